What follows belongs to an exercise in optimizing a design on an open flow for small area; a production flow would make more cautious choices.
RTL that was checked went through simulation tests only; none was proved equivalent to the original.
Runs are listed by start time; runs that overlapped did not see each other's results, and the first one shown may already differ from the original design.
Not every run is shown, and edits may drop behaviour that the tests do not exercise.
For run 1, only the layout was checked, not whether the RTL still works.

### design/flow/constraint.sdc
create_clock -name core_clock -period 12.0 [get_ports {clk}]
set_input_delay 2.4000 -clock core_clock [delete_from_list [all_inputs] [get_ports {clk}]]
set_output_delay 2.4000 -clock core_clock [all_outputs]
set_load 0.01 [all_outputs]
### design/flow/design.v
`timescale 1ns/1ps
module acq_decim (
    input  wire        clk,
    input  wire        rst,
    input  wire        start,
    input  wire [2:0]  order,
    input  wire [10:0] ratio,
    input  wire [31:0] cal_ofs,
    input  wire [31:0] cal_gain,
    input  wire        x_valid,
    input  wire [13:0] x,
    output reg         res_valid,
    output reg  [29:0] res_f,
    output reg  [31:0] res_v,
    output reg         res_clip,
    output reg         res_sat
);
    localparam [2:0] ST_IDLE = 3'd0,
                     ST_ACC  = 3'd1,
                     ST_PREP = 3'd2,
                     ST_DIV  = 3'd3,
                     ST_CAL  = 3'd4;
    reg [2:0] state;
    wire [12:0] w_last = order * (ratio - 11'd1);    
    reg [12:0] idx;         
    reg [10:0] phase;       
    reg [2:0]  blk;         
    reg        last_in;     
    reg        clip;
    reg signed [31:0] a1, a2, a3, a4;
    reg signed [31:0] tap;
    always @(*) begin
        tap = 32'sd0;
        if (phase == 11'd0) begin
            case ({order, blk})
                {3'd1, 3'd0}: tap =  32'sd1;
                {3'd1, 3'd1}: tap = -32'sd1;
                {3'd2, 3'd0}: tap =  32'sd1;
                {3'd2, 3'd1}: tap = -32'sd2;
                {3'd2, 3'd2}: tap =  32'sd1;
                {3'd3, 3'd0}: tap =  32'sd1;
                {3'd3, 3'd1}: tap = -32'sd3;
                {3'd3, 3'd2}: tap =  32'sd3;
                {3'd3, 3'd3}: tap = -32'sd1;
                {3'd4, 3'd0}: tap =  32'sd1;
                {3'd4, 3'd1}: tap = -32'sd4;
                {3'd4, 3'd2}: tap =  32'sd6;
                {3'd4, 3'd3}: tap = -32'sd4;
                {3'd4, 3'd4}: tap =  32'sd1;
                default:      tap =  32'sd0;
            endcase
        end
    end
    wire signed [31:0] a1_n = a1 + tap;
    wire signed [31:0] a2_n = a2 + a1_n;
    wire signed [31:0] a3_n = a3 + a2_n;
    wire signed [31:0] a4_n = a4 + a3_n;
    reg signed [31:0] h_cur;
    always @(*) begin
        case (order)
            3'd1:    h_cur = a1_n;
            3'd2:    h_cur = a2_n;
            3'd3:    h_cur = a3_n;
            default: h_cur = a4_n;
        endcase
    end
    reg signed [31:0] h_r;
    reg signed [13:0] x_r;
    reg               mac_go;
    reg signed [54:0] acc;
    wire signed [45:0] mac_prod = h_r * x_r;
    reg [40:0] dvs;
    reg [2:0]  pow_left;
    wire [51:0] dvs_mul = dvs * ratio;
    wire signed [71:0] num  = {acc, 17'd0} + {31'd0, dvs};
    wire               num_neg = num[71];
    wire        [71:0] num_mag = num_neg ? (-num) : num;
    wire        [72:0] dvs2 = {31'd0, dvs, 1'b0};
    reg        [72:0] rem;
    reg        [72:0] dsh;
    reg        [30:0] quo;
    reg        [4:0]  step;
    reg               neg;
    wire [72:0] rem_sub = rem - dsh;
    wire        rem_ge  = (rem >= dsh);
    reg  signed [29:0] f_r;
    reg  signed [32:0] diff_r;
    reg  signed [31:0] gain_r;
    reg  signed [64:0] prod_r;
    reg         [1:0]  cal_step;
    wire signed [32:0] cal_diff = $signed({{3{f_r[29]}}, f_r}) - $signed({cal_ofs[31], cal_ofs});
    wire signed [64:0] cal_prod = diff_r * gain_r;
    wire signed [65:0] cal_rnd  = $signed({prod_r[64], prod_r}) + 66'sd524288;
    wire signed [45:0] cal_v    = cal_rnd[65:20];
    wire               v_hi     = cal_v > 46'sd2147483647;
    wire               v_lo     = cal_v < -46'sd2147483648;
    always @(posedge clk) begin
        if (rst) begin
            state     <= ST_IDLE;
            res_valid <= 1'b0;
            mac_go    <= 1'b0;
        end else begin
            res_valid <= 1'b0;
            mac_go    <= 1'b0;
            case (state)
                ST_IDLE: begin
                    if (start) begin
                        state    <= ST_ACC;
                        idx      <= 13'd0;
                        phase    <= 11'd0;
                        blk      <= 3'd0;
                        last_in  <= 1'b0;
                        clip     <= 1'b0;
                        a1       <= 32'sd0;
                        a2       <= 32'sd0;
                        a3       <= 32'sd0;
                        a4       <= 32'sd0;
                        acc      <= 55'sd0;
                        dvs      <= 41'd1;
                        pow_left <= order;
                    end
                end
                ST_ACC: begin
                    if (pow_left != 3'd0) begin
                        dvs      <= dvs_mul[40:0];
                        pow_left <= pow_left - 3'd1;
                    end
                    if (mac_go)
                        acc <= acc + {{9{mac_prod[45]}}, mac_prod};
                    if (x_valid && !last_in) begin
                        a1     <= a1_n;
                        a2     <= a2_n;
                        a3     <= a3_n;
                        a4     <= a4_n;
                        h_r    <= h_cur;
                        x_r    <= x;
                        mac_go <= 1'b1;
                        if (x == 14'h2000 || x == 14'h1fff)
                            clip <= 1'b1;
                        idx <= idx + 13'd1;
                        if (phase == ratio - 11'd1) begin
                            phase <= 11'd0;
                            blk   <= blk + 3'd1;
                        end else begin
                            phase <= phase + 11'd1;
                        end
                        if (idx == w_last)
                            last_in <= 1'b1;
                    end
                    if (last_in && !mac_go && pow_left == 3'd0)
                        state <= ST_PREP;
                end
                ST_PREP: begin
                    neg   <= num_neg;
                    rem   <= num_neg ? ({1'b0, num_mag} + dvs2 - 73'd1) : {1'b0, num_mag};
                    dsh   <= dvs2 << 30;
                    quo   <= 31'd0;
                    step  <= 5'd0;
                    state <= ST_DIV;
                end
                ST_DIV: begin
                    if (rem_ge)
                        rem <= rem_sub;
                    quo  <= {quo[29:0], rem_ge};
                    dsh  <= dsh >> 1;
                    step <= step + 5'd1;
                    if (step == 5'd30) begin
                        state    <= ST_CAL;
                        cal_step <= 2'd0;
                    end
                end
                ST_CAL: begin
                    cal_step <= cal_step + 2'd1;
                    if (cal_step == 2'd0) begin
                        diff_r <= cal_diff;
                        gain_r <= cal_gain;
                    end
                    if (cal_step == 2'd1)
                        prod_r <= cal_prod;
                    if (cal_step == 2'd2) begin
                        state     <= ST_IDLE;
                        res_valid <= 1'b1;
                        res_f     <= f_r;
                        res_clip  <= clip;
                        res_sat   <= v_hi | v_lo;
                        res_v     <= v_hi ? 32'h7fffffff :
                                     v_lo ? 32'h80000000 : cal_v[31:0];
                    end
                end
                default: state <= ST_IDLE;
            endcase
        end
    end
    always @(posedge clk) begin
        if (state == ST_DIV && step == 5'd30)
            f_r <= neg ? -$signed({1'b0, quo[29:0], rem_ge}) : $signed({1'b0, quo[29:0], rem_ge});
    end
endmodule
### design/flow/config.mk
export PLATFORM = sky130hd
export DESIGN_NAME = acq_decim
export DESIGN_NICKNAME = acq_decim
export VERILOG_FILES = /design/flow/design.v
export SDC_FILE = /design/flow/constraint.sdc
export NUM_CORES = 4
export LEC_CHECK = 0
export CAP_MARGIN = 20
export CORE_MARGIN = 2
export CORE_UTILIZATION = 40
export SLEW_MARGIN = 20
### design/flow/run.sh
#!/bin/bash
# synth_recipe.tcl (not shown) runs the flow's synth.tcl, then flattens the netlist and writes it again
# the make line also repeats each setting of config.mk as NAME=value (left out here)
make -C /OpenROAD-flow-scripts/flow DESIGN_CONFIG=/design/flow/config.mk WORK_HOME=/design/flow/orfs CLKGATE_MAP_FILE= SYNTH_SCRIPT=/design/flow/synth_recipe.tcl finish
==> results of run 1 <==
[layout make-up]
class                   instances  area [sq um]  share of cell area
flip-flops and latches        694         20800               0.169
clock buffers                 102          2450              0.0199
multi-input cells            9016         83100               0.677
inverters                    2104          7900              0.0643
diodes                          5          12.5            0.000102
repair buffers                348          3040              0.0247
clock inverters                71           828             0.00674
well taps                    3743          4680              0.0381
[state kept, by name, indices dropped and copies added, names as in the netlist, 5 cells and up]
register	flops
h_r	32
dvs	41
rem	73
prod_r	46
phase	11
gain_r	32
a1	32
diff_r	33
quo	29
res_v	32
acc	55
f_r	30
idx	13
a2	32
x_r	14
step	5
a3	32
res_f	30
dsh	72
a4	32
[final timing paths]
kind | from | endpoint | slack [ns] | cells past startpoint
worst min register to register | f_r[0] | res_f[0] | 0.46 | 0
worst max-delay path | order[1] | h_r[28] | 0.56 | 40
worst max register to register | x_r[13] | acc[52] | 1.50 | 35
worst min-delay path | f_r[0] | res_f[0] | 0.46 | 0
[worst register-to-register path: cells and delay by family, from the launching register on]
kind / cells / cell delay, ns
adders and majority gates: 8 / 3.85
AOI/OAI and AO/OA: 15 / 3.75
and+or+nand+nor: 6 / 1.12
buffers and inverters: 4 / 0.72
xor gates and xnor gates: 2 / 0.37
DFF: 1 / 0.36
[logic make-up after synthesis]
logic type               count (synthesis)
AND/OR/NAND/NOR                       3787
adder cells (fa/ha/maj)               2639
XOR/XNOR                               724
buffers and inverters                 2655
multiplexers                            15
flip-flops                             694
AO/OA/AOI/OAI                         1851
[layer usage]
layer	track usage	part of all wire	vias to the layer above	wire length, um
li1	-	-	39200	-
met1	0.294	0.43	42700	137000
met2	0.383	0.48	2225	153000
met3	0.0246	0.049	495	15400
met4	0.0697	0.035	6	11000
met5	0	0.00013	-	41
[through the flow]
step	utilization	instances	instance area [sq um]
after detailed placement	0.423	15900	120000
after global placement	0.423	15900	120000
after CTS	0.435	16100	123000
after global routing	0.435	16100	123000
after floorplan	-	12400	114000
final	0.435	16100	123000
[cell usage in the layout, fill, tap and decap left out, types with 16 or more instances in the layout]
master              n
a21boi_0           18
or2_2              25
or4_1              16
ha_1              797
a21o_1            335
a31oi_1            60
edfxtp_1          689
a21oi_1           537
xor2_1            264
o21ai_0           371
clkbuf_16          97
o22ai_1            28
inv_1            2099
fa_1             1842
nor3_1            115
o21a_1             69
o31ai_1            35
nor2b_1            88
and2_1            684
o21bai_1           64
nand4_1            75
a211oi_1           89
and3_1             74
nand3_1           158
o211ai_1           29
or3_1              47
xnor2_1           453
nor4_1             24
nand2_1          1653
and4_1             22
buf_4             185
nor2_1            638
clkdlybuf4s50_1   157
nand2b_1          123
==> out/metrics.csv, run 1 <==
stage,metric,value,unit
setup_path,cp_max_fo,6,
global_routing,antenna_found_initial,10,
synth,synth-seq-cells,694,
synth,synth_area_leader_cell,fa_1,
final_layout,drive_gt1_frac,0.0349,
sta,relSlewSlack,0.291,
die,fp.dieW,537,um
setup_path,crit_path_start_kind,input port,
synth,synthCells,12400,
synth,synth-compound-area-share,0.104,
setup_path,cp.required,12.57,ns
drt,ant_nets,0,
global_routing,grt_pass1_vias,88400,
setup_path,crit_path_frequent_cell,o21ai_0,
global_routing,grt.overflow.total,0,
drt,dr.pass1.iters,8,
cts,htree_levels,3,
placed_design,post-place-ws,-0.0885,ns
synth,synthMostInstantiatedCell,inv_1,
cts,cts_tree,done,
synth,syn-cell-area,114000,sq um
synth,yosys.area_share.xor_xnor,0.0564,
placed_design,hpwlAfterDp,246000,um
cts,clk_pin_slew_worst_paths,0.06,ns
synth,synth_edf_count,689,
drt,drc,0,
cts,cts_root_buf,clkbuf_16,
setup_path,critical_path.max_stage_delay,0.56,ns
cts,cts_buffers,97,
setup_path,crit_type,input port to flip-flop,
global_routing,grt_max_degree,210,
drt,drt_iter0_markers,5330,
die,initial_core_util,0.403,
global_routing,grt_pass1_wl,505000,um
run,drv_cap,0,
setup_path,crit_family,compound AO/OA/AOI/OAI gates,
die,fp.dieArea,289000,sq um
die,rows,195,
synth,synth.area.mux_share,0.00135,
sta,min_period,11.44,ns
synth,syn_area_per_cell,9.20,sq um
die,ios,161,
sta,layout_setup_ws,0.563,ns
placed_design,port_buffers,160,
cts,clk_latency,0.85,ns
sta,rsz0062_at_grt,no,
synth,yosysTopAreaCellShare,0.324,
die,die_height,537,um
sta,setup_viol,0,
sta,whs,0.461,ns
setup_path,end_kind,flip-flop,
drt,vias_per_cell,5.27,
synth,synth_commonest_cells,"inv_1, fa_1, nand2_1",
synth,ys.flop_type,edfxtp_1,
cts,ctsHoldBuffers,0,
cts,ctsResizeCount,0,
drt,drt-total-wl,316000,um
final_layout,synthToLayoutAreaGrowth,7.94,%
final_layout,nets,15000,
sta,fin_worst_skew,0.0961,ns
cts,clock_path_buffers,4,
setup_path,worstPathArrival,12.01,ns
synth,synthAdderAreaFrac,0.412,
sta,final_hold_viol_count,0,
die,core-area,283000,sq um
synth,yosysUniqueCellTypes,89,
sta,slew_violations,0,
cts,cts_sinks,694,
synth,ys_warn_count,1,
global_routing,track_usage,0.223,
synth,synthSimpleGateAreaFrac,0.156,
sta,tightest_slew,1.05,ns
placed_design,routabilityCongestion,0.910,
synth,synth_comb_area_leader,adder cells,
sta,post-route-period-util,0.953,
run_status,status,no timing/DRC/antenna violations,
synth,seq_area_frac_synth,0.183,
setup_path,crit_buf_inv,4,
sta,max_freq,87.4,MHz
drt,num_vias,84700,
synth,synth.area.top_cells,"fa_1, edfxtp_1, ha_1, inv_1, nand2_1",
drt,wl_per_cell,19.7,um
setup_path,crit_slowest_cell,a2111oi_0,
synth,ys_async_sr_fraction,0,
final_layout,fillCellCount,27800,
sta,tns,0,ns
cts,post_cts_buffers,0,
hold_path,min_path_type,flip-flop to flip-flop,
Power of run 1 is not shown: default switching activity piles up to over one toggle a cycle in this logic, so the estimate is an artifact.
==> inputs of run 2 (changes only) <==
==> design/flow/design.v (replaced) <==
`timescale 1ns/1ps
module acq_decim (
    input  wire        clk,
    input  wire        rst,
    input  wire        start,
    input  wire [2:0]  order,
    input  wire [10:0] ratio,
    input  wire [31:0] cal_ofs,
    input  wire [31:0] cal_gain,
    input  wire        x_valid,
    input  wire [13:0] x,
    output reg         res_valid,
    output wire [29:0] res_f,
    output wire [31:0] res_v,
    output wire        res_clip,
    output wire        res_sat
);
    localparam [2:0] ST_IDLE = 3'd0,
                     ST_ACC  = 3'd1,
                     ST_MUL  = 3'd2,
                     ST_DIV  = 3'd3,
                     ST_CAL  = 3'd4;
    reg [2:0]  st;
    reg [4:0]  cnt;
    reg        busy;       
    reg [10:0] pd;         
    reg [2:0]  blk;        
    reg        tflag;      
    reg        clip;
    reg signed [2:0]  a1;
    reg signed [11:0] a2;
    reg signed [20:0] a3;
    reg        [30:0] a4;
    reg [53:0] S;
    reg signed [31:0] phi;
    reg        [13:0] xr;
    reg        cy;
    reg        eprev;
    wire k1 = (order == 3'd1);
    wire k2 = (order == 3'd2);
    wire k3 = (order == 3'd3);
    wire k4 = (order == 3'd4);
    reg signed [2:0] tap;
    always @(*) begin
        tap = 3'sd0;
        if (tflag) begin
            case ({order, blk})
                {3'd1, 3'd1}: tap = -3'sd1;
                {3'd2, 3'd1}: tap = -3'sd2;
                {3'd3, 3'd1}: tap = -3'sd3;
                {3'd3, 3'd2}: tap =  3'sd3;
                default:      tap =  3'sd0;
            endcase
        end
    end
    wire signed [2:0] tap4 = (tflag && k4) ?
                             ((blk == 3'd2) ? -3'sd2 : (blk == 3'd1 || blk == 3'd3) ? -3'sd4 : 3'sd0) : 3'sd0;
    wire signed [2:0] tap_lo = (k4) ? 3'sd0 : tap;
    wire signed [2:0]  a1_n = a1 + tap4;
    wire signed [11:0] a2_n = a2 + (k3 ? {{9{tap_lo[2]}}, tap_lo} : {{9{a1[2]}}, a1});
    wire signed [20:0] a3_n = a3 + (k2 ? {{18{tap_lo[2]}}, tap_lo} : {{9{a2[11]}}, a2});
    wire        [30:0] a4_n = a4 + (k1 ? {{28{tap_lo[2]}}, tap_lo} : {{10{a3[20]}}, a3});
    wire               h_end = (a4_n == 31'd0);
    wire cal = (st == ST_CAL);
    wire step0 = (cnt == 5'd0);
    wire [30:0] q31 = {S[13:0], a3[16:0]};
    wire [29:0] fp  = q31[30:1] + {29'd0, q31[0]};           
    wire [29:0] fs  = {~fp[29], fp[28:0]};                    
    wire [33:0] fse = {{4{fs[29]}}, fs};
    wire [33:0] ose = ~{{2{cal_ofs[31]}}, cal_ofs};
    wire [1:0]  fdig = fse[{cnt, 1'b0} +: 2];
    wire [1:0]  odig = ose[{cnt, 1'b0} +: 2];
    wire [2:0]  esum = {1'b0, fdig} + {1'b0, odig} + {2'b0, (step0 ? 1'b1 : cy)};
    wire        e_lo = esum[0];
    wire        e_hi = esum[1];
    wire bb2 = cal ? e_hi : ((cnt == 5'd6) ? 1'b0 : xr[2]);
    wire bb1 = cal ? e_lo : xr[1];
    wire bb0 = cal ? (step0 ? 1'b0 : eprev) : (step0 ? 1'b0 : xr[0]);
    wire d_neg = bb2 & ~(bb1 & bb0);
    wire d_one = bb1 ^ bb0;
    wire d_two = (bb2 & ~bb1 & ~bb0) | (~bb2 & bb1 & bb0);
    wire [33:0] mcand = cal ? {{2{cal_gain[31]}}, cal_gain} : {2'b00, a4, 1'b0};
    wire [33:0] mag   = d_two ? {mcand[32:0], 1'b0} : (d_one ? mcand : 34'd0);
    wire [33:0] addend = d_neg ? ~mag : mag;
    wire [33:0] opa = step0 ? (cal ? 34'd524288 : (xr[0] ? {3'b000, a4} : 34'd0))
                            : {{2{phi[31]}}, phi};
    wire [33:0] bsum = opa + addend + {33'd0, d_neg};
    wire [40:0] dvs  = {phi[26:0], xr};
    wire [41:0] dsub = {1'b0, S[53:13]} - {1'b0, dvs};
    wire        dge  = ~dsub[41];
    wire sat = ~((&phi[31:17]) | ~(|phi[31:17]));
    assign res_f    = fs;
    assign res_v    = sat ? (phi[31] ? 32'h80000000 : 32'h7fffffff) : {phi[17:0], xr};
    assign res_sat  = sat;
    assign res_clip = clip;
    always @(posedge clk) begin
        if (rst) begin
            st        <= ST_IDLE;
            res_valid <= 1'b0;
            busy      <= 1'b0;
        end else begin
            res_valid <= 1'b0;
            case (st)
                ST_IDLE: begin
                    if (start) begin
                        st    <= ST_ACC;
                        busy  <= 1'b0;
                        pd    <= ratio;
                        blk   <= 3'd0;
                        clip  <= 1'b0;
                        a1    <= k4 ? 3'sd1 : 3'sd0;
                        a2    <= (k4 | k3) ? 12'sd1 : 12'sd0;
                        a3    <= (k1) ? 21'sd0 : 21'sd1;
                        a4    <= 31'd1;
                        S     <= 54'd0;
                    end
                end
                ST_ACC: begin
                    if (busy) begin
                        cnt <= cnt + 5'd1;
                        if (cnt != 5'd7) begin
                            phi <= bsum[33:2];
                            xr  <= {bsum[1:0], xr[13:2]};
                        end
                        if (cnt == 5'd0) a1 <= a1_n;
                        if (cnt == 5'd1) a2 <= a2_n;
                        if (cnt == 5'd2) a3 <= a3_n;
                        if (cnt == 5'd7) begin
                            busy <= 1'b0;
                            S    <= S + {10'd0, phi[29:0], xr};
                            a4   <= a4_n;
                            if (h_end) begin
                                a4  <= {20'd0, ratio};
                                phi <= 32'd0;
                                xr  <= {3'd0, ratio};
                                a3  <= 21'd0;
                                blk <= order - 3'd1;
                                cnt <= 5'd0;
                                st  <= k1 ? ST_DIV : ST_MUL;
                            end
                        end
                    end
                    if (x_valid) begin
                        busy <= 1'b1;
                        cnt  <= 5'd0;
                        xr   <= {~x[13], x[12:0]};
                        if (x == 14'h2000 || x == 14'h1fff)
                            clip <= 1'b1;
                        if (pd == 11'd1) begin
                            pd    <= ratio;
                            blk   <= blk + 3'd1;
                            tflag <= 1'b1;
                        end else begin
                            pd    <= pd - 11'd1;
                            tflag <= 1'b0;
                        end
                    end
                end
                ST_MUL: begin
                    cnt <= cnt + 5'd1;
                    if (cnt != 5'd7) begin
                        phi <= bsum[33:2];
                        xr  <= {bsum[1:0], xr[13:2]};
                    end else begin
                        cnt <= 5'd0;
                        if (blk == 3'd1) begin
                            st <= ST_DIV;
                        end else begin
                            blk <= blk - 3'd1;
                            a4  <= {phi[16:0], xr};
                            phi <= 32'd0;
                            xr  <= {3'd0, ratio};
                        end
                    end
                end
                ST_DIV: begin
                    cnt <= cnt + 5'd1;
                    S   <= {(dge ? dsub[39:0] : S[52:13]), S[12:0], a3[16]};
                    a3  <= {a3[20:17], a3[15:0], dge};
                    if (cnt == 5'd30) begin
                        st  <= ST_CAL;
                        cnt <= 5'd0;
                    end
                end
                ST_CAL: begin
                    cnt   <= cnt + 5'd1;
                    phi   <= bsum[33:2];
                    xr    <= {bsum[1:0], xr[13:2]};
                    cy    <= esum[2];
                    eprev <= e_hi;
                    if (cnt == 5'd16) begin
                        st        <= ST_IDLE;
                        res_valid <= 1'b1;
                    end
                end
                default: st <= ST_IDLE;
            endcase
        end
    end
endmodule
==> out/metrics.csv, run 2 <==
stage,metric,value,unit,change
run_status,status,no timing/DRC/antenna violations,,unchanged
synth,syn-cell-area,22000,sq um,was 114000 sq um
synth,synthMostInstantiatedCell,nand2_1,,was inv_1
die,core-area,54800,sq um,was 283000 sq um
die,fp.dieArea,57000,sq um,was 289000 sq um
sta,setup_viol,0,,unchanged
setup_path,reg2regPathDepth,31,,was 35
sta,min_period,9.85,ns,was 11.44 ns
global_routing,antenna_found_initial,1,,was 10
cts,ctsHoldBuffers,0,,unchanged
final_layout,fillCellCount,5395,,was 27800
cts,post_cts_buffers,0,,unchanged
sta,relSlewSlack,0.252,,was 0.291
sta,final_hold_viol_count,0,,unchanged
global_routing,grt_pass1_vias,20300,,was 88400
setup_path,cp-endpoint,phi[30],,was h_r[28]
sta,fin_worst_skew,0.0247,ns,was 0.0961 ns
die,rows,86,,was 195
cts,cts_tree,done,,unchanged
synth,synth_commonest_cells,"nand2_1, a21oi_1, ha_1",,"was inv_1, fa_1, nand2_1"
final_layout,largestRegisters,"S: 54 flops, phi: 32 flops, a4: 31 flops",,"was rem: 73 flops, dsh: 72 flops, acc: 55 flops"
sta,rsz0062_at_grt,no,,unchanged
placed_design,post-place-ws,1.92,ns,was -0.0885 ns
sta,max_freq,102,MHz,was 87.4 MHz
hold_path,min_path_type,flip-flop to flip-flop,,unchanged
sta,layout_setup_ws,2.15,ns,was 0.563 ns
die,die_height,239,um,was 537 um
synth,synth.area.top_cells,"edfxtp_1, ha_1, xnor2_1, nand2_1, a21oi_1",,"was fa_1, edfxtp_1, ha_1, inv_1, nand2_1"
cts,cts_buffers,17,,was 97
setup_path,rr_endpoint,phi[30],,was acc[52]
die,initial_core_util,0.402,,was 0.403
setup_path,worstPathArrival,10.10,ns,was 12.01 ns
synth,synthCells,2673,,was 12400
synth,synth.area.mux_share,0.0437,,was 0.00135
setup_path,crit_path_start_kind,flip-flop,,was input port
global_routing,grt_pass1_wl,118000,um,was 505000 um
final_layout,seq_area,5810,sq um,was 20800 sq um
drt,vias_per_cell,6.16,,was 5.27
final_layout,layout_common_cells,"nand2_1, a21oi_1, ha_1, edfxtp_1, xnor2_1",,"was inv_1, fa_1, nand2_1, ha_1, edfxtp_1"
drt,drt_iter0_markers,2137,,was 5330
cts,clk_latency,0.52,ns,was 0.85 ns
synth,yosysUniqueCellTypes,88,,was 89
synth,synthAdderAreaFrac,0.120,,was 0.412
synth,ys_async_sr_fraction,0,,unchanged
final_layout,synthToLayoutAreaGrowth,13.1,%,was 7.94%
final_layout,final_common_cell,nand2_1,,was inv_1
global_routing,grt_max_degree,62,,was 210
sta,tightest_slew,1.12,ns,was 1.05 ns
sta,slew_violations,0,,unchanged
synth,syn_area_per_cell,8.24,sq um,was 9.20 sq um
synth,synth_comb_area_leader,compound AO/OA/AOI/OAI gates,,was adder cells
global_routing,grt.overflow.total,0,,unchanged
final_layout,regMostFlops,S,,was rem
synth,synth_area_leader_cell,edfxtp_1,,was fa_1
cts,clk_pin_slew_worst_paths,0.10,ns,was 0.06 ns
final_layout,insertedDiodeCount,0,,was 5
drt,dr.pass1.iters,6,,was 8
setup_path,end_kind,flip-flop,,unchanged
synth,seq_area_frac_synth,0.263,,was 0.183
final_layout,nets,3050,,was 15000
placed_design,hpwlAfterDp,59600,um,was 246000 um
synth,yosysTopAreaCellShare,0.259,,was 0.324
final_layout,largest_reg_flops,54,,was 73
die,ios,161,,unchanged
placed_design,port_buffers,160,,unchanged
cts,clock_path_buffers,2,,was 4
placed_design,routabilityCongestion,0.943,,was 0.910
setup_path,worstReg2RegStart,a3[5],,was x_r[13]
setup_path,crit_slowest_cell,edfxtp_1,,was a2111oi_0
cts,ctsResizeCount,0,,unchanged
cts,htree_levels,4,,was 3
synth,synthSimpleGateAreaFrac,0.175,,was 0.156
sta,tns,0,ns,unchanged
synth,synth-seq-cells,195,,was 694
synth,yosys.area_share.xor_xnor,0.0949,,was 0.0564
cts,cts_sinks,195,,was 694
drt,drc,0,,unchanged
die,fp.dieW,239,um,was 537 um
synth,ys_warn_count,1,,unchanged
global_routing,track_usage,0.267,,was 0.223
setup_path,critical_path.max_stage_delay,0.55,ns,was 0.56 ns
synth,synth-compound-area-share,0.260,,was 0.104
setup_path,cp_max_fo,52,,was 6
final_layout,drive_gt1_frac,0.0449,,was 0.0349
run,drv_cap,0,,unchanged
synth,ys.flop_type,edfxtp_1,,unchanged
sta,post-route-period-util,0.821,,was 0.953
setup_path,reg2reg_slack,2.15,ns,was 1.50 ns
final_layout,multiInputGateArea,15400,sq um,was 83100 sq um
setup_path,startpoint,a3[5],,was order[1]
drt,drt-total-wl,77400,um,was 316000 um
synth,synth_edf_count,190,,was 689
setup_path,crit_type,flip-flop to flip-flop,,was input port to flip-flop
cts,cts_root_buf,clkbuf_16,,unchanged
drt,num_vias,21300,,was 84700
drt,ant_nets,0,,unchanged
setup_path,cp.required,12.25,ns,was 12.57 ns
drt,wl_per_cell,22.3,um,was 19.7 um
[run 2: area by class of cell]
cell class / count / share of cell area
clock buffer: 17 / 0.0171
clock inverter: 15 / 0.00828
inverter: 108 / 0.0163
multi-input combinational: 2235 / 0.616
sequential: 195 / 0.233
tap: 704 / 0.0353
timing repair buffer: 191 / 0.0736
[run 2: worst min path at each step]
stage | from | end | slack [ns] | depth (start not counted)
after detailed placement | a3[20] | a3[20] | 0.64 | 2
after CTS | a3[20] | a3[20] | 0.66 | 2
after global routing | pd[0] | pd[0] | 0.69 | 1
after global placement | a3[20] | a3[20] | 0.61 | 2
after floorplan | a3[18] | a3[18] | 0.58 | 2
final | a3[20] | a3[20] | 0.67 | 2
[run 2: cells by family (layout without fill, tap and decap cells)]
| logic type | count (synthesis) | after routing |
|---|---|---|
| DFF | 195 | 195 |
| adders and majority gates | 206 | 206 |
| AOI/OAI and AO/OA | 885 | 885 |
| and+or+nand+nor | 834 | 834 |
| buffers and inverters | 243 | 331 |
| xor gates and xnor gates | 237 | 237 |
| muxes | 73 | 73 |
[run 2: per-stage QoR]
step            util  area, sq um  instances  hold WS [ns]
4_1_cts        0.455        24900       3465         0.662
3_5_place_dp   0.443        24300       3433         0.639
2_1_floorplan      -        22000       2673         0.584
6_report       0.455        24900       3465         0.671
5_1_grt        0.455        24900       3465         0.695
3_3_place_gp   0.443        24300       3433         0.615
[run 2: worst max-delay path, delay by kind of cell, from the launching register on]
family	cells	cell delay (ns)
AO/OA/AOI/OAI	13	3.60
AND/OR/NAND/NOR	9	2.28
adder cells (fa/ha/maj)	3	1.48
buffers and inverters	2	0.58
XOR/XNOR	3	0.58
flip-flops	1	0.55
multiplexers	1	0.47
[run 2: routing by layer]
layer	track usage	vias up	wire length [um]
met5	0	-	13
met4	0.103	2	2860
met3	0.0402	152	4930
met2	0.443	808	36300
met1	0.350	10300	33200
li1	-	10100	-
Power of run 2 is not shown: the default activity estimate is doubtful for this run.
==> inputs of run 3 (changes only) <==
==> design/flow/design.v (replaced) <==
`timescale 1ns/1ps
module acq_rca #(parameter W = 8) (
    input  wire [W-1:0] a,
    input  wire [W-1:0] b,
    input  wire         ci,
    output wire [W-1:0] s,
    output wire         co
);
    wire [W:0] c;
    assign c[0] = ci;
    genvar i;
    generate
        for (i = 0; i < W; i = i + 1) begin : g
            assign s[i]   = a[i] ^ b[i] ^ c[i];
            assign c[i+1] = (a[i] & b[i]) | (c[i] & (a[i] ^ b[i]));
        end
    endgenerate
    assign co = c[W];
endmodule
module acq_csel #(parameter W = 16, parameter WL = 8) (
    input  wire [W-1:0] a,
    input  wire [W-1:0] b,
    input  wire         ci,
    output wire [W-1:0] s,
    output wire         co
);
    wire [WL-1:0]   sl;
    wire            cl;
    wire [W-WL-1:0] s0, s1;
    wire            c0, c1;
    acq_rca #(WL)   u_l  (.a(a[WL-1:0]), .b(b[WL-1:0]), .ci(ci),   .s(sl), .co(cl));
    acq_rca #(W-WL) u_h0 (.a(a[W-1:WL]), .b(b[W-1:WL]), .ci(1'b0), .s(s0), .co(c0));
    acq_rca #(W-WL) u_h1 (.a(a[W-1:WL]), .b(b[W-1:WL]), .ci(1'b1), .s(s1), .co(c1));
    assign s  = {(cl ? s1 : s0), sl};
    assign co = cl ? c1 : c0;
endmodule
module acq_csel3 #(parameter W = 41, parameter W0 = 14, parameter W1 = 14) (
    input  wire [W-1:0] a,
    input  wire [W-1:0] b,
    input  wire         ci,
    output wire [W-1:0] s,
    output wire         co
);
    localparam W2 = W - W0 - W1;
    wire [W0-1:0] sl;
    wire          cl;
    wire [W1-1:0] sm0, sm1;
    wire          cm0, cm1;
    wire [W2-1:0] sh0, sh1;
    wire          ch0, ch1;
    acq_rca #(W0) u_l  (.a(a[W0-1:0]),       .b(b[W0-1:0]),       .ci(ci),   .s(sl),  .co(cl));
    acq_rca #(W1) u_m0 (.a(a[W0+W1-1:W0]),   .b(b[W0+W1-1:W0]),   .ci(1'b0), .s(sm0), .co(cm0));
    acq_rca #(W1) u_m1 (.a(a[W0+W1-1:W0]),   .b(b[W0+W1-1:W0]),   .ci(1'b1), .s(sm1), .co(cm1));
    acq_rca #(W2) u_h0 (.a(a[W-1:W0+W1]),    .b(b[W-1:W0+W1]),    .ci(1'b0), .s(sh0), .co(ch0));
    acq_rca #(W2) u_h1 (.a(a[W-1:W0+W1]),    .b(b[W-1:W0+W1]),    .ci(1'b1), .s(sh1), .co(ch1));
    wire cmid = cl ? cm1 : cm0;
    assign s  = {(cmid ? sh1 : sh0), (cl ? sm1 : sm0), sl};
    assign co = cmid ? ch1 : ch0;
endmodule
module acq_inc #(parameter W = 8) (
    input  wire [W-1:0] a,
    input  wire         ci,
    output wire [W-1:0] s,
    output wire         co
);
    wire [W:0] c;
    assign c[0] = ci;
    genvar i;
    generate
        for (i = 0; i < W; i = i + 1) begin : g
            assign s[i]   = a[i] ^ c[i];
            assign c[i+1] = a[i] & c[i];
        end
    endgenerate
    assign co = c[W];
endmodule
module acq_decim (
    input  wire        clk,
    input  wire        rst,
    input  wire        start,
    input  wire [2:0]  order,
    input  wire [10:0] ratio,
    input  wire [31:0] cal_ofs,
    input  wire [31:0] cal_gain,
    input  wire        x_valid,
    input  wire [13:0] x,
    output reg         res_valid,
    output wire [29:0] res_f,
    output wire [31:0] res_v,
    output wire        res_clip,
    output wire        res_sat
);
    localparam [2:0] ST_IDLE = 3'd0,
                     ST_ACC  = 3'd1,
                     ST_MUL  = 3'd2,
                     ST_DIV  = 3'd3,
                     ST_CAL  = 3'd4;
    reg [2:0]  st;
    reg [4:0]  cnt;
    reg        busy;       
    reg        sp1, sp2;   
    reg        sc;         
    reg        ps;         
    reg [10:0] pd;         
    reg [2:0]  blk;        
    reg        tflag;      
    reg        clip;
    reg [2:0]  a1;
    reg [11:0] a2;
    reg [20:0] a3;
    reg [30:0] a4;
    reg [53:0] S;
    reg [31:0] phi;
    reg [13:0] xr;
    reg        cy;
    reg        eh, el, ep;
    reg        rx;         
    reg  [1:0] ordm;
    wire k1 = (ordm == 2'd0);
    wire k2 = (ordm == 2'd1);
    wire k3 = (ordm == 2'd2);
    wire k4 = (ordm == 2'd3);
    wire [2:0] ordr = {1'b0, ordm} + 3'd1;
    reg [2:0] tap;
    always @(*) begin
        tap = 3'd0;
        if (tflag) begin
            case ({ordr, blk})
                {3'd1, 3'd1}: tap = 3'b111;    
                {3'd2, 3'd1}: tap = 3'b110;    
                {3'd3, 3'd1}: tap = 3'b101;    
                {3'd3, 3'd2}: tap = 3'b011;    
                default:      tap = 3'd0;
            endcase
        end
    end
    wire [2:0] tap4 = (tflag && k4) ?
                      ((blk == 3'd2) ? 3'b110 : (blk == 3'd1 || blk == 3'd3) ? 3'b100 : 3'd0) : 3'd0;
    wire [2:0]  a1_n;
    wire [11:0] a2_n;
    wire [20:0] a3_n;
    wire [11:0] a2_b = k3 ? {{9{tap[2]}}, tap} : {{9{a1[2]}}, a1};
    wire [20:0] a3_b = (k1 | k2) ? {{18{tap[2]}}, tap} : {{9{a2[11]}}, a2};
    wire [30:0] a4_b = {{10{a3[20]}}, a3};
    acq_rca  #(3)      u_a1 (.a(a1), .b(tap4), .ci(1'b0), .s(a1_n), .co());
    acq_rca  #(12)     u_a2 (.a(a2), .b(a2_b), .ci(1'b0), .s(a2_n), .co());
    acq_rca  #(21)     u_a3 (.a(a3), .b(a3_b), .ci(1'b0), .s(a3_n), .co());
    wire h_end = ((a4 ^ a4_b) == {(a4[29:0] | a4_b[29:0]), 1'b0});
    wire cal   = (st == ST_CAL);
    wire div   = (st == ST_DIV);
    wire aup   = (st == ST_ACC) && (cnt == 5'd7);
    wire step0 = cal ? (cnt == 5'd1) : (cnt == 5'd0);
    wire rneg  = (cnt == 5'd0) ? S[53] : rx;
    wire bb2 = cal ? eh : xr[1];
    wire bb1 = cal ? el : xr[0];
    wire bb0 = step0 ? 1'b0 : ep;
    wire fix   = div | aup;                      
    wire d_neg = fix ? (div & ~rneg) : (bb2 & ~(bb1 & bb0));
    wire d_one = fix | (bb1 ^ bb0);
    wire d_two = ~fix & ((bb2 & ~bb1 & ~bb0) | (~bb2 & bb1 & bb0));
    wire [40:0] mcand  = cal ? {{9{cal_gain[31]}}, cal_gain} :
                         div ? {phi[26:0], xr} : {10'd0, a4};
    wire [40:0] mag    = d_two ? {mcand[39:0], 1'b0} : (d_one ? mcand : 41'd0);
    wire [40:0] addend = d_neg ? ~mag : mag;
    wire [40:0] opa    = div   ? S[53:13] :
                         aup   ? {{10{a4_b[30]}}, a4_b} :
                         step0 ? (cal ? 41'd524288 : 41'd0) : {{9{phi[31]}}, phi};
    wire [40:0] bsum;
    acq_csel3 #(41, 14, 14) u_alu (.a(opa), .b(addend), .ci(d_neg), .s(bsum), .co());
    wire [21:0] s1_s;
    wire        s1_c;
    wire [21:0] s2_s;
    wire        s2_c;
    wire [9:0]  s3_s;
    acq_rca #(22) u_s1 (.a(S[21:0]),  .b({phi[7:0], xr}), .ci(1'b0), .s(s1_s), .co(s1_c));
    acq_rca #(22) u_s2 (.a(S[43:22]), .b(phi[29:8]),      .ci(sc),   .s(s2_s), .co(s2_c));
    acq_rca #(10) u_s3 (.a(S[53:44]), .b({10{ps}}), .ci(sc), .s(s3_s), .co());
    wire [40:0] dsub = bsum;
    wire        dge  = ~bsum[40];
    wire [30:0] q31 = {S[13:0], a3[16:0]};
    wire [29:0] fs;                                            
    acq_inc #(30) u_fp (.a(q31[30:1]), .ci(q31[0]), .s(fs), .co());
    wire [33:0] fse = {{4{fs[29]}}, fs};
    wire [33:0] ose = ~{{2{cal_ofs[31]}}, cal_ofs};
    wire [1:0]  fdig = fse[{cnt, 1'b0} +: 2];
    wire [1:0]  odig = ose[{cnt, 1'b0} +: 2];
    wire [1:0]  esum;
    wire        ecy;
    acq_rca #(2) u_e (.a(fdig), .b(odig), .ci((cnt == 5'd0) ? 1'b1 : cy), .s(esum), .co(ecy));
    wire sat = ~((&phi[31:17]) | ~(|phi[31:17]));
    assign res_f    = fs;
    assign res_v    = sat ? {phi[31], {31{~phi[31]}}} : {phi[17:0], xr};
    assign res_sat  = sat;
    assign res_clip = clip;
    always @(posedge clk) begin
        if (rst) begin
            st        <= ST_IDLE;
            res_valid <= 1'b0;
            busy      <= 1'b0;
            sp1       <= 1'b0;
            sp2       <= 1'b0;
        end else begin
            res_valid <= 1'b0;
            sp1 <= 1'b0;
            sp2 <= sp1;
            if (sp1) begin
                S[43:22] <= s2_s;
                sc       <= s2_c;
                ps       <= phi[30];
            end
            if (sp2)
                S[53:44] <= s3_s;
            case (st)
                ST_IDLE: begin
                    if (start) begin
                        st    <= ST_ACC;
                        busy  <= 1'b0;
                        pd    <= ratio;
                        blk   <= 3'd0;
                        clip  <= 1'b0;
                        ordm  <= order[1:0] - 2'd1;
                        a1    <= (order == 3'd4) ? 3'd1 : 3'd0;
                        a2    <= (order == 3'd4 || order == 3'd3) ? 12'd1 : 12'd0;
                        a3    <= (order == 3'd1) ? 21'd0 : 21'd1;
                        a4    <= 31'd1;
                        S     <= 54'd0;
                    end
                end
                ST_ACC: begin
                    if (busy) begin
                        cnt <= cnt + 5'd1;
                        if (cnt != 5'd7) begin
                            phi <= bsum[33:2];
                            xr  <= {bsum[1:0], xr[13:2]};
                            ep  <= xr[1];
                        end
                        if (cnt == 5'd0) a1 <= a1_n;
                        if (cnt == 5'd1) a2 <= a2_n;
                        if (cnt == 5'd2) a3 <= a3_n;
                        if (cnt == 5'd7) begin
                            busy     <= 1'b0;
                            S[21:0]  <= s1_s;
                            sc       <= s1_c;
                            sp1      <= 1'b1;
                            a4       <= bsum[30:0];
                            if (h_end) begin
                                a4  <= {20'd0, ratio};
                                xr  <= {3'd0, ratio};
                                a3  <= 21'd0;
                                blk <= {1'b0, ordm};
                                cnt <= 5'd0;
                                st  <= ST_MUL;
                            end
                        end
                    end
                    if (x_valid) begin
                        busy <= 1'b1;
                        cnt  <= 5'd0;
                        xr   <= x;
                        if (x == 14'h2000 || x == 14'h1fff)
                            clip <= 1'b1;
                        if (pd == 11'd1) begin
                            pd    <= ratio;
                            blk   <= blk + 3'd1;
                            tflag <= 1'b1;
                        end else begin
                            pd    <= pd - 11'd1;
                            tflag <= 1'b0;
                        end
                    end
                end
                ST_MUL: begin
                    cnt <= cnt + 5'd1;
                    if (blk == 3'd0) begin
                        if (cnt == 5'd1) begin
                            phi <= 32'd0;
                            cnt <= 5'd0;
                            st  <= ST_DIV;
                        end
                    end else if (cnt != 5'd7) begin
                        phi <= bsum[33:2];
                        xr  <= {bsum[1:0], xr[13:2]};
                        ep  <= xr[1];
                    end else begin
                        cnt <= 5'd0;
                        if (blk == 3'd1) begin
                            st <= ST_DIV;
                        end else begin
                            blk <= blk - 3'd1;
                            a4  <= {phi[16:0], xr};
                            xr  <= {3'd0, ratio};
                        end
                    end
                end
                ST_DIV: begin
                    cnt <= cnt + 5'd1;
                    S   <= {dsub[39:0], S[12:0], a3[16]};
                    rx  <= dsub[40];
                    a3  <= {a3[20:17], a3[15:0], dge};
                    if (cnt == 5'd30) begin
                        st  <= ST_CAL;
                        cnt <= 5'd0;
                    end
                end
                ST_CAL: begin
                    cnt <= cnt + 5'd1;
                    eh  <= esum[1];
                    el  <= esum[0];
                    cy  <= ecy;
                    ep  <= (cnt == 5'd0) ? 1'b0 : eh;
                    if (cnt != 5'd0) begin
                        phi <= bsum[33:2];
                        xr  <= {bsum[1:0], xr[13:2]};
                    end
                    if (cnt == 5'd17) begin
                        st        <= ST_IDLE;
                        res_valid <= 1'b1;
                    end
                end
                default: st <= ST_IDLE;
            endcase
        end
    end
endmodule
--- a/design/flow/config.mk
+++ b/design/flow/config.mk
@@ -11 +11,3 @@
 export SLEW_MARGIN = 20
+export SYNTH_HIERARCHICAL = 1
+export SYNTH_MINIMUM_KEEP_SIZE = 0
==> out/metrics.csv, run 3 <==
stage,metric,value,unit,change
final_layout,nets,2361,,was 3050
drt,vias_per_cell,6.00,,was 6.16
final_layout,synthToLayoutAreaGrowth,16.0,%,was 13.1%
synth,syn-cell-area,19600,sq um,was 22000 sq um
setup_path,cp.required,12.39,ns,was 12.25 ns
cts,cts_sinks,204,,was 195
setup_path,crit_slowest_cell,nor2_1,,was edfxtp_1
global_routing,grt.overflow.total,0,,unchanged
synth,synthCells,1923,,was 2673
hold_path,min_path_type,flip-flop to flip-flop,,unchanged
drt,wl_per_cell,25.3,um,was 22.3 um
setup_path,crit_type,flip-flop to flip-flop,,unchanged
sta,tightest_slew,1.07,ns,was 1.12 ns
global_routing,grt_max_degree,67,,was 62
cts,cts_tree,done,,unchanged
synth,ys_warn_count,7,,was 1
sta,max_freq,95.3,MHz,was 102 MHz
sta,min_period,10.49,ns,was 9.85 ns
cts,post_cts_buffers,0,,unchanged
final_layout,drive_gt1_frac,0.0831,,was 0.0449
die,core-area,48600,sq um,was 54800 sq um
cts,clk_pin_slew_worst_paths,0.06,ns,was 0.10 ns
cts,cts_root_buf,clkbuf_16,,unchanged
sta,tns,0,ns,unchanged
drt,drt_iter0_markers,1488,,was 2137
die,rows,81,,was 86
drt,drt-total-wl,67600,um,was 77400 um
placed_design,port_buffers,160,,unchanged
synth,syn_area_per_cell,10.2,sq um,was 8.24 sq um
setup_path,critical_path.max_stage_delay,0.60,ns,was 0.55 ns
die,fp.dieW,225,um,was 239 um
placed_design,routabilityCongestion,0.936,,was 0.943
cts,clk_latency,0.58,ns,was 0.52 ns
cts,cts_buffers,27,,was 17
die,initial_core_util,0.402,,about the same
drt,dr.pass1.iters,6,,unchanged
sta,post-route-period-util,0.874,,was 0.821
drt,drc,0,,unchanged
run_status,status,no timing/DRC/antenna violations,,unchanged
die,fp.dieArea,50700,sq um,was 57000 sq um
sta,relSlewSlack,0.281,,was 0.252
final_layout,layout_common_cells,"inv_1, edfxtp_1, fa_1, clkdlybuf4s50_1, nor2_1",,"was nand2_1, a21oi_1, ha_1, edfxtp_1, xnor2_1"
setup_path,crit_path_frequent_cell,fa_1,,
placed_design,place_area,21800,sq um,was 24300 sq um
setup_path,end_kind,flip-flop,,unchanged
global_routing,grt_pass1_wl,102000,um,was 118000 um
cts,ctsHoldBuffers,0,,unchanged
final_layout,final_common_cell,inv_1,,was nand2_1
final_layout,largestRegisters,"S: 54 flops, phi: 32 flops, a4: 31 flops",,unchanged
sta,fin_worst_skew,0.0268,ns,was 0.0247 ns
setup_path,cp_max_fo,13,,was 52
final_layout,regMostFlops,S,,unchanged
final_layout,stdcell_area,22700,sq um,was 24900 sq um
die,ios,161,,unchanged
global_routing,antenna_found_initial,1,,unchanged
sta,whs,0.631,ns,was 0.671 ns
sta,final_hold_viol_count,0,,unchanged
global_routing,grt_pass1_vias,16000,,was 20300
final_layout,fin_util,0.466,,was 0.455
run,drv_cap,0,,unchanged
setup_path,worstPathArrival,10.88,ns,was 10.10 ns
placed_design,hpwlAfterDp,50500,um,was 59600 um
cts,ctsResizeCount,0,,unchanged
cts,clock_path_buffers,3,,was 2
drt,num_vias,16000,,was 21300
drt,ant_nets,0,,unchanged
die,die_height,225,um,was 239 um
sta,setup_viol,0,,unchanged
sta,rsz0062_at_grt,no,,unchanged
final_layout,largest_reg_flops,54,,unchanged
setup_path,reg2reg_slack,1.51,ns,was 2.15 ns
setup_path,crit_path_start_kind,flip-flop,,unchanged
sta,slew_violations,0,,unchanged
cts,htree_levels,1,,was 4
final_layout,fillCellCount,4558,,was 5395
global_routing,track_usage,0.268,,was 0.267
## run 3: cell type report
type / instances / area, sq um / area share
diodes: 1 / 2.50 / 0.000110
flip-flops and latches: 204 / 6060 / 0.267
repair buffers: 199 / 1910 / 0.0844
inverters: 199 / 747 / 0.0329
multi-input cells: 1393 / 12300 / 0.544
clock inverters: 9 / 82.6 / 0.00364
clock buffers: 41 / 768 / 0.0339
well taps: 622 / 778 / 0.0343
## run 3: path summary, 6_finish.rpt
path	start	endpoint	cells past startpoint
max	ordm[0]	a3[20]	31
min	phi[30]	ps	0
max reg2reg	ordm[0]	a3[20]	31
min reg2reg	phi[30]	ps	0
## run 3: worst max-delay path: cells and delay by family, from the launching register on
family / cells / cell delay, ns
AO/OA/AOI/OAI: 1 / 0.05
buffers and inverters: 5 / 0.41
AND/OR/NAND/NOR: 2 / 0.70
adder cells (fa/ha/maj): 22 / 8.20
flip-flops: 1 / 0.51
multiplexers: 1 / 0.43
## run 3: stage by stage
stage	instances	setup WS, ns
after floorplan	1929	2.35
after global placement	2616	1.58
after detailed placement	2616	1.46
after CTS	2666	1.50
after global routing	2667	1.08
final	2668	1.51
## run 3: routing by layer
layer	vias to the layer above	routed length, um	global-route usage
li1	7094	-	-
met1	8009	29200	0.378
met2	782	30400	0.424
met3	132	5860	0.0456
met4	0	2140	0.0773
met5	-	0	0
Power of run 3 is not shown: the default activity estimate is doubtful for this run.
==> inputs of run 4 (changes only) <==
--- a/design/flow/config.mk
+++ b/design/flow/config.mk
@@ -9,3 +9,3 @@
 export CORE_MARGIN = 2
-export CORE_UTILIZATION = 40
+export CORE_UTILIZATION = 65
 export SLEW_MARGIN = 20
==> out/metrics.csv, run 4 <==
stage,metric,value,unit,change
run_status,status,no timing/DRC/antenna violations,,unchanged
cts,cts_tree,done,,unchanged
setup_path,cp_max_fo,13,,unchanged
placed_design,port_buffers,160,,unchanged
drt,dr.pass1.iters,6,,unchanged
setup_path,worstReg2RegStart,ordm[0],,unchanged
sta,relSlewSlack,0.263,,was 0.281
global_routing,track_usage,0.411,,was 0.268
final_layout,final_common_cell,inv_1,,unchanged
drt,wl_per_cell,26.1,um,was 25.3 um
sta,slew_violations,0,,unchanged
global_routing,grt_pass1_vias,16500,,was 16000
final_layout,layout_common_cells,"inv_1, edfxtp_1, fa_1, clkdlybuf4s50_1, nor2_1",,unchanged
hold_path,min_path_type,flip-flop to flip-flop,,unchanged
setup_path,critical_path.max_stage_delay,0.62,ns,was 0.60 ns
final_layout,drive_gt1_frac,0.0791,,was 0.0831
final_layout,largest_reg_flops,54,,unchanged
placed_design,routabilityCongestion,0.976,,was 0.936
drt,drt_iter0_markers,1831,,was 1488
cts,clk_latency,0.54,ns,was 0.58 ns
cts,ctsResizeCount,0,,unchanged
cts,post_cts_buffers,0,,unchanged
synth,ys_warn_count,7,,unchanged
setup_path,crit_path_start_kind,flip-flop,,unchanged
setup_path,worstPathArrival,11.03,ns,was 10.88 ns
synth,synthCells,1923,,unchanged
cts,ctsHoldBuffers,0,,unchanged
drt,drt-total-wl,63300,um,was 67600 um
cts,cts_sinks,204,,unchanged
synth,syn-cell-area,19600,sq um,unchanged
global_routing,grt_pass1_wl,97300,um,was 102000 um
cts,cts_buffers,25,,was 27
final_layout,fillCellCount,2088,,was 4558
sta,layout_setup_ws,1.35,ns,was 1.51 ns
die,fp.dieW,177,um,was 225 um
global_routing,antenna_found_initial,0,,was 1
drt,drc,0,,unchanged
global_routing,grt_max_degree,68,,was 67
sta,setup_viol,0,,unchanged
global_routing,grt.overflow.total,0,,unchanged
sta,whs,0.604,ns,was 0.631 ns
final_layout,nets,2356,,was 2361
final_layout,synthToLayoutAreaGrowth,13.6,%,was 16.0%
sta,max_freq,93.9,MHz,was 95.3 MHz
die,ios,161,,unchanged
setup_path,crit_type,flip-flop to flip-flop,,unchanged
final_layout,insertedDiodeCount,0,,was 1
sta,tightest_slew,1.10,ns,was 1.07 ns
drt,ant_nets,0,,unchanged
die,initial_core_util,0.660,,was 0.402
setup_path,startpoint,ordm[0],,unchanged
sta,rsz0062_at_grt,no,,unchanged
sta,final_hold_viol_count,0,,unchanged
setup_path,end_kind,flip-flop,,unchanged
placed_design,hpwlAfterDp,46400,um,was 50500 um
die,rows,63,,was 81
synth,syn_area_per_cell,10.2,sq um,unchanged
placed_design,post-place-ws,1.46,ns,about the same
run,drv_cap,0,,unchanged
setup_path,cp.required,12.38,ns,was 12.39 ns
cts,clock_path_buffers,3,,unchanged
sta,tns,0,ns,unchanged
die,core-area,29600,sq um,was 48600 sq um
setup_path,crit_slowest_cell,nor2_1,,unchanged
final_layout,largestRegisters,"S: 54 flops, phi: 32 flops, a4: 31 flops",,unchanged
setup_path,reg2reg_slack,1.35,ns,was 1.51 ns
drt,num_vias,16500,,was 16000
sta,post-route-period-util,0.887,,was 0.874
sta,fin_worst_skew,0.0110,ns,was 0.0268 ns
drt,vias_per_cell,6.79,,was 6.00
sta,min_period,10.65,ns,was 10.49 ns
setup_path,crit_path_frequent_cell,fa_1,,unchanged
cts,clk_pin_slew_worst_paths,0.07,ns,was 0.06 ns
hold_path,min_from,phi[30],,unchanged
die,die_height,177,um,was 225 um
cts,htree_levels,1,,unchanged
cts,cts_root_buf,clkbuf_16,,unchanged
final_layout,regMostFlops,S,,unchanged
die,fp.dieArea,31500,sq um,was 50700 sq um
run 4: cell count changes in the layout (fill, tap and decap cells not counted), sizes merged:
cell and delta:
clkbuf -13, clkinv +6, buf -3, clkinvlp +2, diode -1, inv -1
run 4: cell type report:
class / instances / area (sq um) / share of cell area
Sequential cell: 204 / 6060 / 0.273
Inverter: 199 / 747 / 0.0336
Clock inverter: 16 / 101 / 0.00456
Multi-Input combinational cell: 1393 / 12300 / 0.555
Tap cell: 390 / 488 / 0.0220
Timing Repair Buffer: 196 / 1870 / 0.0842
Clock buffer: 28 / 637 / 0.0287
run 4: layer usage:
layer  track usage  up-vias  part of all wire
met5             0        -                 0
met4         0.200        0             0.056
met3        0.0921      236              0.12
met2         0.616     1161              0.44
met1         0.568     8006              0.39
li1              -     7070                 -
run 4: final timing paths:
kind,depth (start not counted),end
setup reg to reg,31,a3[20]
setup / recovery,31,a3[20]
hold reg to reg,0,ps
hold / removal,0,ps
run 4: worst max-delay path, delay by kind of cell (launching register included):
family	cells	cell delay [ns]
AO/OA/AOI/OAI	1	0.06
adder cells (fa/ha/maj)	22	8.36
buffers and inverters	5	0.42
flip-flops	1	0.50
multiplexers	1	0.44
AND/OR/NAND/NOR	2	0.71
run 4: per-stage QoR:
step	cells	instance area [sq um]	utilization
2_1_floorplan	1929	19600	-
3_3_place_gp	2382	21500	0.725
3_5_place_dp	2382	21500	0.725
4_1_cts	2426	22200	0.750
5_1_grt	2426	22200	0.750
6_report	2426	22200	0.750
Power of run 4 is not shown: the default activity estimate is doubtful for this run.
==> inputs of run 5 (changes only) <==
--- a/design/flow/design.v
+++ b/design/flow/design.v
@@ -100,5 +100,4 @@
     reg        busy;       
-    reg        sp1, sp2;   
+    reg        sp1;        
     reg        sc;         
-    reg        ps;         
     reg [10:0] pd;         
@@ -166,3 +165,4 @@
                          aup   ? {{10{a4_b[30]}}, a4_b} :
-                         step0 ? (cal ? 41'd524288 : 41'd0) : {{9{phi[31]}}, phi};
+                         step0 ? (cal ? 41'd524288 : (st == ST_ACC) ? {27'd0, S[13:0]} : 41'd0) :
+                                 {{9{phi[31]}}, phi};
     wire [40:0] bsum;
@@ -171,8 +171,5 @@
     wire        s1_c;
-    wire [21:0] s2_s;
-    wire        s2_c;
-    wire [9:0]  s3_s;
-    acq_rca #(22) u_s1 (.a(S[21:0]),  .b({phi[7:0], xr}), .ci(1'b0), .s(s1_s), .co(s1_c));
-    acq_rca #(22) u_s2 (.a(S[43:22]), .b(phi[29:8]),      .ci(sc),   .s(s2_s), .co(s2_c));
-    acq_rca #(10) u_s3 (.a(S[53:44]), .b({10{ps}}), .ci(sc), .s(s3_s), .co());
+    wire [17:0] s2_s;
+    acq_rca #(22) u_s1 (.a(S[35:14]), .b(phi[21:0]), .ci(1'b0), .s(s1_s), .co(s1_c));
+    acq_rca #(18) u_s2 (.a(S[53:36]), .b({{8{phi[31]}}, phi[31:22]}), .ci(sc), .s(s2_s), .co());
     wire [40:0] dsub = bsum;
@@ -200,3 +197,2 @@
             sp1       <= 1'b0;
-            sp2       <= 1'b0;
         end else begin
@@ -204,10 +200,4 @@
             sp1 <= 1'b0;
-            sp2 <= sp1;
-            if (sp1) begin
-                S[43:22] <= s2_s;
-                sc       <= s2_c;
-                ps       <= phi[30];
-            end
-            if (sp2)
-                S[53:44] <= s3_s;
+            if (sp1)
+                S[53:36] <= s2_s;
             case (st)
@@ -241,3 +231,4 @@
                             busy     <= 1'b0;
-                            S[21:0]  <= s1_s;
+                            S[13:0]  <= xr;
+                            S[35:14] <= s1_s;
                             sc       <= s1_c;
@@ -274,3 +265,3 @@
                     if (blk == 3'd0) begin
-                        if (cnt == 5'd1) begin
+                        if (cnt == 5'd0) begin
                             phi <= 32'd0;
==> out/metrics.csv, run 5 <==
stage,metric,value,unit,change
run,drv_cap,0,,unchanged
drt,vias_per_cell,6.75,,was 6.79
global_routing,grt_max_degree,60,,was 68
die,die_height,173,um,was 177 um
setup_path,cp_max_fo,20,,was 13
setup_path,crit_path_start_kind,flip-flop,,unchanged
final_layout,largest_reg_flops,54,,unchanged
sta,fin_worst_skew,0.0296,ns,was 0.0110 ns
setup_path,crit_slowest_cell,mux2i_4,,was nor2_1
die,rows,61,,was 63
global_routing,grt_pass1_wl,92900,um,was 97300 um
drt,wl_per_cell,25.5,um,was 26.1 um
drt,drc,0,,unchanged
drt,dr.pass1.iters,8,,was 6
final_layout,fillCellCount,1994,,was 2088
drt,ant_nets,0,,unchanged
cts,htree_levels,1,,unchanged
setup_path,cp.required,12.30,ns,was 12.38 ns
sta,whs,0.622,ns,was 0.604 ns
cts,cts_root_buf,clkbuf_16,,unchanged
die,fp.dieArea,30000,sq um,was 31500 sq um
cts,ctsResizeCount,0,,unchanged
global_routing,grt.overflow.total,0,,unchanged
drt,num_vias,15900,,was 16500
cts,post_cts_buffers,0,,unchanged
setup_path,crit_type,flip-flop to flip-flop,,unchanged
final_layout,nets,2288,,was 2356
synth,ys_warn_count,7,,unchanged
setup_path,rr_endpoint,a4[28],,was a3[20]
final_layout,insertedDiodeCount,0,,unchanged
hold_path,min_path_cells,1,,was 0
final_layout,synthToLayoutAreaGrowth,14.7,%,was 13.6%
hold_path,hold_path_end,S[6],,was ps
sta,tns,0,ns,unchanged
die,fp.dieW,173,um,was 177 um
run_status,status,no timing/DRC/antenna violations,,unchanged
cts,ctsHoldBuffers,0,,unchanged
synth,syn_area_per_cell,10.0,sq um,was 10.2 sq um
sta,min_period,10.99,ns,was 10.65 ns
hold_path,min_path_type,flip-flop to flip-flop,,unchanged
setup_path,end_kind,flip-flop,,unchanged
die,ios,161,,unchanged
setup_path,worstPathArrival,11.30,ns,was 11.03 ns
sta,final_hold_viol_count,0,,unchanged
setup_path,reg2regPathDepth,30,,was 31
synth,synthCells,1857,,was 1923
setup_path,crit_path_frequent_cell,fa_1,,unchanged
sta,relSlewSlack,0.210,,was 0.263
hold_path,min_from,S[5],,was phi[30]
setup_path,reg2reg_slack,1.01,ns,was 1.35 ns
cts,cts_buffers,24,,was 25
cts,clock_path_buffers,3,,unchanged
final_layout,regMostFlops,S,,unchanged
placed_design,port_buffers,160,,unchanged
sta,rsz0062_at_grt,no,,unchanged
cts,clk_pin_slew_worst_paths,0.06,ns,was 0.07 ns
placed_design,routabilityCongestion,0.974,,was 0.976
die,core-area,28000,sq um,was 29600 sq um
cts,cts_sinks,202,,was 204
global_routing,antenna_found_initial,0,,unchanged
setup_path,worstReg2RegStart,cnt[1],,was ordm[0]
sta,max_freq,91.0,MHz,was 93.9 MHz
final_layout,final_common_cell,edfxtp_1,,was inv_1
die,initial_core_util,0.664,,was 0.660
cts,clk_latency,0.55,ns,was 0.54 ns
placed_design,hpwlAfterDp,43900,um,was 46400 um
synth,syn-cell-area,18600,sq um,was 19600 sq um
final_layout,largestRegisters,"S: 54 flops, phi: 32 flops, a4: 31 flops",,unchanged
drt,drt-total-wl,60200,um,was 63300 um
global_routing,track_usage,0.401,,was 0.411
sta,post-route-period-util,0.916,,was 0.887
setup_path,critical_path.max_stage_delay,0.75,ns,was 0.62 ns
sta,slew_violations,0,,unchanged
drt,drt_iter0_markers,2130,,was 1831
final_layout,drive_gt1_frac,0.0777,,was 0.0791
cts,cts_tree,done,,unchanged
sta,tightest_slew,1.18,ns,was 1.10 ns
global_routing,grt_pass1_vias,15900,,was 16500
sta,setup_viol,0,,unchanged
final_layout,layout_common_cells,"edfxtp_1, inv_1, nand2_1, clkdlybuf4s50_1, nor2_1",,"was inv_1, edfxtp_1, fa_1, clkdlybuf4s50_1, nor2_1"
-- run 5: routing by layer --
metal  share of wire  track usage
met3            0.13        0.112
met2            0.45        0.616
met1            0.37        0.546
met5               0            0
met4           0.044        0.154
-- run 5: final cells by class --
class / instances / area, sq um / share of cell area
inverter: 183 / 687 / 0.0322
multi-input combinational: 1350 / 11500 / 0.539
tap: 378 / 473 / 0.0222
timing repair buffer: 204 / 1940 / 0.0909
clock inverter: 11 / 77.6 / 0.00364
sequential: 202 / 6010 / 0.282
clock buffer: 32 / 652 / 0.0306
-- run 5: through the flow --
| step | setup slack, ns | area [sq um] | cells | utilization |
|---|---|---|---|---|
| final | 1.01 | 21300 | 2360 | 0.762 |
| after global routing | 0.636 | 21300 | 2360 | 0.762 |
| after CTS | 1.14 | 21300 | 2360 | 0.762 |
| after detailed placement | 1.20 | 20600 | 2317 | 0.736 |
| after global placement | 1.35 | 20600 | 2316 | 0.735 |
| after floorplan | 2.47 | 18600 | 1863 | - |
-- run 5: critical path, delay by kind of cell, from the launching register on --
family | cells | cell delay (ns)
adders and majority gates | 16 | 5.53
muxes | 3 | 1.66
AOI/OAI and AO/OA | 3 | 0.91
and+or+nand+nor | 2 | 0.90
buffers and inverters | 5 | 0.80
DFF | 1 | 0.74
xor gates and xnor gates | 1 | 0.19
-- run 5: worst max-delay path by stage --
stage	startpoint	endpoint	cells past startpoint
6_report	cnt[1]	a4[28]	30
5_1_grt	cnt[1]	phi[26]	30
4_1_cts	cnt[1]	phi[26]	30
3_5_place_dp	cnt[1]	phi[26]	30
3_3_place_gp	cnt[1]	phi[26]	30
2_1_floorplan	ordm[0]	a3[20]	31
Power of run 5 is not shown: the default activity estimate is doubtful for this run.
==> inputs of run 6 (changes only) <==
==> design/flow/flow/run.sh (new file) <==
#!/bin/bash
set -uo pipefail
bash standard.sh \
  "BUFFER_PORTS_ARGS=-buffer_cell sky130_fd_sc_hd__buf_1" \
  "CTS_ARGS=-sink_clustering_enable -repair_clock_nets -dont_use_dummy_load" \
  finish > flow_make.log 2>&1
rc=$?
tail -40 flow_make.log
exit $rc
==> design/flow/standard.sh (new file) <==
#!/bin/bash
# synth_recipe.tcl (not shown) runs the flow's synth.tcl, then flattens the netlist and writes it again
# the make line also repeats each setting of config.mk as NAME=value (left out here)
make -C /OpenROAD-flow-scripts/flow DESIGN_CONFIG=/design/flow/config.mk WORK_HOME=/design/flow/orfs CLKGATE_MAP_FILE= SYNTH_SCRIPT=/design/flow/synth_recipe.tcl "${@:-finish}"
removed: design/flow/run.sh
==> out/metrics.csv, run 6 <==
stage,metric,value,unit,change
run_status,status,no timing/DRC/antenna violations,,unchanged
cts,post_cts_buffers,0,,unchanged
synth,syn_area_per_cell,10.0,sq um,unchanged
hold_path,min_from,S[12],,was S[5]
sta,rsz0062_at_grt,no,,unchanged
die,fp.dieArea,30000,sq um,unchanged
hold_path,min_path_cells,1,,unchanged
setup_path,crit_path_start_kind,flip-flop,,unchanged
drt,ant_nets,0,,unchanged
cts,ctsHoldBuffers,0,,unchanged
cts,cts_sinks,202,,unchanged
drt,num_vias,15700,,was 15900
setup_path,crit_type,flip-flop to flip-flop,,unchanged
die,ios,161,,unchanged
drt,drc,0,,unchanged
setup_path,rr_endpoint,phi[26],,was a4[28]
drt,drt_iter0_markers,2355,,was 2130
setup_path,end_kind,flip-flop,,unchanged
sta,max_freq,94.5,MHz,was 91.0 MHz
die,initial_core_util,0.664,,unchanged
cts,cts_root_buf,clkbuf_16,,unchanged
sta,relSlewSlack,0.245,,was 0.210
placed_design,hpwlAfterDp,43700,um,was 43900 um
global_routing,grt.overflow.total,0,,unchanged
final_layout,layout_common_cells,"edfxtp_1, inv_1, nand2_1, buf_1, nor2_1",,"was edfxtp_1, inv_1, nand2_1, clkdlybuf4s50_1, nor2_1"
cts,clk_pin_slew_worst_paths,0.06,ns,about the same
final_layout,multiInputGateArea,11500,sq um,about the same
global_routing,grt_pass1_vias,15400,,was 15900
cts,clock_path_buffers,3,,unchanged
cts,cts_tree,done,,unchanged
final_layout,final_common_cell,edfxtp_1,,unchanged
sta,tightest_slew,1.13,ns,was 1.18 ns
die,core-area,28000,sq um,unchanged
final_layout,drive_gt1_frac,0.0759,,was 0.0777
final_layout,seq_area,6010,sq um,unchanged
global_routing,antenna_found_initial,1,,was 0
global_routing,grt_pass1_wl,90800,um,was 92900 um
setup_path,crit_path_frequent_cell,fa_1,,unchanged
synth,syn-cell-area,18600,sq um,unchanged
setup_path,crit_slowest_cell,or4b_1,,was mux2i_4
global_routing,grt_max_degree,57,,was 60
global_routing,track_usage,0.396,,was 0.401
drt,wl_per_cell,25.3,um,was 25.5 um
setup_path,reg2regPathDepth,29,,was 30
die,die_height,173,um,unchanged
run,drv_cap,0,,unchanged
sta,post-route-period-util,0.882,,was 0.916
final_layout,fillCellCount,2165,,was 1994
drt,dr.pass1.iters,9,,was 8
synth,synthCells,1857,,unchanged
cts,clk_latency,0.54,ns,was 0.55 ns
final_layout,largest_reg_flops,54,,unchanged
placed_design,post-place-ws,1.55,ns,was 1.20 ns
hold_path,min_path_type,flip-flop to flip-flop,,unchanged
die,rows,61,,unchanged
final_layout,regMostFlops,S,,unchanged
hold_path,hold_path_end,S[13],,was S[6]
sta,setup_viol,0,,unchanged
setup_path,cp_max_fo,15,,was 20
placed_design,routabilityCongestion,0.989,,was 0.974
drt,drt-total-wl,59200,um,was 60200 um
setup_path,worstPathArrival,10.87,ns,was 11.30 ns
sta,tns,0,ns,unchanged
drt,vias_per_cell,6.71,,was 6.75
synth,ys_warn_count,7,,unchanged
final_layout,largestRegisters,"S: 54 flops, phi: 32 flops, a4: 31 flops",,unchanged
final_layout,insertedDiodeCount,0,,unchanged
setup_path,worstReg2RegStart,cnt[2],,was cnt[1]
cts,ctsResizeCount,0,,unchanged
final_layout,synthToLayoutAreaGrowth,8.75,%,was 14.7%
cts,htree_levels,1,,unchanged
sta,final_hold_viol_count,0,,unchanged
placed_design,port_buffers,160,,unchanged
sta,min_period,10.58,ns,was 10.99 ns
setup_path,reg2reg_slack,1.42,ns,was 1.01 ns
sta,fin_worst_skew,0.0302,ns,was 0.0296 ns
setup_path,cp.required,12.29,ns,was 12.30 ns
setup_path,critical_path.max_stage_delay,0.87,ns,was 0.75 ns
final_layout,nets,2289,,was 2288
die,fp.dieW,173,um,unchanged
cts,cts_buffers,25,,was 24
sta,slew_violations,0,,unchanged
sta,layout_setup_ws,1.42,ns,was 1.01 ns
[run 6: layer usage]
layer  global-route usage  share of wire
met3               0.0789           0.13
met1                0.562           0.38
met2                0.604           0.45
met5                    0        0.00022
met4                0.155          0.042
[run 6: area by class of cell]
type	count	share of cell area
clock buffers	25	0.0309
inverters	183	0.0340
multi-input cells	1350	0.569
flip-flops and latches	202	0.297
well taps	378	0.0234
repair buffers	204	0.0460
[run 6: worst max-delay path, delay by kind of cell, from the launching register on]
| family | cells | cell delay (ns) |
|---|---|---|
| simple gates | 4 | 1.40 |
| flops | 1 | 0.64 |
| compound gates | 1 | 0.21 |
| fa+ha+maj | 15 | 5.49 |
| buf+inv | 5 | 0.76 |
| mux | 3 | 1.63 |
| xor+xnor | 1 | 0.18 |
[run 6: stage by stage]
stage               utilization  instances  hold slack, ns  cell area (sq um)
finish                    0.722       2342           0.625              20200
global route              0.722       2342           0.644              20200
CTS                       0.722       2342           0.619              20200
detailed placement        0.699       2317           0.610              19600
global placement          0.699       2317           0.599              19600
floorplan                     -       1863           0.559              18600
[run 6: worst max-delay path by stage]
stage                     cells past startpoint    startpoint      end
after floorplan                              31       ordm[0]   a3[20]
after global placement                       27  cal_gain[14]  phi[26]
after detailed placement                     27  cal_gain[14]  phi[26]
after CTS                                    27        cnt[2]  phi[26]
after global routing                         30        cnt[3]    S[42]
final                                        29        cnt[2]  phi[26]
Power of run 6 is not shown: the default activity estimate is doubtful for this run.
==> inputs of run 7 (changes only) <==
--- a/design/flow/design.v
+++ b/design/flow/design.v
@@ -146,3 +146,2 @@
     acq_rca  #(21)     u_a3 (.a(a3), .b(a3_b), .ci(1'b0), .s(a3_n), .co());
-    wire h_end = ((a4 ^ a4_b) == {(a4[29:0] | a4_b[29:0]), 1'b0});
     wire cal   = (st == ST_CAL);
@@ -236,12 +235,12 @@
                             a4       <= bsum[30:0];
-                            if (h_end) begin
-                                a4  <= {20'd0, ratio};
-                                xr  <= {3'd0, ratio};
-                                a3  <= 21'd0;
-                                blk <= {1'b0, ordm};
-                                cnt <= 5'd0;
-                                st  <= ST_MUL;
-                            end
                         end
                     end
+                    if (!busy && a4 == 31'd0) begin
+                        a4  <= {20'd0, ratio};
+                        xr  <= {3'd0, ratio};
+                        a3  <= 21'd0;
+                        blk <= {1'b0, ordm};
+                        cnt <= 5'd0;
+                        st  <= ST_MUL;
+                    end
                     if (x_valid) begin
==> out/metrics.csv, run 7 <==
stage,metric,value,unit,change
die,initial_core_util,0.656,,was 0.664
setup_path,crit_slowest_cell,nor2_1,,was or4b_1
drt,vias_per_cell,6.75,,was 6.71
setup_path,worstPathArrival,11.17,ns,was 10.87 ns
drt,num_vias,14200,,was 15700
sta,setup_viol,0,,unchanged
placed_design,hpwlAfterDp,38600,um,was 43700 um
cts,cts_buffers,24,,was 25
cts,clock_path_buffers,3,,unchanged
final_layout,drive_gt1_frac,0.0859,,was 0.0759
cts,cts_tree,done,,unchanged
sta,final_hold_viol_count,0,,unchanged
die,fp.dieW,168,um,was 173 um
run,drv_cap,0,,unchanged
cts,ctsResizeCount,0,,unchanged
setup_path,cp_max_fo,13,,was 15
sta,tns,0,ns,unchanged
sta,min_period,10.77,ns,was 10.58 ns
synth,syn-cell-area,17500,sq um,was 18600 sq um
cts,clk_pin_slew_worst_paths,0.06,ns,about the same
global_routing,grt_max_degree,65,,was 57
final_layout,synthToLayoutAreaGrowth,8.79,%,was 8.75%
setup_path,end_kind,flip-flop,,unchanged
drt,ant_nets,0,,unchanged
setup_path,crit_path_frequent_cell,fa_1,,unchanged
final_layout,regMostFlops,S,,unchanged
sta,max_freq,92.9,MHz,was 94.5 MHz
final_layout,layout_common_cells,"edfxtp_1, buf_1, fa_1, inv_1, nand2_1",,"was edfxtp_1, inv_1, nand2_1, buf_1, nor2_1"
placed_design,routabilityCongestion,0.971,,was 0.989
global_routing,track_usage,0.384,,was 0.396
run_status,status,no timing/DRC/antenna violations,,unchanged
drt,drc,0,,unchanged
sta,rsz0062_at_grt,no,,unchanged
sta,slew_violations,0,,unchanged
setup_path,crit_path_start_kind,flip-flop,,unchanged
final_layout,largest_reg_flops,54,,unchanged
sta,relSlewSlack,0.290,,was 0.245
synth,ys_warn_count,7,,unchanged
global_routing,antenna_found_initial,1,,unchanged
die,rows,60,,was 61
die,ios,161,,unchanged
sta,fin_worst_skew,0.0336,ns,was 0.0302 ns
cts,cts_sinks,202,,unchanged
sta,tightest_slew,1.07,ns,was 1.13 ns
drt,wl_per_cell,25.8,um,was 25.3 um
cts,clk_latency,0.54,ns,about the same
cts,post_cts_buffers,0,,unchanged
global_routing,grt.overflow.total,0,,unchanged
die,die_height,168,um,was 173 um
setup_path,critical_path.max_stage_delay,0.77,ns,was 0.87 ns
cts,cts_root_buf,clkbuf_16,,unchanged
die,fp.dieArea,28200,sq um,was 30000 sq um
final_layout,final_common_cell,edfxtp_1,,unchanged
hold_path,min_path_type,flip-flop to flip-flop,,unchanged
final_layout,fillCellCount,1994,,was 2165
global_routing,grt_pass1_vias,13900,,was 15400
final_layout,nets,2052,,was 2289
synth,syn_area_per_cell,10.6,sq um,was 10.0 sq um
drt,dr.pass1.iters,7,,was 9
drt,drt_iter0_markers,2082,,was 2355
setup_path,crit_type,flip-flop to flip-flop,,unchanged
cts,htree_levels,1,,unchanged
cts,ctsHoldBuffers,0,,unchanged
final_layout,largestRegisters,"S: 54 flops, phi: 32 flops, a4: 31 flops",,unchanged
setup_path,cp.required,12.40,ns,was 12.29 ns
global_routing,grt_pass1_wl,82200,um,was 90800 um
synth,synthCells,1646,,was 1857
die,core-area,26700,sq um,was 28000 sq um
drt,drt-total-wl,54100,um,was 59200 um
sta,post-route-period-util,0.897,,was 0.882
placed_design,port_buffers,160,,unchanged
run 7: per-stage QoR:
stage               instances   util  hold WS, ns  setup slack (ns)  instance area [sq um]
global placement         2071  0.687        0.611              1.57                  18300
global route             2098  0.713        0.647             0.840                  19000
finish                   2099  0.713        0.631              1.23                  19000
floorplan                1652      -        0.552              2.45                  17500
CTS                      2095  0.710        0.624              1.23                  18900
detailed placement       2071  0.687        0.616              1.25                  18300
run 7: worst paths after layout:
| kind | from | endpoint | slack (ns) | cells after the start |
|---|---|---|---|---|
| setup / recovery | ordm[0] | a3[20] | 1.23 | 30 |
| hold / removal | S[1] | S[2] | 0.63 | 1 |
| setup reg to reg | ordm[0] | a3[20] | 1.23 | 30 |
| hold reg to reg | S[1] | S[2] | 0.63 | 1 |
run 7: per-layer routing:
metal	vias to the layer above	GRT usage	wire length [um]
met3	144	0.0839	6480
met4	0	0.140	2170
met5	-	0	0
li1	6075	-	-
met2	987	0.586	24100
met1	6971	0.549	21300
run 7: layout make-up:
class                   count  area, sq um  area share
multi-input cells        1209        10600       0.557
flip-flops and latches    202         6010       0.316
repair buffers            194          903      0.0475
clock buffers              24          601      0.0316
inverters                 128          482      0.0253
well taps                 341          427      0.0224
diodes                      1         2.50    0.000132
run 7: critical path, delay by kind of cell (launching register included):
| family | cells | cell delay, ns |
|---|---|---|
| DFF | 1 | 0.46 |
| and+or+nand+nor | 2 | 0.91 |
| muxes | 1 | 0.43 |
| adders and majority gates | 22 | 8.42 |
| buffers and inverters | 5 | 0.40 |
Power of run 7 is not shown: the default activity estimate is doubtful for this run.
==> inputs of run 8 (changes only) <==
--- a/design/flow/config.mk
+++ b/design/flow/config.mk
@@ -10,2 +10,3 @@
 export CORE_UTILIZATION = 65
+export CTS_BUF_LIST = sky130_fd_sc_hd__clkbuf_4
 export SLEW_MARGIN = 20
==> out/metrics.csv, run 8 <==
stage,metric,value,unit,change
die,core-area,26700,sq um,unchanged
setup_path,critical_path.max_stage_delay,0.77,ns,about the same
cts,clock_path_buffers,3,,unchanged
sta,final_hold_viol_count,0,,unchanged
sta,setup_viol,0,,unchanged
setup_path,crit_slowest_cell,nor2_1,,unchanged
sta,min_period,10.77,ns,unchanged
final_layout,fillCellCount,1994,,unchanged
placed_design,hpwlAfterDp,38600,um,unchanged
setup_path,cp.required,12.40,ns,about the same
global_routing,grt_pass1_wl,82200,um,unchanged
final_layout,seq_area,6010,sq um,unchanged
setup_path,cp_max_fo,13,,unchanged
run,drv_cap,0,,unchanged
final_layout,nets,2052,,unchanged
synth,synthCells,1646,,unchanged
setup_path,crit_path_start_kind,flip-flop,,unchanged
cts,clk_latency,0.54,ns,about the same
drt,wl_per_cell,25.8,um,unchanged
sta,rsz0062_at_grt,no,,unchanged
cts,htree_levels,1,,unchanged
die,die_height,168,um,unchanged
drt,vias_per_cell,6.75,,unchanged
sta,post-route-period-util,0.897,,unchanged
cts,clk_pin_slew_worst_paths,0.06,ns,about the same
setup_path,worstReg2RegStart,ordm[0],,unchanged
sta,fin_worst_skew,0.0336,ns,unchanged
synth,syn-cell-area,17500,sq um,unchanged
setup_path,worstPathArrival,11.17,ns,about the same
cts,cts_tree,done,,unchanged
setup_path,crit_path_frequent_cell,fa_1,,unchanged
cts,cts_root_buf,clkbuf_16,,unchanged
drt,drc,0,,unchanged
drt,ant_nets,0,,unchanged
final_layout,largest_reg_flops,54,,unchanged
setup_path,end_kind,flip-flop,,unchanged
cts,cts_buffers,24,,unchanged
cts,post_cts_buffers,0,,unchanged
global_routing,track_usage,0.384,,unchanged
synth,ys_warn_count,7,,unchanged
final_layout,layout_common_cells,"edfxtp_1, buf_1, fa_1, inv_1, nand2_1",,unchanged
drt,drt-total-wl,54100,um,unchanged
setup_path,crit_type,flip-flop to flip-flop,,unchanged
final_layout,largestRegisters,"S: 54 flops, phi: 32 flops, a4: 31 flops",,unchanged
hold_path,min_from,S[1],,unchanged
die,rows,60,,unchanged
sta,max_freq,92.9,MHz,unchanged
sta,relSlewSlack,0.290,,unchanged
sta,slew_violations,0,,unchanged
setup_path,startpoint,ordm[0],,unchanged
global_routing,antenna_found_initial,1,,unchanged
die,ios,161,,unchanged
die,fp.dieW,168,um,unchanged
sta,tns,0,ns,unchanged
sta,whs,0.631,ns,unchanged
drt,drt_iter0_markers,2082,,unchanged
final_layout,drive_gt1_frac,0.0859,,unchanged
final_layout,regMostFlops,S,,unchanged
die,fp.dieArea,28200,sq um,unchanged
sta,tightest_slew,1.07,ns,unchanged
cts,ctsResizeCount,0,,unchanged
sta,layout_setup_ws,1.23,ns,unchanged
die,initial_core_util,0.656,,unchanged
cts,cts_sinks,202,,unchanged
final_layout,multiInputGateArea,10600,sq um,unchanged
run_status,status,no timing/DRC/antenna violations,,unchanged
placed_design,post-place-ws,1.25,ns,unchanged
drt,num_vias,14200,,unchanged
placed_design,routabilityCongestion,0.971,,unchanged
final_layout,final_common_cell,edfxtp_1,,unchanged
final_layout,synthToLayoutAreaGrowth,8.79,%,unchanged
global_routing,grt_pass1_vias,13900,,unchanged
global_routing,grt_max_degree,65,,unchanged
cts,ctsHoldBuffers,0,,unchanged
synth,syn_area_per_cell,10.6,sq um,unchanged
drt,dr.pass1.iters,7,,unchanged
global_routing,grt.overflow.total,0,,unchanged
hold_path,min_path_type,flip-flop to flip-flop,,unchanged
placed_design,port_buffers,160,,unchanged
-- run 8: final cells by class --
cell class | instances | area share
well taps | 341 | 0.0224
multi-input cells | 1209 | 0.557
diodes | 1 | 0.000132
inverters | 128 | 0.0253
flip-flops and latches | 202 | 0.316
clock buffers | 24 | 0.0316
repair buffers | 194 | 0.0475
-- run 8: final timing paths --
path                            endpoint  slack [ns]  cells past startpoint
worst max register to register    a3[20]        1.23                     30
worst max-delay path              a3[20]        1.23                     30
worst min-delay path                S[2]        0.63                      1
worst min register to register      S[2]        0.63                      1
-- run 8: metrics by stage --
step,cell area [sq um],utilization,cells
3_3_place_gp,18300,0.687,2071
3_5_place_dp,18300,0.687,2071
5_1_grt,19000,0.713,2098
2_1_floorplan,17500,-,1652
6_report,19000,0.713,2099
4_1_cts,18900,0.710,2095
-- run 8: worst max-delay path: cells and delay by family, from the launching register on --
family                     cells  cell delay (ns)
muxes                          1             0.43
buffers and inverters          5             0.40
and+or+nand+nor                2             0.91
adders and majority gates     22             8.42
DFF                            1             0.46
-- run 8: layer usage --
layer / wire, um / GRT usage / vias to the layer above
met2: 24100 / 0.586 / 987
met5: 0 / 0 / -
met1: 21300 / 0.549 / 6971
met3: 6480 / 0.0839 / 144
met4: 2170 / 0.140 / 0
li1: - / - / 6075
Power of run 8 is not shown: the default activity estimate is doubtful for this run.
==> inputs of run 9 (changes only) <==
--- a/design/flow/design.v
+++ b/design/flow/design.v
@@ -100,4 +100,2 @@
     reg        busy;       
-    reg        sp1;        
-    reg        sc;         
     reg [10:0] pd;         
@@ -158,4 +156,3 @@
     wire d_two = ~fix & ((bb2 & ~bb1 & ~bb0) | (~bb2 & bb1 & bb0));
-    wire [40:0] mcand  = cal ? {{9{cal_gain[31]}}, cal_gain} :
-                         div ? {phi[26:0], xr} : {10'd0, a4};
+    wire [40:0] mcand  = cal ? {{9{cal_gain[31]}}, cal_gain} : {(div ? a2[9:0] : 10'd0), a4};
     wire [40:0] mag    = d_two ? {mcand[39:0], 1'b0} : (d_one ? mcand : 41'd0);
@@ -164,3 +161,3 @@
                          aup   ? {{10{a4_b[30]}}, a4_b} :
-                         step0 ? (cal ? 41'd524288 : (st == ST_ACC) ? {27'd0, S[13:0]} : 41'd0) :
+                         step0 ? (cal ? 41'd524288 : (st == ST_ACC) ? {9'd0, S[31:0]} : 41'd0) :
                                  {{9{phi[31]}}, phi};
@@ -169,6 +166,3 @@
     wire [21:0] s1_s;
-    wire        s1_c;
-    wire [17:0] s2_s;
-    acq_rca #(22) u_s1 (.a(S[35:14]), .b(phi[21:0]), .ci(1'b0), .s(s1_s), .co(s1_c));
-    acq_rca #(18) u_s2 (.a(S[53:36]), .b({{8{phi[31]}}, phi[31:22]}), .ci(sc), .s(s2_s), .co());
+    acq_rca #(22) u_s1 (.a(S[53:32]), .b({{8{phi[31]}}, phi[31:18]}), .ci(1'b0), .s(s1_s), .co());
     wire [40:0] dsub = bsum;
@@ -191,2 +185,5 @@
     always @(posedge clk) begin
+        xr  <= {bsum[1:0], xr[13:2]};
+        phi <= bsum[33:2];
+        ep  <= xr[1];
         if (rst) begin
@@ -195,8 +192,4 @@
             busy      <= 1'b0;
-            sp1       <= 1'b0;
         end else begin
             res_valid <= 1'b0;
-            sp1 <= 1'b0;
-            if (sp1)
-                S[53:36] <= s2_s;
             case (st)
@@ -220,7 +213,2 @@
                         cnt <= cnt + 5'd1;
-                        if (cnt != 5'd7) begin
-                            phi <= bsum[33:2];
-                            xr  <= {bsum[1:0], xr[13:2]};
-                            ep  <= xr[1];
-                        end
                         if (cnt == 5'd0) a1 <= a1_n;
@@ -230,6 +218,3 @@
                             busy     <= 1'b0;
-                            S[13:0]  <= xr;
-                            S[35:14] <= s1_s;
-                            sc       <= s1_c;
-                            sp1      <= 1'b1;
+                            S        <= {s1_s, phi[17:0], xr};
                             a4       <= bsum[30:0];
@@ -243,3 +228,3 @@
                         cnt <= 5'd0;
-                        st  <= ST_MUL;
+                        st  <= k1 ? ST_DIV : ST_MUL;
                     end
@@ -263,21 +248,10 @@
                     cnt <= cnt + 5'd1;
-                    if (blk == 3'd0) begin
-                        if (cnt == 5'd0) begin
-                            phi <= 32'd0;
-                            cnt <= 5'd0;
-                            st  <= ST_DIV;
-                        end
-                    end else if (cnt != 5'd7) begin
-                        phi <= bsum[33:2];
-                        xr  <= {bsum[1:0], xr[13:2]};
-                        ep  <= xr[1];
-                    end else begin
+                    if (cnt == 5'd7) begin
                         cnt <= 5'd0;
-                        if (blk == 3'd1) begin
+                        blk <= blk - 3'd1;
+                        a4  <= {phi[16:0], xr};
+                        a2  <= phi[28:17];
+                        xr  <= {3'd0, ratio};
+                        if (blk == 3'd1)
                             st <= ST_DIV;
-                        end else begin
-                            blk <= blk - 3'd1;
-                            a4  <= {phi[16:0], xr};
-                            xr  <= {3'd0, ratio};
-                        end
                     end
@@ -300,6 +274,2 @@
                     ep  <= (cnt == 5'd0) ? 1'b0 : eh;
-                    if (cnt != 5'd0) begin
-                        phi <= bsum[33:2];
-                        xr  <= {bsum[1:0], xr[13:2]};
-                    end
                     if (cnt == 5'd17) begin
--- a/design/flow/config.mk
+++ b/design/flow/config.mk
@@ -10,3 +10,2 @@
 export CORE_UTILIZATION = 65
-export CTS_BUF_LIST = sky130_fd_sc_hd__clkbuf_4
 export SLEW_MARGIN = 20
==> out/metrics.csv, run 9 <==
stage,metric,value,unit,change
die,fp.dieArea,25400,sq um,was 28200 sq um
drt,drt_iter0_markers,1497,,was 2082
sta,tightest_slew,0.899,ns,was 1.07 ns
setup_path,critical_path.max_stage_delay,0.70,ns,was 0.77 ns
die,rows,56,,was 60
final_layout,largest_reg_flops,54,,unchanged
final_layout,fillCellCount,1807,,was 1994
sta,relSlewSlack,0.393,,was 0.290
sta,min_period,10.92,ns,was 10.77 ns
hold_path,min_path_type,flip-flop to flip-flop,,unchanged
drt,ant_nets,0,,unchanged
final_layout,synthToLayoutAreaGrowth,8.25,%,was 8.79%
cts,ctsResizeCount,0,,unchanged
final_layout,insertedDiodeCount,0,,was 1
cts,cts_buffers,17,,was 24
die,core-area,23600,sq um,was 26700 sq um
setup_path,crit_slowest_cell,edfxtp_1,,was nor2_1
die,die_height,159,um,was 168 um
setup_path,cp_max_fo,24,,was 13
cts,cts_tree,done,,unchanged
setup_path,crit_type,flip-flop to flip-flop,,unchanged
final_layout,nets,1821,,was 2052
cts,cts_sinks,200,,was 202
placed_design,hpwlAfterDp,34300,um,was 38600 um
global_routing,grt_max_degree,64,,was 65
drt,dr.pass1.iters,6,,was 7
synth,synthCells,1444,,was 1646
cts,cts_root_buf,clkbuf_16,,unchanged
cts,clk_latency,0.46,ns,was 0.54 ns
setup_path,crit_path_start_kind,flip-flop,,unchanged
synth,syn-cell-area,15700,sq um,was 17500 sq um
sta,tns,0,ns,unchanged
drt,drc,0,,unchanged
global_routing,grt.overflow.total,0,,unchanged
setup_path,cp.required,12.20,ns,was 12.40 ns
cts,htree_levels,4,,was 1
global_routing,grt_pass1_wl,70800,um,was 82200 um
setup_path,end_kind,flip-flop,,unchanged
die,fp.dieW,159,um,was 168 um
sta,rsz0062_at_grt,no,,unchanged
drt,vias_per_cell,6.71,,was 6.75
sta,post-route-period-util,0.910,,was 0.897
cts,clock_path_buffers,2,,was 3
sta,slew_violations,0,,unchanged
synth,ys_warn_count,7,,unchanged
run_status,status,no timing/DRC/antenna violations,,unchanged
final_layout,layout_common_cells,"buf_1, edfxtp_1, fa_1, a22o_1, inv_1",,"was edfxtp_1, buf_1, fa_1, inv_1, nand2_1"
cts,ctsHoldBuffers,0,,unchanged
sta,fin_worst_skew,0.0289,ns,was 0.0336 ns
final_layout,final_common_cell,buf_1,,was edfxtp_1
final_layout,drive_gt1_frac,0.0789,,was 0.0859
setup_path,crit_buf_inv,6,,was 5
die,initial_core_util,0.665,,was 0.656
sta,final_hold_viol_count,0,,unchanged
final_layout,largestRegisters,"S: 54 flops, phi: 32 flops, a4: 31 flops",,unchanged
sta,setup_viol,0,,unchanged
placed_design,routabilityCongestion,0.984,,was 0.971
global_routing,grt_pass1_vias,12400,,was 13900
cts,clk_pin_slew_worst_paths,0.08,ns,was 0.06 ns
cts,post_cts_buffers,0,,unchanged
global_routing,track_usage,0.367,,was 0.384
final_layout,regMostFlops,S,,unchanged
sta,max_freq,91.5,MHz,was 92.9 MHz
setup_path,worstPathArrival,11.13,ns,was 11.17 ns
placed_design,port_buffers,160,,unchanged
global_routing,antenna_found_initial,0,,was 1
drt,num_vias,12500,,was 14200
synth,syn_area_per_cell,10.9,sq um,was 10.6 sq um
drt,wl_per_cell,24.6,um,was 25.8 um
die,ios,161,,unchanged
setup_path,crit_path_frequent_cell,fa_1,,unchanged
drt,drt-total-wl,45900,um,was 54100 um
setup_path,crit_family,adder cells,,unchanged
run,drv_cap,0,,unchanged
-- run 9: path summary, 6_finish.rpt --
check	depth (start not counted)	startpoint	slack [ns]	endpoint
worst max-delay path	32	cnt[1]	1.08	a3[0]
worst min-delay path	1	xr[5]	0.54	xr[3]
worst max register to register	32	cnt[1]	1.08	a3[0]
worst min register to register	1	xr[5]	0.54	xr[3]
-- run 9: metrics by stage --
| step | worst slack [ns] | util | hold slack [ns] | cell area [sq um] | std cells |
|---|---|---|---|---|---|
| floorplan | 1.90 | - | 0.476 | 15700 | 1450 |
| global placement | 1.57 | 0.701 | 0.513 | 16500 | 1847 |
| detailed placement | 1.23 | 0.701 | 0.515 | 16500 | 1847 |
| CTS | 1.17 | 0.719 | 0.524 | 17000 | 1864 |
| global route | 0.725 | 0.720 | 0.546 | 17000 | 1865 |
| finish | 1.08 | 0.720 | 0.543 | 17000 | 1865 |
-- run 9: cell type report --
cell class	instances	area, sq um	share of cell area
repair buffers	190	846	0.0498
multi-input cells	1026	9420	0.554
clock buffers	17	425	0.0250
flip-flops and latches	200	5490	0.323
inverters	113	424	0.0250
well taps	319	399	0.0235
-- run 9: metal layers --
layer	vias to the layer above	part of all wire	GRT usage
li1	5465	-	-
met1	6124	0.39	0.500
met2	796	0.46	0.570
met3	122	0.11	0.0888
met4	0	0.038	0.148
met5	-	0	0
Power of run 9 is not shown: the default activity estimate is doubtful for this run.
==> inputs of run 10 (changes only) <==
==> design/flow/flow/run.sh (replaced) <==
#!/bin/bash
set -uo pipefail
bash standard.sh \
  "BUFFER_PORTS_ARGS=-buffer_cell sky130_fd_sc_hd__buf_1" \
  "CTS_ARGS=-sink_clustering_enable -repair_clock_nets -dont_use_dummy_load -buf_list sky130_fd_sc_hd__clkbuf_8" \
  finish > flow_make.log 2>&1
rc=$?
tail -40 flow_make.log
exit $rc
==> out/metrics.csv, run 10 <==
stage,metric,value,unit,change
synth,synthCells,1444,,unchanged
cts,cts_buffers,17,,unchanged
setup_path,critical_path.max_stage_delay,0.72,ns,was 0.70 ns
drt,drc,0,,unchanged
die,die_height,159,um,unchanged
hold_path,min_path_type,flip-flop to flip-flop,,unchanged
die,rows,56,,unchanged
final_layout,multiInputGateArea,9420,sq um,unchanged
final_layout,drive_gt1_frac,0.0789,,unchanged
die,fp.dieArea,25400,sq um,unchanged
sta,setup_viol,0,,unchanged
die,core-area,23600,sq um,unchanged
cts,ctsHoldBuffers,0,,unchanged
setup_path,crit_slowest_cell,edfxtp_1,,unchanged
synth,syn_area_per_cell,10.9,sq um,unchanged
sta,slew_violations,0,,unchanged
hold_path,min_from,xr[5],,unchanged
die,ios,161,,unchanged
drt,vias_per_cell,6.63,,was 6.71
global_routing,grt_pass1_wl,70400,um,was 70800 um
final_layout,nets,1821,,unchanged
drt,ant_nets,0,,unchanged
cts,cts_sinks,200,,unchanged
die,initial_core_util,0.665,,unchanged
global_routing,grt.overflow.total,0,,unchanged
final_layout,synthToLayoutAreaGrowth,7.05,%,was 8.25%
cts,clk_latency,0.50,ns,was 0.46 ns
setup_path,crit_type,flip-flop to flip-flop,,unchanged
final_layout,largest_reg_flops,54,,unchanged
cts,htree_levels,4,,unchanged
sta,min_period,10.95,ns,was 10.92 ns
setup_path,worstReg2RegStart,cnt[1],,unchanged
drt,drt-total-wl,45600,um,was 45900 um
cts,clock_path_buffers,2,,unchanged
setup_path,crit_buf_inv,6,,unchanged
synth,syn-cell-area,15700,sq um,unchanged
sta,max_freq,91.4,MHz,was 91.5 MHz
setup_path,cp.required,12.24,ns,was 12.20 ns
global_routing,track_usage,0.364,,was 0.367
synth,ys_warn_count,7,,unchanged
cts,cts_tree,done,,unchanged
sta,tightest_slew,0.898,ns,was 0.899 ns
cts,cts_root_buf,clkbuf_8,,was clkbuf_16
placed_design,post-place-ws,1.23,ns,unchanged
run,drv_cap,0,,unchanged
sta,post-route-period-util,0.912,,was 0.910
sta,relSlewSlack,0.394,,was 0.393
setup_path,crit_family,adder cells,,unchanged
sta,layout_setup_ws,1.05,ns,was 1.08 ns
setup_path,cp_max_fo,24,,unchanged
sta,tns,0,ns,unchanged
placed_design,routabilityCongestion,0.984,,unchanged
drt,drt_iter0_markers,1523,,was 1497
cts,ctsResizeCount,0,,unchanged
sta,fin_worst_skew,0.0476,ns,was 0.0289 ns
final_layout,largestRegisters,"S: 54 flops, phi: 32 flops, a4: 31 flops",,unchanged
setup_path,crit_path_start_kind,flip-flop,,unchanged
setup_path,crit_path_frequent_cell,fa_1,,unchanged
die,fp.dieW,159,um,unchanged
final_layout,final_common_cell,buf_1,,unchanged
global_routing,grt_max_degree,64,,unchanged
cts,clk_pin_slew_worst_paths,0.11,ns,was 0.08 ns
drt,num_vias,12400,,was 12500
cts,post_cts_buffers,0,,unchanged
setup_path,startpoint,cnt[1],,unchanged
drt,wl_per_cell,24.4,um,was 24.6 um
final_layout,regMostFlops,S,,unchanged
setup_path,worstPathArrival,11.19,ns,was 11.13 ns
sta,rsz0062_at_grt,no,,unchanged
setup_path,end_kind,flip-flop,,unchanged
run_status,status,no timing/DRC/antenna violations,,unchanged
drt,dr.pass1.iters,8,,was 6
final_layout,seq_area,5490,sq um,unchanged
final_layout,layout_common_cells,"buf_1, edfxtp_1, fa_1, a22o_1, inv_1",,unchanged
placed_design,port_buffers,160,,unchanged
sta,final_hold_viol_count,0,,unchanged
global_routing,antenna_found_initial,1,,was 0
global_routing,grt_pass1_vias,12300,,was 12400
placed_design,hpwlAfterDp,34300,um,unchanged
final_layout,fillCellCount,1849,,was 1807
-- run 10: metal layers --
layer | vias to the layer above | global-route usage | part of all wire
met4 | 0 | 0.125 | 0.035
met1 | 6055 | 0.505 | 0.39
met5 | - | 0 | 0
met2 | 758 | 0.566 | 0.46
met3 | 114 | 0.0880 | 0.12
li1 | 5452 | - | -
-- run 10: through the flow --
step / cell area, sq um / std cells / hold slack [ns] / util
6_report: 16800 / 1866 / 0.533 / 0.712
5_1_grt: 16800 / 1865 / 0.550 / 0.712
4_1_cts: 16800 / 1864 / 0.528 / 0.710
3_5_place_dp: 16500 / 1847 / 0.515 / 0.701
3_3_place_gp: 16500 / 1847 / 0.513 / 0.701
2_1_floorplan: 15700 / 1450 / 0.476 / -
-- run 10: worst paths after layout --
path / to / slack (ns) / cells past startpoint
max: a3[0] / 1.05 / 32
min: xr[3] / 0.53 / 1
max reg2reg: a3[0] / 1.05 / 32
min reg2reg: xr[3] / 0.53 / 1
-- run 10: area by class of cell --
type | count | area share
Multi-Input combinational cell | 1026 | 0.560
Sequential cell | 200 | 0.326
Clock buffer | 17 | 0.0139
Antenna cell | 1 | 0.000149
Tap cell | 319 | 0.0237
Timing Repair Buffer | 190 | 0.0503
Inverter | 113 | 0.0252
Power of run 10 is not shown: the default activity estimate is doubtful for this run.
==> inputs of run 11 (changes only) <==
==> design/flow/flow/run.sh (replaced) <==
#!/bin/bash
set -uo pipefail
bash standard.sh \
  "BUFFER_PORTS_ARGS=-buffer_cell sky130_fd_sc_hd__buf_1" \
  "CTS_ARGS=-sink_clustering_enable -repair_clock_nets -dont_use_dummy_load -buf_list sky130_fd_sc_hd__clkbuf_8 -sink_clustering_size 10 -sink_clustering_max_diameter 50" \
  finish > flow_make.log 2>&1
rc=$?
tail -40 flow_make.log
exit $rc
==> out/metrics.csv, run 11 <==
stage,metric,value,unit,change
sta,max_freq,91.4,MHz,unchanged
cts,cts_buffers,17,,unchanged
die,initial_core_util,0.665,,unchanged
sta,final_hold_viol_count,0,,unchanged
drt,drt_iter0_markers,1523,,unchanged
drt,dr.pass1.iters,8,,unchanged
final_layout,nets,1821,,unchanged
die,die_height,159,um,unchanged
setup_path,end_kind,flip-flop,,unchanged
cts,clock_path_buffers,2,,unchanged
cts,ctsResizeCount,0,,unchanged
die,core-area,23600,sq um,unchanged
cts,htree_levels,4,,unchanged
global_routing,grt.overflow.total,0,,unchanged
final_layout,final_common_cell,buf_1,,unchanged
cts,cts_sinks,200,,unchanged
final_layout,largestRegisters,"S: 54 flops, phi: 32 flops, a4: 31 flops",,unchanged
final_layout,drive_gt1_frac,0.0789,,unchanged
drt,drc,0,,unchanged
sta,slew_violations,0,,unchanged
sta,rsz0062_at_grt,no,,unchanged
setup_path,cp_max_fo,24,,unchanged
die,fp.dieW,159,um,unchanged
synth,ys_warn_count,7,,unchanged
cts,post_cts_buffers,0,,unchanged
placed_design,port_buffers,160,,unchanged
drt,ant_nets,0,,unchanged
cts,clk_pin_slew_worst_paths,0.11,ns,about the same
final_layout,regMostFlops,S,,unchanged
drt,vias_per_cell,6.63,,unchanged
placed_design,hpwlAfterDp,34300,um,unchanged
hold_path,min_path_type,flip-flop to flip-flop,,unchanged
global_routing,track_usage,0.364,,unchanged
global_routing,grt_pass1_vias,12300,,unchanged
sta,setup_viol,0,,unchanged
cts,ctsHoldBuffers,0,,unchanged
sta,min_period,10.95,ns,unchanged
synth,synthCells,1444,,unchanged
cts,cts_tree,done,,unchanged
die,fp.dieArea,25400,sq um,unchanged
sta,tightest_slew,0.898,ns,unchanged
final_layout,largest_reg_flops,54,,unchanged
setup_path,cp.required,12.24,ns,about the same
drt,drt-total-wl,45600,um,unchanged
placed_design,routabilityCongestion,0.984,,unchanged
die,ios,161,,unchanged
cts,cts_root_buf,clkbuf_8,,unchanged
sta,relSlewSlack,0.394,,unchanged
setup_path,crit_path_start_kind,flip-flop,,unchanged
setup_path,worstPathArrival,11.19,ns,about the same
run,drv_cap,0,,unchanged
setup_path,critical_path.max_stage_delay,0.72,ns,about the same
final_layout,layout_common_cells,"buf_1, edfxtp_1, fa_1, a22o_1, inv_1",,unchanged
setup_path,crit_path_frequent_cell,fa_1,,unchanged
sta,post-route-period-util,0.912,,unchanged
global_routing,antenna_found_initial,1,,unchanged
sta,tns,0,ns,unchanged
drt,num_vias,12400,,unchanged
setup_path,crit_slowest_cell,edfxtp_1,,unchanged
run_status,status,no timing/DRC/antenna violations,,unchanged
sta,fin_worst_skew,0.0476,ns,unchanged
cts,clk_latency,0.50,ns,about the same
final_layout,fin_util,0.712,,unchanged
drt,wl_per_cell,24.4,um,unchanged
die,rows,56,,unchanged
synth,syn-cell-area,15700,sq um,unchanged
global_routing,grt_pass1_wl,70400,um,unchanged
final_layout,synthToLayoutAreaGrowth,7.05,%,unchanged
synth,syn_area_per_cell,10.9,sq um,unchanged
global_routing,grt_max_degree,64,,unchanged
setup_path,crit_type,flip-flop to flip-flop,,unchanged
-- run 11: final timing paths --
check               from     to  slack (ns)  cells after the start
setup reg to reg  cnt[1]  a3[0]        1.05                     32
hold reg to reg    xr[5]  xr[3]        0.53                      1
setup / recovery  cnt[1]  a3[0]        1.05                     32
hold / removal     xr[5]  xr[3]        0.53                      1
-- run 11: worst max-delay path, delay by kind of cell (launching register included) --
kind                       cells  cell delay [ns]
muxes                          3             1.33
buffers and inverters          6             0.90
and+or+nand+nor                4             1.38
AOI/OAI and AO/OA              2             0.53
xor gates and xnor gates       1             0.24
DFF                            1             0.72
adders and majority gates     16             5.55
-- run 11: per-stage QoR --
step	std cells	hold slack, ns	worst slack [ns]	cell area, sq um
3_3_place_gp	1847	0.513	1.57	16500
3_5_place_dp	1847	0.515	1.23	16500
4_1_cts	1864	0.528	1.16	16800
6_report	1866	0.533	1.05	16800
5_1_grt	1865	0.550	0.716	16800
2_1_floorplan	1450	0.476	1.90	15700
-- run 11: cell type report --
type                    instances  area [sq um]
repair buffers                190           846
well taps                     319           399
multi-input cells            1026          9420
clock buffers                  17           234
diodes                          1          2.50
fillers                      1849          6800
inverters                     113           424
flip-flops and latches        200          5490
-- run 11: metal layers --
metal / track usage / wire length (um) / vias up
li1: - / - / 5452
met1: 0.505 / 17700 / 6055
met2: 0.566 / 21000 / 758
met3: 0.0880 / 5280 / 114
met4: 0.125 / 1590 / 0
met5: 0 / 0 / -
Power of run 11 is not shown: the default activity estimate is doubtful for this run.
==> inputs of run 12 (changes only) <==
==> design/flow/flow/run.sh (replaced) <==
#!/bin/bash
set -uo pipefail
bash standard.sh \
  "BUFFER_PORTS_ARGS=-buffer_cell sky130_fd_sc_hd__buf_1" \
  "CTS_ARGS=-sink_clustering_enable -repair_clock_nets -dont_use_dummy_load -buf_list sky130_fd_sc_hd__clkbuf_8 -sink_buffer_max_cap_derate 0.7" \
  finish > flow_make.log 2>&1
rc=$?
tail -40 flow_make.log
exit $rc
==> out/metrics.csv, run 12 <==
stage,metric,value,unit,change
run_status,status,no timing/DRC/antenna violations,,unchanged
global_routing,met3_usage,0.0880,,unchanged
sta,slew_violations,0,,unchanged
drt,wl_per_cell,24.4,um,unchanged
die,ios,161,,unchanged
setup_path,startpoint,cnt[1],,unchanged
cts,cts_root_buf,clkbuf_8,,unchanged
final_layout,synthToLayoutAreaGrowth,7.05,%,unchanged
die,rows,56,,unchanged
run,drv_cap,0,,unchanged
global_routing,grt_pass1_wl,70400,um,unchanged
final_layout,layout_common_cells,"buf_1, edfxtp_1, fa_1, a22o_1, inv_1",,unchanged
sta,post-route-period-util,0.912,,unchanged
die,die_height,159,um,unchanged
global_routing,grt.overflow.total,0,,unchanged
sta,setup_viol,0,,unchanged
final_layout,final_common_cell,buf_1,,unchanged
global_routing,globalRouteMet2Util,0.566,,unchanged
die,fp.dieW,159,um,unchanged
sta,tns,0,ns,unchanged
setup_path,end_kind,flip-flop,,unchanged
setup_path,critical_path.max_stage_delay,0.72,ns,about the same
cts,cts_buffers,17,,unchanged
setup_path,reg2reg_slack,1.05,ns,about the same
cts,ctsResizeCount,0,,unchanged
drt,ant_nets,0,,unchanged
cts,clock_path_buffers,2,,unchanged
cts,clk_pin_slew_worst_paths,0.11,ns,about the same
sta,fin_worst_skew,0.0476,ns,unchanged
final_layout,regMostFlops,S,,unchanged
global_routing,track_usage,0.364,,unchanged
final_layout,largest_reg_flops,54,,unchanged
drt,dr.pass1.iters,8,,unchanged
die,initial_core_util,0.665,,unchanged
cts,ctsHoldBuffers,0,,unchanged
cts,post_cts_buffers,0,,unchanged
sta,min_period,10.95,ns,unchanged
drt,drc,0,,unchanged
drt,drt_iter0_markers,1523,,unchanged
global_routing,grt_pass1_vias,12300,,unchanged
setup_path,rr_endpoint,a3[0],,unchanged
synth,ys_warn_count,7,,unchanged
cts,htree_levels,4,,unchanged
setup_path,worstPathArrival,11.19,ns,about the same
drt,vias_per_cell,6.63,,unchanged
setup_path,crit_slowest_cell,edfxtp_1,,unchanged
die,fp.dieArea,25400,sq um,unchanged
drt,num_vias,12400,,unchanged
cts,cts_tree,done,,unchanged
cts,cts_sinks,200,,unchanged
hold_path,hold_path_end,xr[3],,unchanged
placed_design,hpwlAfterDp,34300,um,unchanged
setup_path,worstReg2RegStart,cnt[1],,unchanged
final_layout,drive_gt1_frac,0.0789,,unchanged
hold_path,min_path_type,flip-flop to flip-flop,,unchanged
drt,drt-total-wl,45600,um,unchanged
placed_design,port_buffers,160,,unchanged
synth,synthCells,1444,,unchanged
synth,syn_area_per_cell,10.9,sq um,unchanged
final_layout,nets,1821,,unchanged
final_layout,fillCellCount,1849,,unchanged
placed_design,routabilityCongestion,0.984,,unchanged
setup_path,reg2regPathDepth,32,,unchanged
hold_path,min_from,xr[5],,unchanged
sta,final_hold_viol_count,0,,unchanged
die,core-area,23600,sq um,unchanged
setup_path,cp_max_fo,24,,unchanged
setup_path,cp.required,12.24,ns,about the same
sta,relSlewSlack,0.394,,unchanged
setup_path,crit_path_start_kind,flip-flop,,unchanged
global_routing,grt_max_degree,64,,unchanged
sta,rsz0062_at_grt,no,,unchanged
global_routing,antenna_found_initial,1,,unchanged
synth,syn-cell-area,15700,sq um,unchanged
setup_path,crit_path_frequent_cell,fa_1,,unchanged
sta,max_freq,91.4,MHz,unchanged
global_routing,busiest_layer,met2,,unchanged
global_routing,grt_use_met1,0.505,,unchanged
sta,tightest_slew,0.898,ns,unchanged
setup_path,crit_type,flip-flop to flip-flop,,unchanged
final_layout,largestRegisters,"S: 54 flops, phi: 32 flops, a4: 31 flops",,unchanged
hold_path,min_path_cells,1,,unchanged
cts,clk_latency,0.50,ns,about the same
==> run 12: worst max-delay path by stage <==
stage,to,cells after the start
floorplan,S[43],39
global placement,a3[0],32
detailed placement,a3[0],32
CTS,a3[0],32
global route,a3[0],32
finish,a3[0],32
==> run 12: final cells by class <==
type | count | area, sq um | area share
repair buffers | 190 | 846 | 0.0503
well taps | 319 | 399 | 0.0237
diodes | 1 | 2.50 | 0.000149
multi-input cells | 1026 | 9420 | 0.560
flip-flops and latches | 200 | 5490 | 0.326
clock buffers | 17 | 234 | 0.0139
inverters | 113 | 424 | 0.0252
==> run 12: worst max-delay path, delay by kind of cell (launching register included) <==
kind            cells  cell delay, ns
fa+ha+maj          16            5.55
compound gates      2            0.53
mux                 3            1.33
xor+xnor            1            0.24
simple gates        4            1.38
buf+inv             6            0.90
flops               1            0.72
==> run 12: through the flow <==
step                instance area (sq um)  instances  utilization  hold slack (ns)  worst slack, ns
global route                        16800       1865        0.712            0.550            0.716
finish                              16800       1866        0.712            0.533             1.05
CTS                                 16800       1864        0.710            0.528             1.16
detailed placement                  16500       1847        0.701            0.515             1.23
global placement                    16500       1847        0.701            0.513             1.57
floorplan                           15700       1450            -            0.476             1.90
==> run 12: routing by layer <==
layer  vias up  part of all wire
met5         -                 0
met4         0             0.035
met3       114              0.12
met2       758              0.46
met1      6055              0.39
li1       5452                 -
Power of run 12 is not shown: the default activity estimate is doubtful for this run.
==> inputs of run 13 (changes only) <==
==> design/flow/flow/run.sh (replaced) <==
#!/bin/bash
set -uo pipefail
bash standard.sh \
  "BUFFER_PORTS_ARGS=-buffer_cell sky130_fd_sc_hd__buf_1" \
  "CTS_ARGS=-sink_clustering_enable -repair_clock_nets -dont_use_dummy_load -buf_list sky130_fd_sc_hd__clkbuf_8" \
  finish > flow_make.log 2>&1
rc=$?
tail -40 flow_make.log
exit $rc
--- a/design/flow/config.mk
+++ b/design/flow/config.mk
@@ -7,6 +7,6 @@
 export LEC_CHECK = 0
-export CAP_MARGIN = 20
+export CAP_MARGIN = 5
 export CORE_MARGIN = 2
 export CORE_UTILIZATION = 65
-export SLEW_MARGIN = 20
+export SLEW_MARGIN = 5
 export SYNTH_HIERARCHICAL = 1
==> out/metrics.csv, run 13 <==
stage,metric,value,unit,change
global_routing,grt_max_degree,64,,unchanged
die,die_height,159,um,unchanged
setup_path,crit_type,flip-flop to flip-flop,,unchanged
setup_path,worstReg2RegStart,cnt[1],,unchanged
cts,cts_root_buf,clkbuf_8,,unchanged
cts,post_cts_buffers,0,,unchanged
cts,clk_pin_slew_worst_paths,0.12,ns,was 0.11 ns
sta,relSlewSlack,0.201,,was 0.394
setup_path,crit_slowest_cell,edfxtp_1,,unchanged
final_layout,final_common_cell,buf_1,,unchanged
final_layout,regMostFlops,S,,unchanged
synth,ys_warn_count,7,,unchanged
final_layout,nets,1820,,was 1821
setup_path,cp.required,12.25,ns,was 12.24 ns
die,fp.dieArea,25400,sq um,unchanged
cts,cts_sinks,200,,unchanged
setup_path,end_kind,flip-flop,,unchanged
cts,clock_path_buffers,2,,unchanged
die,initial_core_util,0.665,,unchanged
cts,clk_latency,0.49,ns,was 0.50 ns
setup_path,cp_max_fo,24,,unchanged
sta,setup_viol,0,,unchanged
die,ios,161,,unchanged
cts,htree_levels,4,,unchanged
drt,wl_per_cell,24.5,um,was 24.4 um
hold_path,min_path_cells,1,,unchanged
final_layout,largest_reg_flops,54,,unchanged
drt,dr.pass1.iters,6,,was 8
global_routing,track_usage,0.364,,unchanged
global_routing,antenna_found_initial,1,,unchanged
cts,cts_tree,done,,unchanged
final_layout,layout_common_cells,"buf_1, edfxtp_1, fa_1, a22o_1, inv_1",,unchanged
setup_path,worstPathArrival,11.18,ns,was 11.19 ns
sta,tightest_slew,1.20,ns,was 0.898 ns
final_layout,synthToLayoutAreaGrowth,6.84,%,was 7.05%
die,fp.dieW,159,um,unchanged
sta,min_period,10.94,ns,was 10.95 ns
setup_path,critical_path.max_stage_delay,0.72,ns,about the same
run_status,status,no timing/DRC/antenna violations,,unchanged
drt,ant_nets,0,,unchanged
setup_path,reg2regPathDepth,32,,unchanged
setup_path,cp-endpoint,a3[0],,unchanged
die,rows,56,,unchanged
final_layout,fillCellCount,1852,,was 1849
placed_design,port_buffers,160,,unchanged
run,drv_cap,0,,unchanged
die,core-area,23600,sq um,unchanged
sta,fin_worst_skew,0.0462,ns,was 0.0476 ns
synth,syn-cell-area,15700,sq um,unchanged
global_routing,grt.overflow.total,0,,unchanged
final_layout,drive_gt1_frac,0.0770,,was 0.0789
hold_path,min_path_type,flip-flop to flip-flop,,unchanged
sta,slew_violations,0,,unchanged
cts,cts_buffers,17,,unchanged
sta,post-route-period-util,0.911,,was 0.912
cts,ctsHoldBuffers,0,,unchanged
placed_design,routabilityCongestion,0.984,,unchanged
sta,max_freq,91.4,MHz,about the same
synth,synthCells,1444,,unchanged
synth,syn_area_per_cell,10.9,sq um,unchanged
drt,drt-total-wl,45800,um,was 45600 um
setup_path,rr_endpoint,a3[0],,unchanged
sta,tns,0,ns,unchanged
setup_path,crit_path_start_kind,flip-flop,,unchanged
cts,ctsResizeCount,0,,unchanged
global_routing,grt_pass1_vias,12300,,unchanged
setup_path,reg2reg_slack,1.06,ns,was 1.05 ns
drt,drt_iter0_markers,1477,,was 1523
global_routing,grt_pass1_wl,70400,um,unchanged
placed_design,hpwlAfterDp,34300,um,unchanged
setup_path,crit_path_frequent_cell,fa_1,,unchanged
final_layout,largestRegisters,"S: 54 flops, phi: 32 flops, a4: 31 flops",,unchanged
drt,drc,0,,unchanged
sta,rsz0062_at_grt,no,,unchanged
drt,num_vias,12500,,was 12400
setup_path,startpoint,cnt[1],,unchanged
drt,vias_per_cell,6.69,,was 6.63
sta,final_hold_viol_count,0,,unchanged
run 13: changes by cell type in the layout (fill, tap and decap cells not counted), sizes merged:
cell,before,now
buf,190,189
run 13: area by class of cell:
cell class	count	area, sq um	area share
Tap cell	319	399	0.0238
Clock buffer	17	234	0.0139
Inverter	113	424	0.0253
Timing Repair Buffer	189	818	0.0488
Multi-Input combinational cell	1026	9420	0.561
Antenna cell	1	2.50	0.000149
Sequential cell	200	5490	0.327
run 13: metrics by stage:
stage / setup WS, ns / utilization / cells / hold WS (ns) / instance area [sq um]
finish: 1.06 / 0.711 / 1865 / 0.547 / 16800
global route: 0.716 / 0.710 / 1864 / 0.550 / 16800
CTS: 1.16 / 0.710 / 1864 / 0.528 / 16800
detailed placement: 1.23 / 0.701 / 1847 / 0.515 / 16500
global placement: 1.57 / 0.701 / 1847 / 0.513 / 16500
floorplan: 1.90 / - / 1450 / 0.476 / 15700
run 13: how the worst min path moves through the flow:
stage                     start     to  slack [ns]
after floorplan           xr[2]  xr[0]        0.48
after global placement    xr[5]  xr[3]        0.51
after detailed placement  xr[5]  xr[3]        0.52
after CTS                 xr[5]  xr[3]        0.53
after global routing      xr[5]  xr[3]        0.55
final                     xr[5]  xr[3]        0.55
run 13: per-layer routing:
metal | part of all wire | up-vias | GRT usage
li1 | - | 5454 | -
met1 | 0.39 | 6144 | 0.505
met2 | 0.46 | 768 | 0.566
met3 | 0.11 | 116 | 0.0880
met4 | 0.034 | 0 | 0.125
met5 | 0 | - | 0
run 13: worst max-delay path, delay by kind of cell, from the launching register on:
kind                     cells  cell delay [ns]
XOR/XNOR                     1             0.24
AND/OR/NAND/NOR              4             1.38
adder cells (fa/ha/maj)     16             5.55
multiplexers                 3             1.34
flip-flops                   1             0.72
AO/OA/AOI/OAI                2             0.53
buffers and inverters        6             0.89
Power of run 13 is not shown: the default activity estimate is doubtful for this run.
==> inputs of run 14 (changes only) <==
==> design/flow/flow/run.sh (replaced) <==
#!/bin/bash
set -uo pipefail
bash standard.sh \
  "BUFFER_PORTS_ARGS=-buffer_cell sky130_fd_sc_hd__buf_1" \
  "CTS_ARGS=-sink_clustering_enable -repair_clock_nets -dont_use_dummy_load" \
  finish > flow_make.log 2>&1
rc=$?
tail -40 flow_make.log
exit $rc
==> out/metrics.csv, run 14 <==
stage,metric,value,unit,change
global_routing,antenna_found_initial,0,,was 1
sta,final_hold_viol_count,0,,unchanged
final_layout,fillCellCount,1810,,was 1852
die,core-area,23600,sq um,unchanged
setup_path,end_kind,flip-flop,,unchanged
sta,fin_worst_skew,0.0307,ns,was 0.0462 ns
sta,slew_violations,0,,unchanged
global_routing,grt_pass1_wl,70800,um,was 70400 um
synth,ys_warn_count,7,,unchanged
setup_path,cp_max_fo,24,,unchanged
placed_design,hpwlAfterDp,34300,um,unchanged
global_routing,track_usage,0.367,,was 0.364
drt,drt_iter0_markers,1601,,was 1477
sta,post-route-period-util,0.911,,about the same
final_layout,fin_util,0.719,,was 0.711
cts,post_cts_buffers,0,,unchanged
cts,cts_buffers,17,,unchanged
setup_path,reg2regPathDepth,32,,unchanged
cts,clock_path_buffers,2,,unchanged
cts,cts_root_buf,clkbuf_16,,was clkbuf_8
final_layout,final_common_cell,buf_1,,unchanged
synth,synthCells,1444,,unchanged
synth,syn_area_per_cell,10.9,sq um,unchanged
cts,ctsResizeCount,0,,unchanged
die,fp.dieArea,25400,sq um,unchanged
setup_path,cp.required,12.20,ns,was 12.25 ns
sta,min_period,10.93,ns,was 10.94 ns
hold_path,min_path_cells,1,,unchanged
global_routing,grt.overflow.total,0,,unchanged
cts,htree_levels,4,,unchanged
placed_design,routabilityCongestion,0.984,,unchanged
sta,setup_viol,0,,unchanged
placed_design,port_buffers,160,,unchanged
setup_path,worstPathArrival,11.12,ns,was 11.18 ns
sta,tightest_slew,1.23,ns,was 1.20 ns
setup_path,crit_type,flip-flop to flip-flop,,unchanged
final_layout,nets,1820,,unchanged
die,rows,56,,unchanged
drt,num_vias,12400,,was 12500
drt,dr.pass1.iters,9,,was 6
sta,max_freq,91.5,MHz,was 91.4 MHz
global_routing,grt_max_degree,64,,unchanged
run,drv_cap,0,,unchanged
setup_path,crit_path_frequent_cell,fa_1,,unchanged
cts,clk_latency,0.46,ns,was 0.49 ns
cts,cts_sinks,200,,unchanged
final_layout,seq_area,5490,sq um,unchanged
drt,vias_per_cell,6.67,,was 6.69
drt,drc,0,,unchanged
die,fp.dieW,159,um,unchanged
drt,wl_per_cell,24.5,um,about the same
setup_path,crit_slowest_cell,edfxtp_1,,unchanged
hold_path,min_path_type,flip-flop to flip-flop,,unchanged
global_routing,grt_pass1_vias,12400,,was 12300
drt,ant_nets,0,,unchanged
cts,cts_tree,done,,unchanged
setup_path,crit_path_start_kind,flip-flop,,unchanged
final_layout,multiInputGateArea,9420,sq um,unchanged
run_status,status,no timing/DRC/antenna violations,,unchanged
final_layout,regMostFlops,S,,unchanged
final_layout,stdcell_area,17000,sq um,was 16800 sq um
cts,clk_pin_slew_worst_paths,0.08,ns,was 0.12 ns
drt,drt-total-wl,45700,um,was 45800 um
final_layout,insertedDiodeCount,0,,was 1
final_layout,largest_reg_flops,54,,unchanged
final_layout,largestRegisters,"S: 54 flops, phi: 32 flops, a4: 31 flops",,unchanged
final_layout,drive_gt1_frac,0.0770,,unchanged
setup_path,critical_path.max_stage_delay,0.70,ns,was 0.72 ns
cts,ctsHoldBuffers,0,,unchanged
final_layout,synthToLayoutAreaGrowth,8.05,%,was 6.84%
placed_design,place_area,16500,sq um,unchanged
die,ios,161,,unchanged
die,die_height,159,um,unchanged
final_layout,layout_common_cells,"buf_1, edfxtp_1, fa_1, a22o_1, inv_1",,unchanged
sta,tns,0,ns,unchanged
synth,syn-cell-area,15700,sq um,unchanged
die,initial_core_util,0.665,,unchanged
sta,rsz0062_at_grt,no,,unchanged
sta,relSlewSlack,0.176,,was 0.201
run 14: changes by cell type in the layout (fill, tap and decap cells not counted), sizes merged:
cell   before  now
diode       1    0
run 14: per-layer routing:
layer | track usage | wire length [um] | part of all wire | up-vias
li1 | - | - | - | 5464
met1 | 0.500 | 17600 | 0.38 | 6031
met2 | 0.570 | 21000 | 0.46 | 806
met3 | 0.0888 | 5300 | 0.12 | 127
met4 | 0.148 | 1840 | 0.040 | 0
met5 | 0 | 0 | 0 | -
run 14: final cells by class:
cell class | instances | area share
sequential | 200 | 0.323
clock buffer | 17 | 0.0251
timing repair buffer | 189 | 0.0482
multi-input combinational | 1026 | 0.555
tap | 319 | 0.0235
inverter | 113 | 0.0250
run 14: per-stage QoR:
step	setup WS [ns]	instances	hold WS (ns)
after floorplan	1.90	1450	0.476
after global placement	1.57	1847	0.513
after detailed placement	1.23	1847	0.515
after CTS	1.17	1864	0.524
after global routing	0.725	1864	0.546
final	1.07	1864	0.546
run 14: worst max-delay path, delay by kind of cell (launching register included):
| family | cells | cell delay (ns) |
|---|---|---|
| muxes | 3 | 1.34 |
| xor gates and xnor gates | 1 | 0.24 |
| DFF | 1 | 0.70 |
| and+or+nand+nor | 4 | 1.38 |
| adders and majority gates | 16 | 5.58 |
| AOI/OAI and AO/OA | 2 | 0.53 |
| buffers and inverters | 6 | 0.90 |
run 14: final timing paths:
| check | from | to | slack [ns] |
|---|---|---|---|
| worst max register to register | cnt[1] | a3[0] | 1.07 |
| worst min-delay path | xr[5] | xr[3] | 0.55 |
| worst max-delay path | cnt[1] | a3[0] | 1.07 |
| worst min register to register | xr[5] | xr[3] | 0.55 |
Power of run 14 is not shown: the default activity estimate is doubtful for this run.

==> afterwards: timing with drivers on the ports <==
The flow's constraints put no driver on any port. The routed layouts listed below were extracted and timed again, unchanged, in two steps.
Step 1: set_driving_cell puts a clkbuf_16 on clk and a buf_2 on each other input, an assumption about the parent block.
Step 2, shift: input delay + t, output delay - t, t = (earliest + latest rising clock arrival at the registers) / 2. This alone moves slack from input paths to output paths.
a / b / c = ideal ports / drivers / drivers and shift; a / b = the first two.
run	shift t [ns]	setup WS [ns]	worst setup path at the end	slew at the worst register clock pin (ns)	worst slew at a driven data input, ns
run 1	0.892	0.563 / 0.636 / -0.256	input to register	0.08 / 0.08	0.05
run 2	0.568	2.149 / 2.149 / 1.721	input to register	0.10 / 0.10	0.07
run 3	0.627	1.511 / 1.511 / 1.511	register to register	0.07 / 0.07	0.05
run 4	0.591	1.354 / 1.354 / 1.297	input to register	0.07 / 0.07	0.05
run 5	0.589	1.006 / 1.006 / 1.006	register to register	0.07 / 0.07	0.05
run 6	0.584	1.420 / 1.420 / 1.420	register to register	0.07 / 0.07	0.05
run 7	0.576	1.230 / 1.230 / 1.230	register to register	0.06 / 0.06	0.07
run 8	0.576	1.230 / 1.230 / 1.230	register to register	0.06 / 0.06	0.07
run 9	0.492	1.076 / 1.076 / 1.076	register to register	0.09 / 0.09	0.04
run 10	0.515	1.055 / 1.055 / 1.055	register to register	0.13 / 0.13	0.04
run 11	0.515	1.055 / 1.055 / 1.055	register to register	0.13 / 0.13	0.04
run 12	0.515	1.055 / 1.055 / 1.055	register to register	0.13 / 0.13	0.04
run 13	0.514	1.063 / 1.063 / 1.063	register to register	0.12 / 0.12	0.04
run 14	0.490	1.074 / 1.074 / 1.074	register to register	0.09 / 0.09	0.04
With both steps, setup timing fails in run 1, where it was met with ideal ports. For run 1, which loses most, drivers alone change the setup slack by +0.073 ns; drivers and shift together by -0.819 ns.
